From an optimization exercise on the open Yosys and OpenROAD flow, aimed at small area, a short achievable clock period and few clock cycles per item; shortcuts taken in it are not production practice. In this exercise RTL edits were held to simulation tests only and were not proved equivalent to the original. The runs stand in the order in which they began. Some may have run side by side, so a run need not build on the results above it, and the first need not be the original design. Not every run is shown, and edits may drop behaviour that the tests do not exercise.

## run.sh

```bash
#!/bin/bash
# synth_recipe.tcl (not shown) runs the flow's synth.tcl, then flattens the netlist and writes it again
# the make line also repeats each setting of config.mk as NAME=value (left out here)
make -C /OpenROAD-flow-scripts/flow DESIGN_CONFIG=/design/flow/config.mk WORK_HOME=/design/flow/orfs CLKGATE_MAP_FILE= SYNTH_SCRIPT=/design/flow/synth_recipe.tcl finish
```

## config.mk

```make
export PLATFORM = sky130hd
export DESIGN_NAME = crc_unit
export DESIGN_NICKNAME = crc_unit
export VERILOG_FILES = /design/flow/design.v
export SDC_FILE = /design/flow/constraint.sdc
export NUM_CORES = 8
export LEC_CHECK = 0
export CAP_MARGIN = 20
export CORE_MARGIN = 2
export CORE_UTILIZATION = 30
export SETUP_SLACK_MARGIN = 1.5
export SLEW_MARGIN = 20
```

## constraint.sdc

```tcl
create_clock -name core_clock -period 45.0 [get_ports {clk}]
set_input_delay 9.0000 -clock core_clock [delete_from_list [all_inputs] [get_ports {clk}]]
set_output_delay 9.0000 -clock core_clock [all_outputs]
set_load 0.01 [all_outputs]
```

## design.v

```verilog
module crc_unit (
    input  wire        clk,
    input  wire        rst,              
    input  wire [6:0]  cfg_width,        
    input  wire [63:0] cfg_poly,         
    input  wire [63:0] cfg_init,
    input  wire [63:0] cfg_xorout,
    input  wire [5:0]  cfg_opts,         
    input  wire [63:0] cfg_prefix,       
    input  wire [3:0]  cfg_prefix_len,   
    input  wire [11:0] cfg_alive_off,
    input  wire        in_valid,
    output wire        in_ready,
    input  wire        in_sof,
    input  wire        in_eof,
    input  wire [3:0]  in_count,         
    input  wire [63:0] in_data,          
    input  wire        discard,
    input  wire        rebase,
    output reg         res_valid,
    output reg  [63:0] res_value,
    output reg  [2:0]  res_verdict,      
    output reg  [31:0] messages,
    output reg  [31:0] rejections
);
    localparam [2:0] V_NONE = 3'd0, V_OK = 3'd1, V_DIFFERS = 3'd2,
                     V_OOS  = 3'd3, V_BASE = 3'd4;
    wire opt_refin  = cfg_opts[0];
    wire opt_refout = cfg_opts[1];
    wire opt_schf   = cfg_opts[2];
    wire opt_alive  = cfg_opts[3];
    wire opt_verify = cfg_opts[4];
    wire opt_bigend = cfg_opts[5];
    reg [63:0] crc_q;        
    reg [63:0] hold_q;       
    reg [3:0]  hold_cnt_q;
    reg        open_q;       
    reg        pre_done_q;   
    reg [12:0] pos_q;        
    reg [7:0]  ctr_q;        
    reg [7:0]  base_q;
    reg        base_held_q;
    function automatic [7:0] rev8(input [7:0] d);
        integer i;
        begin
            for (i = 0; i < 8; i = i + 1)
                rev8[i] = d[7-i];
        end
    endfunction
    function automatic [63:0] rev64(input [63:0] d);
        integer i;
        begin
            for (i = 0; i < 64; i = i + 1)
                rev64[i] = d[63-i];
        end
    endfunction
    function automatic [63:0] bswap64(input [63:0] d);
        integer i;
        begin
            for (i = 0; i < 8; i = i + 1)
                bswap64[8*i +: 8] = d[8*(7-i) +: 8];
        end
    endfunction
    function automatic [63:0] crc_octets(input [63:0] r, input [63:0] data,
                                         input [3:0] n, input [63:0] pa,
                                         input refin);
        integer i, b;
        reg [7:0] d;
        reg       fb;
        begin
            for (i = 0; i < 8; i = i + 1) begin
                if (i < n) begin
                    d = refin ? rev8(data[8*i +: 8]) : data[8*i +: 8];
                    for (b = 7; b >= 0; b = b - 1) begin
                        fb = r[63] ^ d[b];
                        r  = {r[62:0], 1'b0} ^ (fb ? pa : 64'd0);
                    end
                end
            end
            crc_octets = r;
        end
    endfunction
    wire [6:0]  align   = 7'd64 - cfg_width;
    wire [63:0] poly_a  = cfg_poly << align;
    wire [63:0] init_a  = cfg_init << align;
    wire [3:0]  chk_len = opt_verify ? ((cfg_width + 7'd7) >> 3) : 4'd0;
    wire need_prefix = in_valid && in_sof && opt_schf &&
                       (cfg_prefix_len != 4'd0) && !pre_done_q;
    assign in_ready = !need_prefix;
    wire accept = in_valid && in_ready;
    wire active = accept && (in_sof || open_q);    
    wire [63:0] crc_start = in_sof ? (pre_done_q ? crc_q : init_a) : crc_q;
    wire [63:0] hold_cur  = in_sof ? 64'd0 : hold_q;
    wire [3:0]  hcnt_cur  = in_sof ? 4'd0  : hold_cnt_q;
    wire [12:0] pos_cur   = in_sof ? 13'd0 : pos_q;
    wire [7:0]  ctr_cur   = in_sof ? 8'd0  : ctr_q;
    wire [63:0] data_mask = (in_count >= 4'd8) ? {64{1'b1}}
                                               : ~({64{1'b1}} << (8 * in_count));
    wire [63:0] data_m    = in_data & data_mask;
    wire [127:0] joined    = ({64'd0, data_m} << (8 * hcnt_cur)) | {64'd0, hold_cur};
    wire [4:0]   total     = hcnt_cur + in_count;
    wire [4:0]   n_proc    = (total > chk_len) ? (total - chk_len) : 5'd0;
    wire [127:0] rest      = joined >> (8 * n_proc);
    wire [63:0]  hold_next = rest[63:0];
    wire [3:0]   hcnt_next = total - n_proc;
    wire [63:0] eng_r    = need_prefix ? init_a     : crc_start;
    wire [63:0] eng_data = need_prefix ? cfg_prefix : joined[63:0];
    wire [3:0]  eng_n    = need_prefix ? cfg_prefix_len : n_proc[3:0];
    wire [63:0] eng_out  = crc_octets(eng_r, eng_data, eng_n, poly_a, opt_refin);
    wire [12:0] alive_rel = {1'b0, cfg_alive_off} - pos_cur;
    wire        alive_hit = ({1'b0, cfg_alive_off} >= pos_cur) &&
                            (alive_rel < {9'd0, in_count});
    wire [7:0]  ctr_next  = alive_hit ? in_data[8*alive_rel[2:0] +: 8] : ctr_cur;
    wire [12:0] pos_next  = pos_cur[12] ? pos_cur : pos_cur + {9'd0, in_count};
    wire [63:0] result = (opt_refout ? rev64(eng_out) : (eng_out >> align))
                         ^ cfg_xorout;
    wire [63:0] recv   = opt_bigend ? (bswap64(hold_next) >> (8 * (4'd8 - chk_len)))
                                    : hold_next;
    wire        match  = (result == recv);
    reg [2:0] verdict;
    always @(*) begin
        if (!opt_verify)
            verdict = V_NONE;
        else if (!match)
            verdict = V_DIFFERS;
        else if (!opt_alive)
            verdict = V_OK;
        else if (!base_held_q)
            verdict = V_BASE;
        else if (ctr_next == base_q + 8'd1)
            verdict = V_OK;
        else
            verdict = V_OOS;
    end
    wire reject = (verdict == V_DIFFERS) || (verdict == V_OOS);
    always @(posedge clk) begin
        if (rst) begin
            open_q      <= 1'b0;
            pre_done_q  <= 1'b0;
            base_held_q <= 1'b0;
            res_valid   <= 1'b0;
            messages    <= 32'd0;
            rejections  <= 32'd0;
        end else begin
            res_valid <= 1'b0;
            if (need_prefix) begin
                crc_q      <= eng_out;
                pre_done_q <= 1'b1;
            end
            if (accept)
                pre_done_q <= 1'b0;
            if (active) begin
                crc_q      <= eng_out;
                hold_q     <= hold_next;
                hold_cnt_q <= hcnt_next;
                pos_q      <= pos_next;
                ctr_q      <= ctr_next;
                open_q     <= !in_eof;
                if (in_eof) begin
                    res_valid   <= 1'b1;
                    res_value   <= result;
                    res_verdict <= verdict;
                    if (messages != 32'hFFFFFFFF)
                        messages <= messages + 32'd1;
                    if (reject && rejections != 32'hFFFFFFFF)
                        rejections <= rejections + 32'd1;
                    if (opt_verify && match && opt_alive &&
                        (verdict == V_BASE || verdict == V_OK)) begin
                        base_q      <= ctr_next;
                        base_held_q <= 1'b1;
                    end
                end
            end
            if (!in_valid) begin
                if (discard)
                    open_q <= 1'b0;
                if (rebase)
                    base_held_q <= 1'b0;
            end
        end
    end
endmodule
```

==> results of run 1 <==
[state kept, by name, indices dropped and copies added, names as in the netlist]
| name | cells |
|---|---|
| base_held_q | 1 |
| base_q | 8 |
| crc_q | 64 |
| ctr_q | 8 |
| hold_cnt_q | 4 |
| hold_q | 64 |
| messages | 32 |
| open_q | 1 |
| pos_q | 13 |
| pre_done_q | 1 |
| rejections | 32 |
| res_valid | 1 |
| res_value | 64 |
| res_verdict | 3 |
[Yosys cell counts, types with 48 or more instances]
| cell type | number |
|---|---|
| a22oi_1 | 197 |
| a21oi_1 | 1108 |
| o221ai_1 | 53 |
| dfxtp_1 | 68 |
| a211oi_1 | 176 |
| edfxtp_1 | 228 |
| o22ai_1 | 259 |
| a32oi_1 | 53 |
| xnor2_1 | 3553 |
| buf_6 | 153 |
| and2_1 | 66 |
| nand2_1 | 1647 |
| nand4_1 | 66 |
| xor2_1 | 240 |
| nor4_1 | 70 |
| o21ai_0 | 928 |
| a22o_1 | 83 |
| nand3_1 | 356 |
| buf_2 | 76 |
| inv_1 | 133 |
| a222oi_1 | 54 |
| a31oi_1 | 111 |
| a21o_1 | 60 |
| clkbuf_8 | 79 |
| buf_4 | 83 |
| mux4_2 | 83 |
| nor2_1 | 4227 |
| o21ai_1 | 117 |
| nor3_1 | 271 |
| a221oi_1 | 66 |
| mux2i_1 | 409 |
| or3_1 | 135 |
| o211ai_1 | 153 |
| and3_1 | 80 |
| o31ai_1 | 80 |
| buf_1 | 378 |
| mux2_2 | 71 |
| o2111ai_1 | 48 |
| clkbuf_1 | 901 |
[kinds of logic after synthesis]
| group | count (synthesis) | share of synthesized area (%) |
|---|---|---|
| buffers and inverters | 1911 | 8.679 |
| AND/OR/NAND/NOR | 7288 | 25.35 |
| adder cells (fa/ha/maj) | 39 | 0.4328 |
| AO/OA/AOI/OAI | 4235 | 23.24 |
| XOR/XNOR | 3904 | 29.17 |
| flip-flops | 296 | 6.760 |
| multiplexers | 631 | 6.378 |
[how the worst max path moves through the flow]
| stage | slack [ns] | startpoint | to |
|---|---|---|---|
| finish | 2.25 | cfg_width[1] | base_q[0] |
| global route | 1.28 | cfg_width[2] | base_q[1] |
| CTS | 1.50 | cfg_width[1] | base_q[0] |
| detailed placement | -0.79 | cfg_width[1] | rejections[30] |
| global placement | -0.83 | cfg_width[1] | rejections[30] |
| floorplan | 1.51 | cfg_width[2] | base_q[0] |
[worst max-delay path, delay by kind of cell]
kind | cells | cell delay [ns]
adder cells (fa/ha/maj) | 1 | 0.29
buffers and inverters | 33 | 5.86
AND/OR/NAND/NOR | 38 | 8.58
XOR/XNOR | 16 | 3.35
AO/OA/AOI/OAI | 53 | 14.04
multiplexers | 6 | 1.94
[final cells by class]
class	count	share of cell area, %
antenna	43	0.07410
clock buffer	63	0.8668
clock inverter	21	0.1413
inverter	148	0.4093
multi-input combinational	16100	72.87
sequential	296	5.652
tap	5405	4.657
timing repair buffer	2657	15.33
[cells in the final DEF, fill, tap and decap left out, types with 158 or more instances in the layout]
| master | netlist | layout |
|---|---|---|
| nor2_1 | 4227 | 4186 |
| xnor2_1 | 3553 | 3520 |
| buf_4 | 83 | 2050 |
| nand2_1 | 1647 | 1613 |
| a21oi_1 | 1108 | 1086 |
| o21ai_0 | 928 | 899 |
| clkdlybuf4s50_1 | 1 | 484 |
| mux2i_1 | 409 | 387 |
| nand3_1 | 356 | 345 |
| nor3_1 | 271 | 249 |
| o22ai_1 | 259 | 249 |
| edfxtp_1 | 228 | 228 |
| xor2_1 | 240 | 221 |
| a22oi_1 | 197 | 193 |
| a211oi_1 | 176 | 158 |
[metal layers]
layer  vias up  track usage [%]
li1      64625                -
met1     72368            48.05
met2     12664            52.97
met3      2960            13.90
met4        38            25.94
met5         -                0
[what timing repair did]
item                       in CTS  in global routing
gates resized for setup        33                349
gates cloned                    1                  8
pin swaps                      13                114
setup endpoints to repair      44                 97
setup buffers                  18                135
hold endpoints to repair        0                  0
hold buffers                    0                  0
[stage by stage]
| step | hold WS [ns] | utilization [%] | cells | setup slack, ns | TNS (ns) |
|---|---|---|---|---|---|
| global route | 0.5015 | 36.02 | 24697 | 1.280 | 0 |
| finish | 0.4785 | 36.04 | 24733 | 2.247 | 0 |
| CTS | 0.4747 | 35.24 | 24542 | 1.502 | 0 |
| floorplan | 0.4444 | - | 18304 | 1.508 | 0 |
| global placement | 0.4572 | 34.77 | 24436 | -0.8261 | -31.59 |
| detailed placement | 0.4662 | 34.78 | 24439 | -0.7874 | -30.35 |
==> qor.txt, run 1 <==
HP Class -> reg -> reg
sequential fraction of the synthesis area -> 6.760%
DRC Markers -> 0
relative slew slack -> 6.459%
root buffer cell -> clkbuf_16
starting density of the core -> 30.14%
synth unique cells -> 192
Crit-path slowest cell -> a222oi_1
Mean Syn Cell Area -> 6.634 sq um
# clock sinks -> 296
global-route wire length before repair -> 1115 mm
FF+latch count, synth -> 296
share of the synthesized area in the top cell type -> 25.63%
die area -> 409,900 sq um
cell count after synthesis -> 18,304
Worst Tran Pin Value -> 1.394 ns
final setup vio count -> 0
Area Growth Syn to Fin -> 19.60%
RSZ-0062 raised after global routing -> false
CP Launch Type -> input port
Congestion Overflow GR -> 0
register area -> 8208 sq um
FFs w/ async S/R, synth -> 0%
clk buf depth -> 3
met2 wire length -> 320.3 mm
GP Congestion -> 1.108
CTS tree -> done
Chip Height -> 640.2 um
area leader, netlist -> xnor2_1
Crit Reg-Reg Endpoint -> base_q[0]
Total Wirelength -> 822.6 mm
Arr. time, crit path -> 43.15 ns
CP peak stage delay -> 0.61 ns
antenna-violating nets left -> 0
Multi-input gate area -> 105,800 sq um
fill count -> 43,195
Post-synth EDFFs -> 228
max_cap viols -> 0
Rows -> 233
Worst EP required -> 45.40 ns
initial antenna violation count -> 62
top_reg_cell synth -> edfxtp_1
Avg WL per Cell -> 33.26 um
PortBufs -> 492
I/O Pins -> 493
CP Max Fanout -> 19
CP Class -> in -> reg
GR Util All Layers -> 37.95%
Num CTS Buffers -> 45
Area contributors post-synth -> xnor2_1, nor2_1, edfxtp_1
hold path cells -> 2
M1 wire length -> 307.6 mm
DR pass1 iterations -> 11
worst-case clock skew -> 0.07959 ns
reg2reg start -> hold_cnt_q[3]
core box area -> 402,900 sq um
Slew Limit Fails -> 0
final period utilization -> 95.01%
clock latency (worst-skew pair) -> 0.73 ns
H-tree levels -> 2
Final Critical Period -> 42.75 ns
DP Area -> 140,100 sq um
Reg clk slew, reported paths -> 0.06 ns
Register-to-Register Path Depth -> 141
highest routed layer -> met5
fin area -> 145,200 sq um
fin nets -> 19,647
via count -> 152,655
hold_sp -> pre_done_q
Final Hold Violating Endpoints -> 0
Met3 Wirelength -> 121.4 mm
largest net degree at the start of global routing -> 132
total number of yosys warnings -> 1
DR iter-0 viols -> 27,787
fmax -> 23.39 MHz
vias in the first global route -> 134,383
Mapped Area -> 121,400 sq um
Hold Path Sink -> pre_done_q
HPWL after DPL -> 618.0 mm
most frequent CP cell -> buf_4
vias per cell -> 6.172
CP Capture Type -> flop
Mapped Nets -> 18,703
status -> complete, no violations
share of layout cells above drive strength 1 -> 17.00%
Die W -> 640.2 um
Worst R2R Setup Slack -> 10.76 ns
Testbench counts, summed over its fixed seeds: cycles 12,612, octets 87,825.
Power of run 1 is left out: the tool's default activity adds up to more than one toggle a clock period on the data nets, which glitch-free logic cannot reach.
==> run 2: changes to the inputs <==
==> design.v (replaced) <==
module crc_unit (
    input  wire        clk,
    input  wire        rst,              
    input  wire [6:0]  cfg_width,        
    input  wire [63:0] cfg_poly,         
    input  wire [63:0] cfg_init,
    input  wire [63:0] cfg_xorout,
    input  wire [5:0]  cfg_opts,         
    input  wire [63:0] cfg_prefix,       
    input  wire [3:0]  cfg_prefix_len,   
    input  wire [11:0] cfg_alive_off,
    input  wire        in_valid,
    output wire        in_ready,
    input  wire        in_sof,
    input  wire        in_eof,
    input  wire [3:0]  in_count,         
    input  wire [63:0] in_data,          
    input  wire        discard,
    input  wire        rebase,
    output reg         res_valid,
    output reg  [63:0] res_value,
    output reg  [2:0]  res_verdict,      
    output reg  [31:0] messages,
    output reg  [31:0] rejections
);
    localparam [2:0] V_NONE = 3'd0, V_OK = 3'd1, V_DIFFERS = 3'd2,
                     V_OOS  = 3'd3, V_BASE = 3'd4;
    localparam [2:0] S_RDY  = 3'd0,   
                     S_LOAD = 3'd1,   
                     S_SHP  = 3'd2,   
                     S_P0   = 3'd3,   
                     S_P1   = 3'd4,   
                     S_P2   = 3'd5,   
                     S_P3   = 3'd6,   
                     S_PF   = 3'd7;   
    integer i, j;
    genvar  gt, gi;
    reg        rst_q;
    reg [5:0]  opts_q;
    reg [6:0]  w_q;
    reg [11:0] aoff_q;
    reg [3:0]  plen_q;
    reg [63:0] xo_q;
    reg [63:0] poly_q;       
    reg [63:0] mu_q;         
    reg [63:0] start_q;      
    reg [2:0]  seq_q;
    reg        rdy_q;
    reg        v0, sof0, eof0, pf0, d0, rb0;
    reg [3:0]  c0;
    reg [63:0] x0;
    reg [63:0] crc_q;        
    reg [63:0] hold_q;       
    reg [3:0]  hcnt_q;
    reg [12:0] pos_q;
    reg [7:0]  ctr_q;
    reg        open_q;
    reg        e1;           
    reg [7:0]  base_q;
    reg        base_held_q;
    assign in_ready = rdy_q;
    wire opt_refin  = opts_q[0];
    wire opt_refout = opts_q[1];
    wire opt_alive  = opts_q[3];
    wire opt_verify = opts_q[4];
    wire opt_bigend = opts_q[5];
    wire [6:0] align = 7'd64 - w_q;
    wire [3:0] k_q   = opt_verify ? ((w_q + 7'd7) >> 3) : 4'd0;
    wire       pref  = opts_q[2] && (plen_q != 4'd0);
    wire        active   = v0 && !pf0 && (sof0 || open_q);
    wire [3:0]  k_eff    = pf0 ? 4'd0 : k_q;
    wire [3:0]  hcnt_cur = sof0 ? 4'd0 : hcnt_q;
    wire [63:0] hold_cur = sof0 ? 64'd0 : hold_q;
    wire [4:0]  total    = hcnt_cur + c0;
    wire [4:0]  nproc    = (total > k_eff) ? (total - k_eff) : 5'd0;
    wire        pad      = eof0 && (total < k_eff);
    wire [3:0]  cy       = pad ? (k_eff - hcnt_cur) : c0;    
    wire [3:0]  hcnt_new = (total > k_eff) ? k_eff : total[3:0];
    wire [63:0]  X = {x0[7:0], x0[15:8], x0[23:16], x0[31:24],
                      x0[39:32], x0[47:40], x0[55:48], x0[63:56]};
    reg  [63:0]  Xm;
    always @(*) begin
        for (i = 0; i < 8; i = i + 1)
            Xm[8*i +: 8] = (7 - i < c0) ? X[8*i +: 8] : 8'd0;
    end
    wire [127:0] J  = {hold_cur, X};
    wire [127:0] Jm = {hold_cur, Xm};
    wire [4:0]  dsh = 5'd8 - {1'b0, c0} + {1'b0, k_eff};
    reg  [16:0] dsel;
    reg  [8:0]  ysel, ksel;
    always @(*) begin
        for (i = 0; i < 17; i = i + 1) dsel[i] = v0 && (dsh == i);
        for (i = 0; i < 9; i = i + 1)  ysel[i] = (cy == i);
        for (i = 0; i < 9; i = i + 1)  ksel[i] = (k_q == i);
    end
    reg [63:0] Dr, Yl;
    always @(*) begin
        Dr = 64'd0;
        Yl = 64'd0;
        for (i = 0; i < 8; i = i + 1) begin
            for (j = 0; j < 17; j = j + 1)
                if (i + j <= 15)
                    Dr[8*i +: 8] = Dr[8*i +: 8] | ({8{dsel[j]}} & J[8*(i+j) +: 8]);
            for (j = 0; j < 9; j = j + 1)
                Yl[8*i +: 8] = Yl[8*i +: 8] | ({8{ysel[j]}} & Jm[8*(i+8-j) +: 8]);
        end
    end
    reg [63:0] hold_new;
    always @(*) begin
        for (i = 0; i < 8; i = i + 1)
            hold_new[8*i +: 8] = (i < k_eff) ? Yl[8*i +: 8] : 8'd0;
    end
    reg [63:0] Dref;
    always @(*) begin
        for (i = 0; i < 64; i = i + 1)
            Dref[i] = opt_refin ? Dr[8*(i/8) + 7 - (i%8)] : Dr[i];
    end
    wire [12:0] pos_cur   = sof0 ? 13'd0 : pos_q;
    wire [7:0]  ctr_cur   = sof0 ? 8'd0  : ctr_q;
    wire [12:0] alive_rel = {1'b0, aoff_q} - pos_cur;
    wire        alive_hit = ({1'b0, aoff_q} >= pos_cur) &&
                            (alive_rel < {9'd0, c0});
    wire [7:0]  ctr_new   = alive_hit ? x0[8*alive_rel[2:0] +: 8] : ctr_cur;
    wire [12:0] pos_new   = pos_cur[12] ? pos_cur : pos_cur + {9'd0, c0};
    reg [3:0] n_eng;
    always @(*) begin
        if (v0)                  n_eng = nproc[3:0];
        else case (seq_q)
            S_P0, S_P1: n_eng = 4'd1;
            S_P2:       n_eng = 4'd2;
            S_P3:       n_eng = 4'd4;
            default:    n_eng = 4'd0;
        endcase
    end
    reg [8:0] nsel;
    always @(*) begin
        for (i = 0; i < 9; i = i + 1) nsel[i] = (n_eng == i);
    end
    wire [63:0] R_in = (seq_q == S_P0) ? poly_q :
                       (v0 && sof0)    ? start_q : crc_q;
    reg [63:0] Rhi, Rlo;
    always @(*) begin
        Rhi = 64'd0;
        Rlo = 64'd0;
        for (i = 0; i < 8; i = i + 1)
            for (j = 0; j < 9; j = j + 1) begin
                if (j > i)
                    Rhi[8*i +: 8] = Rhi[8*i +: 8] | ({8{nsel[j]}} & R_in[8*(i+8-j) +: 8]);
                if (j <= i)
                    Rlo[8*i +: 8] = Rlo[8*i +: 8] | ({8{nsel[j]}} & R_in[8*(i-j) +: 8]);
            end
    end
    wire [63:0] H = Rhi ^ Dref;
    wire [63:0] hp;      
    wire [63:0] q = H ^ hp;
    wire [63:0] lp;      
    assign hp[63] = 1'b0;
    generate
        for (gt = 0; gt < 63; gt = gt + 1) begin : g_hi
            wire [62-gt:0] pp;
            for (gi = gt + 1; gi < 64; gi = gi + 1) begin : g_p
                assign pp[gi-gt-1] = H[gi] & mu_q[64+gt-gi];
            end
            assign hp[gt] = ^pp;
        end
        for (gt = 0; gt < 64; gt = gt + 1) begin : g_lo
            wire [gt:0] pp;
            for (gi = 0; gi <= gt; gi = gi + 1) begin : g_p
                assign pp[gi] = q[gi] & poly_q[gt-gi];
            end
            assign lp[gt] = ^pp;
        end
    endgenerate
    wire [63:0] R_out = lp ^ Rlo;
    wire        sh_cfg = (seq_q == S_SHP) || (seq_q == S_P0);
    reg  [63:0] crc_rev;
    always @(*) begin
        for (i = 0; i < 64; i = i + 1) crc_rev[i] = crc_q[63-i];
    end
    wire [63:0] sh_in  = sh_cfg ? x0 : (opt_refout ? crc_q : crc_rev);
    wire [6:0]  sh_amt = (sh_cfg || !opt_refout) ? align : 7'd0;
    wire [63:0] sh_out = sh_in << sh_amt;
    reg [7:0] mu8;
    reg [7:0] mt;
    always @(*) begin
        mt  = sh_out[63:56];
        mu8 = 8'd0;
        for (i = 7; i >= 0; i = i - 1) begin
            mu8[i] = mt[i];
            if (mt[i])
                for (j = 0; j < i; j = j + 1)
                    mt[j] = mt[j] ^ sh_out[64-i+j];
        end
    end
    reg [63:0] A;
    always @(*) begin
        for (i = 0; i < 64; i = i + 1) A[i] = sh_out[63-i];
    end
    wire [63:0] result = A ^ xo_q;
    reg [63:0] hold_rev;     
    always @(*) begin
        hold_rev = 64'd0;
        for (i = 0; i < 8; i = i + 1)
            for (j = 1; j <= 8; j = j + 1)
                if (i < j)
                    hold_rev[8*i +: 8] = hold_rev[8*i +: 8] |
                                         ({8{ksel[j]}} & hold_q[8*(j-1-i) +: 8]);
    end
    wire [63:0] recv  = opt_bigend ? hold_q : hold_rev;
    wire        match = (result == recv);
    reg [2:0] verdict;
    always @(*) begin
        if (!opt_verify)
            verdict = V_NONE;
        else if (!match)
            verdict = V_DIFFERS;
        else if (!opt_alive)
            verdict = V_OK;
        else if (!base_held_q)
            verdict = V_BASE;
        else if (ctr_q == base_q + 8'd1)
            verdict = V_OK;
        else
            verdict = V_OOS;
    end
    wire reject = (verdict == V_DIFFERS) || (verdict == V_OOS);
    reg open_next;
    always @(*) begin
        open_next = open_q;
        if (active) open_next = !eof0;
        if (d0 || rst_q) open_next = 1'b0;
    end
    wire restart = (!in_valid && !open_next && !(active && eof0)) || rst;
    function [2:0] adv(input [2:0] s, input p);
        case (s)
            S_RDY:   adv = S_RDY;
            S_P3:    adv = p ? S_PF : S_RDY;
            S_PF:    adv = S_RDY;
            default: adv = s + 3'd1;
        endcase
    endfunction
    wire [2:0] seq_next = restart ? S_LOAD : adv(seq_q, pref);
    wire       pfsel    = (seq_q == S_P3) && pref;
    always @(posedge clk) begin
        rst_q  <= rst;
        opts_q <= cfg_opts;
        w_q    <= cfg_width;
        aoff_q <= cfg_alive_off;
        plen_q <= cfg_prefix_len;
        xo_q   <= cfg_xorout;
        seq_q <= seq_next;
        rdy_q <= (adv(seq_next, pref) == S_RDY);
        v0   <= (in_valid && rdy_q) || (pfsel && !restart);
        sof0 <= pfsel ? 1'b1 : in_sof;
        eof0 <= pfsel ? 1'b0 : in_eof;
        pf0  <= pfsel;
        c0   <= pfsel ? cfg_prefix_len : in_count;
        x0   <= (seq_q == S_LOAD) ? cfg_poly :
                (seq_q == S_SHP)  ? cfg_init :
                pfsel             ? cfg_prefix : in_data;
        d0   <= discard && !in_valid;
        rb0  <= rebase && !in_valid;
        if (seq_q == S_SHP) begin
            poly_q <= sh_out;
            mu_q   <= {mu8, 56'd0};
        end
        if (seq_q == S_P0)
            start_q <= sh_out;
        if (seq_q == S_P1) mu_q[55:48] <= q[7:0];
        if (seq_q == S_P2) mu_q[47:32] <= q[15:0];
        if (seq_q == S_P3) mu_q[31:0]  <= q[31:0];
        if (v0 && pf0)
            start_q <= R_out;
        if (active || seq_q == S_P0 || seq_q == S_P1 || seq_q == S_P2)
            crc_q <= R_out;
        if (active) begin
            hold_q <= hold_new;
            hcnt_q <= hcnt_new;
            pos_q  <= pos_new;
            ctr_q  <= ctr_new;
        end
        open_q <= open_next;
        e1     <= active && eof0 && !rst_q;
        res_valid   <= e1 && !rst && !rst_q;
        res_value   <= result;
        res_verdict <= verdict;
        if (e1) begin
            if (messages != 32'hFFFFFFFF)
                messages <= messages + 32'd1;
            if (reject && rejections != 32'hFFFFFFFF)
                rejections <= rejections + 32'd1;
            if (opt_verify && match && opt_alive &&
                (verdict == V_BASE || verdict == V_OK)) begin
                base_q      <= ctr_q;
                base_held_q <= 1'b1;
            end
        end
        if (rb0)
            base_held_q <= 1'b0;
        if (rst_q) begin
            messages    <= 32'd0;
            rejections  <= 32'd0;
            base_held_q <= 1'b0;
        end
    end
endmodule
==> qor.txt, run 2 <==
post-CTS setup buffer count -> 0 (was 18)
Crit-path slowest cell -> fa_4 (was a222oi_1)
Worst Tran Pin Value -> 1.364 ns (was 1.394 ns)
top-count cell post-synth -> nand2_1 (was nor2_1)
CP Launch Type -> flop (was input port)
register area -> 16,700 sq um (was 8208 sq um)
Post-Layout Cell Count -> 19,685 (was 24,733)
Post-synth EDFFs -> 351 (was 228)
dpl ws -> 31.24 ns (was -0.7874 ns)
Slew Limit Fails -> 0 (unchanged)
top_reg_cell synth -> edfxtp_1 (unchanged)
Mapped Area -> 110,700 sq um (was 121,400 sq um)
antenna-violating nets left -> 0 (unchanged)
I/O Pins -> 493 (unchanged)
CP Max Fanout -> 50 (was 19)
vias in the first global route -> 111,071 (was 134,383)
# placed instances -> 19,500 (was 24,439)
Reg clk slew, reported paths -> 0.07 ns (was 0.06 ns)
H-tree levels -> 3 (was 2)
sequential fraction of the synthesis area -> 15.07% (was 6.760%)
CTS tree -> done (unchanged)
synth unique cells -> 112 (was 192)
Die W -> 611.5 um (was 640.2 um)
HPWL after DPL -> 438.1 mm (was 618.0 mm)
# clock sinks -> 658 (was 296)
CP Class -> reg -> reg (was in -> reg)
area leader, netlist -> xnor2_1 (unchanged)
fin util -> 33.41% (was 36.04%)
most frequent cells in the layout -> nand2_1, xnor2_1, xor2_1 (was nor2_1, xnor2_1, buf_4)
post-cts sizing count -> 0 (was 33)
Area Growth Syn to Fin -> 11.14% (was 19.60%)
global-route wire length before repair -> 902.0 mm (was 1115 mm)
status -> complete, no violations (unchanged)
most common library cells after synthesis -> nand2_1, xnor2_1, xor2_1, clkbuf_1, o21ai_0 (was nor2_1, xnor2_1, nand2_1, a21oi_1, o21ai_0)
max_cap viols -> 0 (unchanged)
clock latency (worst-skew pair) -> 0.75 ns (was 0.73 ns)
Mean Syn Cell Area -> 7.364 sq um (was 6.634 sq um)
FF+latch count, synth -> 658 (was 296)
Total Wirelength -> 659.0 mm (was 822.6 mm)
Final Critical Period -> 15.01 ns (was 42.75 ns)
Chip Height -> 611.5 um (was 640.2 um)
Multi-input gate area -> 87,800 sq um (was 105,800 sq um)
cell count after synthesis -> 15,036 (was 18,304)
GP Congestion -> 1.091 (was 1.108)
HP Class -> reg -> reg (unchanged)
relative slew slack -> 9.066% (was 6.459%)
root buffer cell -> clkbuf_16 (unchanged)
RSZ-0062 raised after global routing -> false (unchanged)
Num CTS Buffers -> 79 (was 45)
share of the synthesized area in the top cell type -> 19.63% (was 25.63%)
Avg WL per Cell -> 33.48 um (was 33.26 um)
Arr. time, crit path -> 15.49 ns (was 43.15 ns)
DR iter-0 viols -> 23,715 (was 27,787)
total number of yosys warnings -> 1 (unchanged)
starting density of the core -> 30.06% (was 30.14%)
fmax -> 66.63 MHz (was 23.39 MHz)
die area -> 374,000 sq um (was 409,900 sq um)
final period utilization -> 33.35% (was 95.01%)
CP peak stage delay -> 1.14 ns (was 0.61 ns)
fin nets -> 15,154 (was 19,647)
PortBufs -> 492 (unchanged)
final setup vio count -> 0 (unchanged)
most frequent CP cell -> nand2_1 (was buf_4)
Mapped Nets -> 15,445 (was 18,703)
FFs w/ async S/R, synth -> 0% (unchanged)
Rows -> 223 (was 233)
fill count -> 39,021 (was 43,195)
largest net degree at the start of global routing -> 107 (was 132)
commonest non-fill, non-tap cell in the layout -> nand2_1 (was nor2_1)
CP Capture Type -> flop (unchanged)
Area contributors post-synth -> xnor2_1, nand2_1, xnor3_1 (was xnor2_1, nor2_1, edfxtp_1)
clk buf depth -> 3 (unchanged)
core box area -> 368,300 sq um (was 402,900 sq um)
via count -> 121,618 (was 152,655)
Final Hold Violating Endpoints -> 0 (unchanged)
DRC Markers -> 0 (unchanged)
setup slack after layout -> 29.99 ns (was 2.247 ns)
worst-case clock skew -> 0.07883 ns (was 0.07959 ns)
initial antenna violation count -> 46 (was 62)
share of layout cells above drive strength 1 -> 7.118% (was 17.00%)
hold_buf cts -> 0 (unchanged)
Congestion Overflow GR -> 0 (unchanged)
CP bufs+invs -> 7 (was 33)
vias per cell -> 6.178 (was 6.172)
Worst EP required -> 45.48 ns (was 45.40 ns)
GR Util All Layers -> 33.62% (was 37.95%)
DR pass1 iterations -> 12 (was 11)
CP top delay family -> simple AND/OR/NAND/NOR gates (was compound AO/OA/AOI/OAI gates)
Total Negative Setup Slacks -> 0 ns (unchanged)
run 2: cell count changes in the layout (fill, tap and decap cells not counted), moves of 113 or more:
cell / change
a21oi_1: -570
buf_4: -1470
dfxtp_1: +232
edfxtp_1: +123
nand2_1: +2776
nand3_1: +173
nor2_1: -3672
o21ai_0: -368
o22ai_1: +113
xnor2_1: -1051
xnor3_1: +429
xor2_1: +592
run 2: logic make-up after synthesis:
family,after synthesis,share of synthesized area [%]
muxes,605,6.160
DFF,658,15.07
and+or+nand+nor,6144,22.90
adders and majority gates,50,0.5899
xor gates and xnor gates,3820,36.65
AOI/OAI and AO/OA,2182,12.39
buffers and inverters,1577,6.241
run 2: through the flow:
| step | instance area (sq um) | hold WS, ns |
|---|---|---|
| 2_1_floorplan | 110700 | 0.3732 |
| 3_3_place_gp | 120300 | 0.3784 |
| 3_5_place_dp | 120300 | 0.3956 |
| 4_1_cts | 122900 | 0.3889 |
| 5_1_grt | 123000 | 0.4054 |
| 6_report | 123100 | 0.3602 |
run 2: worst register-to-register path: cells and delay by family (launching register included):
family                     cells  cell delay, ns
buffers and inverters          7            2.59
muxes                          2            0.72
DFF                            1            1.03
adders and majority gates      3            1.60
AOI/OAI and AO/OA              4            1.57
and+or+nand+nor               10            3.72
xor gates and xnor gates      10            3.52
run 2: final cells by class:
cell class,count,share of cell area (%)
Sequential cell,658,13.57
Clock inverter,48,0.3945
Multi-Input combinational cell,12801,71.34
Tap cell,4837,4.918
Timing Repair Buffer,1075,7.579
Antenna cell,41,0.08337
Clock buffer,95,1.706
Inverter,130,0.4026
run 2: metal layers:
layer / routed length (um) / GRT usage [%]
met3: 106600 / 14.06
met1: 238700 / 42.05
met4: 59650 / 23.32
met2: 253800 / 46.23
met5: 261 / 0.1291
run 2: path summary, 6_finish.rpt:
path | slack, ns | startpoint | end | cells after the start
worst max-delay path | 29.99 | w_q[3] | start_q[33] | 36
worst min-delay path | 0.36 | rb0 | base_held_q | 1
worst max register to register | 29.99 | w_q[3] | start_q[33] | 36
worst min register to register | 0.36 | rb0 | base_held_q | 1
Testbench counts for the RTL of run 2, summed over its fixed seeds: cycles 12,900, octets 87,825.
Power of run 2 is left out for the same reason.
==> run 3: changes to the inputs <==
--- a/design.v
+++ b/design.v
@@ -29,3 +29,3 @@
                      S_LOAD = 3'd1,   
-                     S_SHP  = 3'd2,   
+                     S_IDLE = 3'd2,   
                      S_P0   = 3'd3,   
@@ -43,2 +43,19 @@
     reg [63:0] xo_q;
+    wire opt_refin  = opts_q[0];
+    wire opt_refout = opts_q[1];
+    wire opt_alive  = opts_q[3];
+    wire opt_verify = opts_q[4];
+    wire opt_bigend = opts_q[5];
+    reg  [6:0] align;
+    reg  [3:0] k_q;          
+    reg  [8:0] k_oh;
+    reg        pref;
+    wire [3:0] k_w = opt_verify ? ((w_q + 7'd7) >> 3) : 4'd0;
+    always @(posedge clk) begin
+        align <= 7'd64 - w_q;
+        k_q   <= k_w;
+        for (i = 0; i < 9; i = i + 1)
+            k_oh[i] <= (k_w == i);
+        pref  <= opts_q[2] && (plen_q != 4'd0);
+    end
     reg [63:0] poly_q;       
@@ -48,8 +65,16 @@
     reg        rdy_q;
+    reg        rdy_o;        
+    assign in_ready = rdy_o;
     reg        v0, sof0, eof0, pf0, d0, rb0;
     reg [3:0]  c0;
+    reg [8:0]  c0h;          
     reg [63:0] x0;
+    reg [16:0] dsx;          
+    reg [8:0]  n0_q;         
+    reg [8:0]  n1_q;         
+    reg        r_poly;       
+    reg        s_cfg;        
     reg [63:0] crc_q;        
     reg [63:0] hold_q;       
-    reg [3:0]  hcnt_q;
+    reg [8:0]  d_q;          
     reg [12:0] pos_q;
@@ -60,23 +85,23 @@
     reg        base_held_q;
-    assign in_ready = rdy_q;
-    wire opt_refin  = opts_q[0];
-    wire opt_refout = opts_q[1];
-    wire opt_alive  = opts_q[3];
-    wire opt_verify = opts_q[4];
-    wire opt_bigend = opts_q[5];
-    wire [6:0] align = 7'd64 - w_q;
-    wire [3:0] k_q   = opt_verify ? ((w_q + 7'd7) >> 3) : 4'd0;
-    wire       pref  = opts_q[2] && (plen_q != 4'd0);
     wire        active   = v0 && !pf0 && (sof0 || open_q);
-    wire [3:0]  k_eff    = pf0 ? 4'd0 : k_q;
-    wire [3:0]  hcnt_cur = sof0 ? 4'd0 : hcnt_q;
-    wire [63:0] hold_cur = sof0 ? 64'd0 : hold_q;
-    wire [4:0]  total    = hcnt_cur + c0;
-    wire [4:0]  nproc    = (total > k_eff) ? (total - k_eff) : 5'd0;
-    wire        pad      = eof0 && (total < k_eff);
-    wire [3:0]  cy       = pad ? (k_eff - hcnt_cur) : c0;    
-    wire [3:0]  hcnt_new = (total > k_eff) ? k_eff : total[3:0];
-    wire [63:0]  X = {x0[7:0], x0[15:8], x0[23:16], x0[31:24],
-                      x0[39:32], x0[47:40], x0[55:48], x0[63:56]};
-    reg  [63:0]  Xm;
+    wire [8:0]  dcur     = pf0 ? 9'd1 : sof0 ? k_oh : d_q;
+    wire        r_start  = sof0 && !s_cfg;
+    wire [8:0]  nsl      = r_start ? n1_q : n0_q;
+    wire [16:0] dsh      = sof0 ? 17'd0 : dsx;
+    reg  [8:0]  dn, yh;       
+    reg         lt;           
+    always @(*) begin
+        dn = 9'd0; lt = 1'b0;
+        for (i = 0; i < 9; i = i + 1)
+            for (j = 0; j < 9; j = j + 1) begin
+                if (j >= i) dn[j-i] = dn[j-i] | (c0h[i] & dcur[j]);
+                else        dn[0]   = dn[0]   | (c0h[i] & dcur[j]);
+                if (i < j)  lt      = lt      | (c0h[i] & dcur[j]);
+            end
+        yh = (eof0 && lt) ? dcur : c0h;
+    end
+    wire [8:0] d_next = active ? dn : d_q;
+    wire [63:0] X = {x0[7:0], x0[15:8], x0[23:16], x0[31:24],
+                     x0[39:32], x0[47:40], x0[55:48], x0[63:56]};
+    reg  [63:0] Xm;
     always @(*) begin
@@ -85,12 +110,3 @@
     end
-    wire [127:0] J  = {hold_cur, X};
-    wire [127:0] Jm = {hold_cur, Xm};
-    wire [4:0]  dsh = 5'd8 - {1'b0, c0} + {1'b0, k_eff};
-    reg  [16:0] dsel;
-    reg  [8:0]  ysel, ksel;
-    always @(*) begin
-        for (i = 0; i < 17; i = i + 1) dsel[i] = v0 && (dsh == i);
-        for (i = 0; i < 9; i = i + 1)  ysel[i] = (cy == i);
-        for (i = 0; i < 9; i = i + 1)  ksel[i] = (k_q == i);
-    end
+    wire [127:0] Jm = {sof0 ? 64'd0 : hold_q, Xm};
     reg [63:0] Dr, Yl;
@@ -100,7 +116,10 @@
         for (i = 0; i < 8; i = i + 1) begin
-            for (j = 0; j < 17; j = j + 1)
-                if (i + j <= 15)
-                    Dr[8*i +: 8] = Dr[8*i +: 8] | ({8{dsel[j]}} & J[8*(i+j) +: 8]);
+            for (j = 0; j < 17; j = j + 1) begin
+                if (i + j <= 7)
+                    Dr[8*i +: 8] = Dr[8*i +: 8] | ({8{dsx[j]}} & X[8*(i+j) +: 8]);
+                else if (i + j <= 15)
+                    Dr[8*i +: 8] = Dr[8*i +: 8] | ({8{dsh[j]}} & hold_q[8*(i+j-8) +: 8]);
+            end
             for (j = 0; j < 9; j = j + 1)
-                Yl[8*i +: 8] = Yl[8*i +: 8] | ({8{ysel[j]}} & Jm[8*(i+8-j) +: 8]);
+                Yl[8*i +: 8] = Yl[8*i +: 8] | ({8{yh[j]}} & Jm[8*(i+8-j) +: 8]);
         end
@@ -110,3 +129,3 @@
         for (i = 0; i < 8; i = i + 1)
-            hold_new[8*i +: 8] = (i < k_eff) ? Yl[8*i +: 8] : 8'd0;
+            hold_new[8*i +: 8] = (i < k_q) ? Yl[8*i +: 8] : 8'd0;
     end
@@ -124,19 +143,4 @@
     wire [12:0] pos_new   = pos_cur[12] ? pos_cur : pos_cur + {9'd0, c0};
-    reg [3:0] n_eng;
-    always @(*) begin
-        if (v0)                  n_eng = nproc[3:0];
-        else case (seq_q)
-            S_P0, S_P1: n_eng = 4'd1;
-            S_P2:       n_eng = 4'd2;
-            S_P3:       n_eng = 4'd4;
-            default:    n_eng = 4'd0;
-        endcase
-    end
-    reg [8:0] nsel;
-    always @(*) begin
-        for (i = 0; i < 9; i = i + 1) nsel[i] = (n_eng == i);
-    end
-    wire [63:0] R_in = (seq_q == S_P0) ? poly_q :
-                       (v0 && sof0)    ? start_q : crc_q;
-    reg [63:0] Rhi, Rlo;
+    wire [63:0] R_in = r_poly ? poly_q : r_start ? start_q : crc_q;
+    reg  [63:0] Rhi, Rlo;
     always @(*) begin
@@ -147,5 +151,5 @@
                 if (j > i)
-                    Rhi[8*i +: 8] = Rhi[8*i +: 8] | ({8{nsel[j]}} & R_in[8*(i+8-j) +: 8]);
+                    Rhi[8*i +: 8] = Rhi[8*i +: 8] | ({8{nsl[j]}} & R_in[8*(i+8-j) +: 8]);
                 if (j <= i)
-                    Rlo[8*i +: 8] = Rlo[8*i +: 8] | ({8{nsel[j]}} & R_in[8*(i-j) +: 8]);
+                    Rlo[8*i +: 8] = Rlo[8*i +: 8] | ({8{nsl[j]}} & R_in[8*(i-j) +: 8]);
             end
@@ -174,3 +178,3 @@
     wire [63:0] R_out = lp ^ Rlo;
-    wire        sh_cfg = (seq_q == S_SHP) || (seq_q == S_P0);
+    wire        sh_cfg = (seq_q == S_IDLE) || (seq_q == S_P0);
     reg  [63:0] crc_rev;
@@ -179,4 +183,7 @@
     end
-    wire [63:0] sh_in  = sh_cfg ? x0 : (opt_refout ? crc_q : crc_rev);
-    wire [6:0]  sh_amt = (sh_cfg || !opt_refout) ? align : 7'd0;
+    wire [63:0] sh_in  = (seq_q == S_IDLE) ? x0 :
+                         (seq_q == S_P0)   ? start_q :
+                         opt_refout        ? crc_q : crc_rev;
+    wire [6:0]  sh_amt = (seq_q == S_IDLE)        ? 7'd64 - w_q :
+                         (sh_cfg || !opt_refout) ? align : 7'd0;
     wire [63:0] sh_out = sh_in << sh_amt;
@@ -206,3 +213,3 @@
                     hold_rev[8*i +: 8] = hold_rev[8*i +: 8] |
-                                         ({8{ksel[j]}} & hold_q[8*(j-1-i) +: 8]);
+                                         ({8{k_oh[j]}} & hold_q[8*(j-1-i) +: 8]);
     end
@@ -241,4 +248,38 @@
     endfunction
-    wire [2:0] seq_next = restart ? S_LOAD : adv(seq_q, pref);
+    wire [2:0] seq_adv  = adv(seq_q, pref);
     wire       pfsel    = (seq_q == S_P3) && pref;
+    wire       x0_poly  = !rdy_q && !pfsel;           
+    wire [2:0] seq_next = restart ? (x0_poly ? S_IDLE : S_LOAD) : seq_adv;
+    wire       capn = rdy_q || pfsel;                 
+    reg  [8:0] inh, n0, n1, n_seq, n_pf;
+    reg [16:0] dsn, ds_pf;
+    always @(*) begin
+        case (seq_adv)
+            S_P0, S_P1: n_seq = 9'b000000010;
+            S_P2:       n_seq = 9'b000000100;
+            S_P3:       n_seq = 9'b000010000;
+            default:    n_seq = 9'b000000001;
+        endcase
+        for (i = 0; i < 9; i = i + 1) begin
+            n_pf[i] = (plen_q == i);
+            inh[i]  = (in_count == i);
+        end
+        for (i = 0; i < 17; i = i + 1)
+            ds_pf[i] = ({1'b0, plen_q} == 8 - i);
+        n0 = 9'd0; n1 = 9'd0; dsn = 17'd0;
+        for (i = 0; i < 9; i = i + 1)
+            for (j = 0; j < 9; j = j + 1) begin
+                if (i >= j) begin
+                    n0[i-j] = n0[i-j] | (inh[i] & d_next[j]);
+                    n1[i-j] = n1[i-j] | (inh[i] & k_oh[j]);
+                end else begin
+                    n0[0] = n0[0] | (inh[i] & d_next[j]);
+                    n1[0] = n1[0] | (inh[i] & k_oh[j]);
+                end
+                dsn[8-i+j] = dsn[8-i+j] | (inh[i] & k_oh[j]);
+            end
+    end
+    wire [8:0]  n0_n  = rdy_q ? n0 : n_seq;
+    wire [8:0]  n1_n  = pfsel ? n_pf : n1;
+    wire [16:0] dsx_n = pfsel ? ds_pf : rdy_q ? dsn : 17'd0;
     always @(posedge clk) begin
@@ -251,16 +292,22 @@
         seq_q <= seq_next;
-        rdy_q <= (adv(seq_next, pref) == S_RDY);
+        rdy_q <= !restart && (adv(seq_adv, pref) == S_RDY);
+        rdy_o <= !restart && (adv(seq_adv, pref) == S_RDY);
         v0   <= (in_valid && rdy_q) || (pfsel && !restart);
-        sof0 <= pfsel ? 1'b1 : in_sof;
+        sof0 <= pfsel || in_sof;
         eof0 <= pfsel ? 1'b0 : in_eof;
         pf0  <= pfsel;
-        c0   <= pfsel ? cfg_prefix_len : in_count;
-        x0   <= (seq_q == S_LOAD) ? cfg_poly :
-                (seq_q == S_SHP)  ? cfg_init :
-                pfsel             ? cfg_prefix : in_data;
+        c0   <= pfsel ? plen_q : in_count;
+        c0h  <= pfsel ? n_pf : inh;
+        x0   <= rdy_q ? in_data : pfsel ? cfg_prefix : cfg_poly;
         d0   <= discard && !in_valid;
         rb0  <= rebase && !in_valid;
-        if (seq_q == S_SHP) begin
-            poly_q <= sh_out;
-            mu_q   <= {mu8, 56'd0};
+        n0_q   <= n0_n;
+        n1_q   <= n1_n;
+        dsx    <= dsx_n;
+        r_poly <= !capn && (seq_adv == S_P0);
+        s_cfg  <= !capn;
+        if (seq_q == S_IDLE) begin
+            poly_q  <= sh_out;
+            mu_q    <= {mu8, 56'd0};
+            start_q <= cfg_init;
         end
@@ -277,3 +324,2 @@
             hold_q <= hold_new;
-            hcnt_q <= hcnt_new;
             pos_q  <= pos_new;
@@ -281,2 +327,3 @@
         end
+        d_q    <= d_next;
         open_q <= open_next;
==> flow/run.sh (new file) <==
#!/bin/bash
# The standard layout (standard.sh, unchanged synthesis and steps),
# with one change: the port buffers that global placement inserts on every
# input and output are sky130_fd_sc_hd__buf_4 instead of the default cell.
set -euo pipefail
echo "export BUFFER_PORTS_ARGS = -buffer_cell sky130_fd_sc_hd__buf_4" >> config.mk
bash standard.sh > standard.log 2>&1
==> standard.sh (new file) <==
#!/bin/bash
# synth_recipe.tcl (not shown) runs the flow's synth.tcl, then flattens the netlist and writes it again
# the make line also repeats each setting of config.mk as NAME=value (left out here)
make -C /OpenROAD-flow-scripts/flow DESIGN_CONFIG=/design/flow/config.mk WORK_HOME=/design/flow/orfs CLKGATE_MAP_FILE= SYNTH_SCRIPT=/design/flow/synth_recipe.tcl "${@:-finish}"
--- a/config.mk
+++ b/config.mk
@@ -12 +12,2 @@
 export SLEW_MARGIN = 20
+export BUFFER_PORTS_ARGS = -buffer_cell sky130_fd_sc_hd__buf_4
removed: run.sh
==> qor.txt, run 3 <==
vias per cell -> 6.230 (was 6.178)
final setup vio count -> 0 (unchanged)
CP top delay family -> flip-flops (was simple AND/OR/NAND/NOR gates)
Final Critical Period -> 10.52 ns (was 15.01 ns)
largest net degree at the start of global routing -> 143 (was 107)
setup slack after layout -> 34.48 ns (was 29.99 ns)
DR iter-0 viols -> 24,044 (was 23,715)
H-tree levels -> 3 (unchanged)
relative slew slack -> 3.829% (was 9.066%)
I/O Pins -> 493 (unchanged)
top_reg_cell synth -> dfxtp_1 (was edfxtp_1)
Congestion Overflow GR -> 0 (unchanged)
register area -> 18,100 sq um (was 16,700 sq um)
Total Negative Setup Slacks -> 0 ns (unchanged)
post-cts sizing count -> 0 (unchanged)
Register-to-Register Path Depth -> 22 (was 36)
CP Launch Type -> flop (unchanged)
Critical Path Start -> res_value[20] (was w_q[3])
core box area -> 373,000 sq um (was 368,300 sq um)
# placed instances -> 19,521 (was 19,500)
Rows -> 224 (was 223)
via count -> 123,275 (was 121,618)
CP peak stage delay -> 0.54 ns (was 1.14 ns)
Mapped Nets -> 15,379 (was 15,445)
hold_buf cts -> 0 (unchanged)
hold_sp -> rb0 (unchanged)
hold path cells -> 1 (unchanged)
top-count cell post-synth -> nand2_1 (unchanged)
status -> complete, no violations (unchanged)
FFs w/ async S/R, synth -> 0% (unchanged)
reg2reg start -> r_poly (was w_q[3])
CP Capture Type -> primary output (was flop)
Mean Syn Cell Area -> 7.515 sq um (was 7.364 sq um)
GP Congestion -> 1.034 (was 1.091)
dpl ws -> 33.80 ns (was 31.24 ns)
Post-Layout Cell Count -> 19,787 (was 19,685)
GR Util All Layers -> 33.73% (was 33.62%)
Arr. time, crit path -> 1.52 ns (was 15.49 ns)
DR pass1 iterations -> 22 (was 12)
die area -> 380,300 sq um (was 374,000 sq um)
share of layout cells above drive strength 1 -> 10.97% (was 7.118%)
DRC Markers -> 0 (unchanged)
Num CTS Buffers -> 83 (was 79)
# clock sinks -> 729 (was 658)
Worst R2R Setup Slack -> 34.77 ns (was 29.99 ns)
Area Growth Syn to Fin -> 10.75% (was 11.14%)
area leader, netlist -> xnor2_1 (unchanged)
synth unique cells -> 104 (was 112)
Crit Reg-Reg Endpoint -> start_q[51] (was start_q[33])
vias in the first global route -> 111,564 (was 111,071)
Total Wirelength -> 671.4 mm (was 659.0 mm)
RSZ-0062 raised after global routing -> false (unchanged)
Multi-input gate area -> 88,210 sq um (was 87,800 sq um)
CP bufs+invs -> 1 (was 7)
starting density of the core -> 30.19% (was 30.06%)
Avg WL per Cell -> 33.93 um (was 33.48 um)
crit path cell chain -> buf_4
most common library cells after synthesis -> nand2_1, xnor2_1, xor2_1, clkbuf_1, a22oi_1 (was nand2_1, xnor2_1, xor2_1, clkbuf_1, o21ai_0)
Slew Limit Fails -> 0 (unchanged)
most frequent cells in the layout -> nand2_1, xnor2_1, buf_4 (was nand2_1, xnor2_1, xor2_1)
Final Hold Violating Endpoints -> 0 (unchanged)
HP Class -> reg -> reg (unchanged)
post-CTS setup buffer count -> 0 (unchanged)
Area contributors post-synth -> xnor2_1, nand2_1, edfxtp_1 (was xnor2_1, nand2_1, xnor3_1)
FF+latch count, synth -> 729 (was 658)
total number of yosys warnings -> 1 (unchanged)
clk buf depth -> 3 (unchanged)
Die W -> 616.7 um (was 611.5 um)
antenna-violating nets left -> 0 (unchanged)
clock latency (worst-skew pair) -> 0.77 ns (was 0.75 ns)
CP Class -> reg -> out (was reg -> reg)
Worst EP required -> 36.00 ns (was 45.48 ns)
Mapped Area -> 112,600 sq um (was 110,700 sq um)
Worst Tran Pin Value -> 1.432 ns (was 1.364 ns)
initial antenna violation count -> 75 (was 46)
fmax -> 95.10 MHz (was 66.63 MHz)
root buffer cell -> clkbuf_16 (unchanged)
sequential fraction of the synthesis area -> 16.04% (was 15.07%)
share of the synthesized area in the top cell type -> 19.89% (was 19.63%)
final period utilization -> 23.37% (was 33.35%)
worst-case clock skew -> 0.06185 ns (was 0.07883 ns)
cell count after synthesis -> 14,984 (was 15,036)
Chip Height -> 616.7 um (was 611.5 um)
Hold Path Sink -> base_held_q (unchanged)
CP Max Fanout -> 1 (was 50)
max_cap viols -> 0 (unchanged)
Post-synth EDFFs -> 347 (was 351)
fin nets -> 15,032 (was 15,154)
commonest non-fill, non-tap cell in the layout -> nand2_1 (unchanged)
PortBufs -> 492 (unchanged)
Crit-path slowest cell -> dfxtp_1 (was fa_4)
global-route wire length before repair -> 919.2 mm (was 902.0 mm)
CTS tree -> done (unchanged)
fill count -> 39,285 (was 39,021)
Reg clk slew, reported paths -> 0.07 ns (about the same)
HPWL after DPL -> 438.2 mm (was 438.1 mm)
Fin Hold WS -> 0.4044 ns (was 0.3602 ns)
run 3: cell count changes in the layout (fill, tap and decap cells not counted), sizes merged, moves of 152 or more:
cell / change
clkdlybuf4s50: -492
a22oi: +481
o22ai: -174
buf: +532
a21oi: -254
nand3: -152
o21ai: -238
run 3: layout make-up:
class | count | share of cell area, %
antenna | 108 | 0.2167
clock buffer | 105 | 1.841
clock inverter | 50 | 0.5368
inverter | 127 | 0.3913
multi-input combinational | 12582 | 70.73
sequential | 729 | 14.52
tap | 4972 | 4.988
timing repair buffer | 1114 | 6.782
run 3: worst register-to-register path: stages, from the launching register on:
cell      delay [ns]
dfxtp_4         0.65
buf_4           0.70
buf_4           0.67
nor4bb_1        0.15
a311o_1         0.53
a222oi_1        0.81
xor2_4          0.29
buf_4           0.77
nand2_1         0.23
xnor2_1         0.23
xnor2_1         0.10
xnor2_1         0.31
xnor2_1         0.20
xnor3_1         0.43
xnor2_4         0.15
buf_4           0.46
buf_4           0.75
nand2_1         0.15
xnor2_1         0.17
xnor2_1         0.13
xnor2_1         0.86
xor3_1          0.79
mux2_2          0.40
run 3: metrics by stage:
| stage | cell area (sq um) | util (%) |
|---|---|---|
| CTS | 124300 | 33.31 |
| global route | 124600 | 33.39 |
| finish | 124700 | 33.43 |
| floorplan | 112600 | - |
| detailed placement | 121300 | 32.52 |
| global placement | 121300 | 32.51 |
run 3: cell families (layout without fill, tap and decap cells):
family | Yosys count | in the layout | synth area share, %
AOI/OAI and AO/OA | 2348 | 2348 | 14.95
DFF | 729 | 729 | 16.04
other | 0 | 108 | 0
adders and majority gates | 35 | 35 | 0.4022
xor gates and xnor gates | 3943 | 3943 | 36.30
buffers and inverters | 1673 | 1396 | 6.533
and+or+nand+nor | 5787 | 5787 | 21.13
muxes | 469 | 469 | 4.641
run 3: worst max path at each step:
stage	endpoint	slack [ns]	cells past startpoint
floorplan	n0_q[0]	34.06	7
global placement	n1_q[0]	33.81	7
detailed placement	n1_q[0]	33.80	7
CTS	rejections[10]	34.49	1
global route	rejections[10]	34.49	1
finish	res_value[20]	34.48	1
run 3: per-layer routing:
metal	GRT usage (%)	vias to the layer above	part of all wire (%)
li1	-	49808	-
met1	39.58	58308	34
met2	47.18	11776	39
met3	13.78	3341	16
met4	29.13	42	11
met5	1.111	-	0.090
Testbench counts for the RTL of run 3, summed over its fixed seeds: cycles 12,804, octets 87,825.
Power of run 3 is left out for the same reason.
## Run 4: large edit since run 3, in outline
design.v: 353 -> 2624 lines; modules unchanged: 0
  crc_unit: edited, 353 -> 333 lines
  crc_unit_mullo: new, 2270 lines, shown in part
  crc_unit_mulhi: new, 21 lines
==> module crc_unit, changes in run 4 <==
@@ -79,3 +79,3 @@
     reg [8:0]  d_q;          
-    reg [12:0] pos_q;
+    reg [12:0] arem_q;       
     reg [7:0]  ctr_q;
@@ -136,9 +136,8 @@
     end
-    wire [12:0] pos_cur   = sof0 ? 13'd0 : pos_q;
-    wire [7:0]  ctr_cur   = sof0 ? 8'd0  : ctr_q;
-    wire [12:0] alive_rel = {1'b0, aoff_q} - pos_cur;
-    wire        alive_hit = ({1'b0, aoff_q} >= pos_cur) &&
-                            (alive_rel < {9'd0, c0});
-    wire [7:0]  ctr_new   = alive_hit ? x0[8*alive_rel[2:0] +: 8] : ctr_cur;
-    wire [12:0] pos_new   = pos_cur[12] ? pos_cur : pos_cur + {9'd0, c0};
+    wire [12:0] arem_cur  = sof0 ? {1'b0, aoff_q} : arem_q;
+    wire [7:0]  ctr_cur   = sof0 ? 8'd0 : ctr_q;
+    wire [12:0] arem_sub  = arem_cur - {9'd0, c0};
+    wire        alive_hit = !arem_cur[12] && arem_sub[12];     
+    wire [7:0]  ctr_new   = alive_hit ? x0[8*arem_cur[2:0] +: 8] : ctr_cur;
+    wire [12:0] arem_new  = arem_cur[12] ? arem_cur : arem_sub;
     wire [63:0] R_in = r_poly ? poly_q : r_start ? start_q : crc_q;
@@ -160,19 +159,4 @@
     wire [63:0] lp;      
-    assign hp[63] = 1'b0;
-    generate
-        for (gt = 0; gt < 63; gt = gt + 1) begin : g_hi
-            wire [62-gt:0] pp;
-            for (gi = gt + 1; gi < 64; gi = gi + 1) begin : g_p
-                assign pp[gi-gt-1] = H[gi] & mu_q[64+gt-gi];
-            end
-            assign hp[gt] = ^pp;
-        end
-        for (gt = 0; gt < 64; gt = gt + 1) begin : g_lo
-            wire [gt:0] pp;
-            for (gi = 0; gi <= gt; gi = gi + 1) begin : g_p
-                assign pp[gi] = q[gi] & poly_q[gt-gi];
-            end
-            assign lp[gt] = ^pp;
-        end
-    endgenerate
+    crc_unit_mulhi u_mulhi (.a(H), .b(mu_q), .p(hp));
+    crc_unit_mullo u_mullo (.a(q), .b(poly_q), .p(lp));
     wire [63:0] R_out = lp ^ Rlo;
@@ -281,5 +265,6 @@
     end
-    wire [8:0]  n0_n  = rdy_q ? n0 : n_seq;
+    wire        capb  = in_valid && rdy_q;            
+    wire [8:0]  n0_n  = rdy_q ? (in_valid ? n0 : 9'd1) : n_seq;
     wire [8:0]  n1_n  = pfsel ? n_pf : n1;
-    wire [16:0] dsx_n = pfsel ? ds_pf : rdy_q ? dsn : 17'd0;
+    wire [16:0] dsx_n = pfsel ? ds_pf : capb ? dsn : 17'd0;
     always @(posedge clk) begin
@@ -295,7 +280,7 @@
         v0   <= (in_valid && rdy_q) || (pfsel && !restart);
-        sof0 <= pfsel || in_sof;
-        eof0 <= pfsel ? 1'b0 : in_eof;
+        sof0 <= pfsel || (capb && in_sof);
+        eof0 <= !pfsel && capb && in_eof;
         pf0  <= pfsel;
-        c0   <= pfsel ? plen_q : in_count;
-        c0h  <= pfsel ? n_pf : inh;
+        c0   <= pfsel ? plen_q : capb ? in_count : 4'd0;
+        c0h  <= pfsel ? n_pf : capb ? inh : 9'd1;
         x0   <= rdy_q ? in_data : pfsel ? cfg_prefix : cfg_poly;
@@ -320,9 +305,6 @@
             start_q <= R_out;
-        if (active || seq_q == S_P0 || seq_q == S_P1 || seq_q == S_P2)
-            crc_q <= R_out;
-        if (active) begin
-            hold_q <= hold_new;
-            pos_q  <= pos_new;
-            ctr_q  <= ctr_new;
-        end
+        crc_q  <= R_out;
+        hold_q <= hold_new;
+        arem_q <= arem_new;
+        ctr_q  <= ctr_new;
         d_q    <= d_next;
@@ -333,7 +315,5 @@
         res_verdict <= verdict;
+        messages   <= messages + {31'd0, e1 && !(&messages)};
+        rejections <= rejections + {31'd0, e1 && reject && !(&rejections)};
         if (e1) begin
-            if (messages != 32'hFFFFFFFF)
-                messages <= messages + 32'd1;
-            if (reject && rejections != 32'hFFFFFFFF)
-                rejections <= rejections + 32'd1;
             if (opt_verify && match && opt_alive &&
==> module crc_unit_mullo as of run 4, first 44 of 2270 lines <==
module crc_unit_mullo (
    input  wire [63:0] a,
    input  wire [63:0] b,
    output wire [63:0] p
);
    wire [6:0] w1;
    assign w1[0] = (a[0] & b[0]);
    assign w1[1] = (a[0] & b[1]) ^ (a[1] & b[0]);
    assign w1[2] = (a[0] & b[2]) ^ (a[1] & b[1]) ^ (a[2] & b[0]);
    assign w1[3] = (a[0] & b[3]) ^ (a[1] & b[2]) ^ (a[2] & b[1]) ^ (a[3] & b[0]);
    assign w1[4] = (a[1] & b[3]) ^ (a[2] & b[2]) ^ (a[3] & b[1]);
    assign w1[5] = (a[2] & b[3]) ^ (a[3] & b[2]);
    assign w1[6] = (a[3] & b[3]);
    wire [6:0] w2;
    assign w2[0] = (a[4] & b[4]);
    assign w2[1] = (a[4] & b[5]) ^ (a[5] & b[4]);
    assign w2[2] = (a[4] & b[6]) ^ (a[5] & b[5]) ^ (a[6] & b[4]);
    assign w2[3] = (a[4] & b[7]) ^ (a[5] & b[6]) ^ (a[6] & b[5]) ^ (a[7] & b[4]);
    assign w2[4] = (a[5] & b[7]) ^ (a[6] & b[6]) ^ (a[7] & b[5]);
    assign w2[5] = (a[6] & b[7]) ^ (a[7] & b[6]);
    assign w2[6] = (a[7] & b[7]);
    wire [3:0] w3;
    assign w3[0] = a[0] ^ a[4];
    assign w3[1] = a[1] ^ a[5];
    assign w3[2] = a[2] ^ a[6];
    assign w3[3] = a[3] ^ a[7];
    wire [3:0] w4;
    assign w4[0] = b[0] ^ b[4];
    assign w4[1] = b[1] ^ b[5];
    assign w4[2] = b[2] ^ b[6];
    assign w4[3] = b[3] ^ b[7];
    wire [6:0] w5;
    assign w5[0] = (w3[0] & w4[0]);
    assign w5[1] = (w3[0] & w4[1]) ^ (w3[1] & w4[0]);
    assign w5[2] = (w3[0] & w4[2]) ^ (w3[1] & w4[1]) ^ (w3[2] & w4[0]);
    assign w5[3] = (w3[0] & w4[3]) ^ (w3[1] & w4[2]) ^ (w3[2] & w4[1]) ^ (w3[3] & w4[0]);
    assign w5[4] = (w3[1] & w4[3]) ^ (w3[2] & w4[2]) ^ (w3[3] & w4[1]);
    assign w5[5] = (w3[2] & w4[3]) ^ (w3[3] & w4[2]);
    assign w5[6] = (w3[3] & w4[3]);
    wire [6:0] w6;
    assign w6[0] = w5[0] ^ w1[0];
    assign w6[1] = w5[1] ^ w1[1];
    assign w6[2] = w5[2] ^ w1[2];
    assign w6[3] = w5[3] ^ w1[3];
==> module crc_unit_mulhi as of run 4 <==
module crc_unit_mulhi (
    input  wire [63:0] a,
    input  wire [63:0] b,
    output wire [63:0] p
);
    wire [63:0] ar, br, lr;
    genvar gi;
    generate
        for (gi = 0; gi < 64; gi = gi + 1) begin : g_r
            assign ar[gi] = a[63-gi];
            assign br[gi] = b[63-gi];
        end
    endgenerate
    crc_unit_mullo u_lo (.a(ar), .b(br), .p(lr));
    generate
        for (gi = 0; gi < 63; gi = gi + 1) begin : g_o
            assign p[gi] = lr[62-gi];
        end
    endgenerate
    assign p[63] = 1'b0;
endmodule
==> flow/run.sh (replaced) <==
#!/bin/bash
# The standard layout (standard.sh: the standard synthesis and ORFS
# steps, unchanged), with two changes to how the layout is made:
#  - the port buffers that global placement puts on every input and output
#    are sky130_fd_sc_hd__buf_2 instead of the default delay cell;
#  - the timing repair steps (floorplan, CTS, global route) aim for more
#    setup slack than the default margin, so that they size up the gates on
#    the slowest paths.  The clock period and constraints are the standard flow's.
# The whole make output goes to standard.log; ORFS keeps each step's log
# under orfs/logs.
set -euo pipefail
echo "export BUFFER_PORTS_ARGS = -buffer_cell sky130_fd_sc_hd__buf_2" >> config.mk
bash standard.sh SETUP_SLACK_MARGIN=35.2 finish > standard.log 2>&1
--- a/config.mk
+++ b/config.mk
@@ -12,2 +12,3 @@
 export SLEW_MARGIN = 20
-export BUFFER_PORTS_ARGS = -buffer_cell sky130_fd_sc_hd__buf_4
+export SYNTH_HIERARCHICAL = 1
+export BUFFER_PORTS_ARGS = -buffer_cell sky130_fd_sc_hd__buf_2
==> qor.txt, run 4 <==
via count -> 99,793 (was 123,275)
CP bufs+invs -> 1 (unchanged)
GR Util All Layers -> 32.21% (was 33.73%)
commonest non-fill, non-tap cell in the layout -> xnor2_1 (was nand2_1)
worst-case clock skew -> 0.02854 ns (was 0.06185 ns)
fmax -> 97.58 MHz (was 95.10 MHz)
DP Area -> 98,860 sq um (was 121,300 sq um)
GP Congestion -> 1.079 (was 1.034)
most frequent cells in the layout -> xnor2_1, nand2_1, nor2_1 (was nand2_1, xnor2_1, buf_4)
Hold Path Sink -> base_held_q (unchanged)
Slew Limit Fails -> 0 (unchanged)
global-route wire length before repair -> 718.6 mm (was 919.2 mm)
grt peak-use layer -> met2 (unchanged)
CP Class -> reg -> out (unchanged)
vias per cell -> 6.039 (was 6.230)
fin area -> 105,600 sq um (was 124,700 sq um)
final setup vio count -> 0 (unchanged)
fin nets -> 12,819 (was 15,032)
Worst EP required -> 36.00 ns (about the same)
cell count after synthesis -> 12,270 (was 14,984)
relative slew slack -> 11.97% (was 3.829%)
Global Route met1 Usage -> 38.22% (was 39.58%)
# clock sinks -> 729 (unchanged)
Area Growth Syn to Fin -> 16.06% (was 10.75%)
CP top delay family -> flip-flops (unchanged)
die area -> 307,700 sq um (was 380,300 sq um)
Mapped Area -> 90,980 sq um (was 112,600 sq um)
cell depth of the worst setup path -> 1 (unchanged)
Worst R2R Setup Slack -> 35.04 ns (was 34.77 ns)
PortBufs -> 492 (unchanged)
Mapped Nets -> 12,649 (was 15,379)
root buffer cell -> clkbuf_16 (unchanged)
hold_sp -> rb0 (unchanged)
clk buf depth -> 3 (unchanged)
HP Class -> reg -> reg (unchanged)
status -> complete, no violations (unchanged)
Num CTS Buffers -> 78 (was 83)
Crit-path slowest cell -> dfxtp_4 (was dfxtp_1)
antenna-violating nets left -> 0 (unchanged)
core box area -> 302,300 sq um (was 373,000 sq um)
Die W -> 554.7 um (was 616.7 um)
I/O Pins -> 493 (unchanged)
starting density of the core -> 30.10% (was 30.19%)
max_cap viols -> 0 (unchanged)
Worst Tran Pin Value -> 1.321 ns (was 1.432 ns)
CTS tree -> done (unchanged)
CP Capture Type -> primary output (unchanged)
vias in the first global route -> 92,879 (was 111,564)
Congestion Overflow GR -> 0 (unchanged)
Reg clk slew, reported paths -> 0.07 ns (about the same)
met2 GRT Util -> 46.26% (was 47.18%)
Total Wirelength -> 521.6 mm (was 671.4 mm)
Total Negative Setup Slacks -> 0 ns (unchanged)
Crit Reg-Reg Endpoint -> start_q[34] (was start_q[51])
crit path cell chain -> buf_6 (was buf_4)
Final Critical Period -> 10.25 ns (was 10.52 ns)
final period utilization -> 22.77% (was 23.37%)
RSZ-0062 raised after global routing -> true (was false)
Mean Syn Cell Area -> 7.415 sq um (was 7.515 sq um)
clock latency (worst-skew pair) -> 0.76 ns (was 0.77 ns)
hold path cells -> 1 (unchanged)
Arr. time, crit path -> 1.25 ns (was 1.52 ns)
Avg WL per Cell -> 31.57 um (was 33.93 um)
Rows -> 202 (was 224)
share of layout cells above drive strength 1 -> 15.50% (was 10.97%)
CP Launch Type -> flop (unchanged)
DR iter-0 viols -> 18,771 (was 24,044)
H-tree levels -> 3 (unchanged)
M3 GR Usage -> 11.92% (was 13.78%)
Register-to-Register Path Depth -> 34 (was 22)
HPWL after DPL -> 375.3 mm (was 438.2 mm)
reg2reg start -> sof0 (was r_poly)
Chip Height -> 554.7 um (was 616.7 um)
CP Max Fanout -> 1 (unchanged)
largest net degree at the start of global routing -> 149 (was 143)
total number of yosys warnings -> 7 (was 1)
CP peak stage delay -> 0.40 ns (was 0.54 ns)
DRC Markers -> 0 (unchanged)
Final Hold Violating Endpoints -> 0 (unchanged)
DR pass1 iterations -> 20 (was 22)
initial antenna violation count -> 53 (was 75)
==> run 4: worst max-delay path by stage <==
stage,start,to
final,res_value[2],res_value[2]
after CTS,rdy_q,in_ready
after global placement,sof0,start_q[34]
after floorplan,in_count[1],n1_q[0]
after global routing,rdy_q,in_ready
after detailed placement,sof0,start_q[34]
==> run 4: cell type report <==
| type | count | area (sq um) |
|---|---|---|
| diodes | 42 | 105.1 |
| clock buffers | 101 | 2191 |
| clock inverters | 44 | 523.0 |
| fillers | 31943 | 196700 |
| inverters | 133 | 540.5 |
| multi-input cells | 10369 | 72200 |
| flip-flops and latches | 729 | 16890 |
| well taps | 3978 | 4977 |
| repair buffers | 1129 | 8173 |
==> run 4: per-layer routing <==
metal	wire, um	part of all wire, %
met1	183200	35
met2	209200	40
met3	75380	14
met4	53470	10
met5	347	0.067
==> run 4: timing repair <==
action	in CTS	in global routing
endpoints found under the setup margin	298	245
resized for setup	360	180
setup buffers	85	33
endpoints found under the hold margin	0	0
pin swaps	5	13
hold buffers	0	0
gates cloned	0	2
==> run 4: stage by stage <==
stage / std cells / utilization, % / hold WS, ns / worst slack [ns]
global route: 16500 / 34.91 / 0.4426 / 34.72
global placement: 16215 / 32.68 / 0.4166 / 33.50
finish: 16525 / 34.93 / 0.4248 / 34.75
detailed placement: 16216 / 32.71 / 0.4040 / 33.58
CTS: 16446 / 34.36 / 0.4311 / 34.70
floorplan: 12270 / - / 0.3842 / 34.72
Testbench counts for the RTL of run 4, summed over its fixed seeds: cycles 12,804, octets 87,825.
Power of run 4 is left out for the same reason.
==> run 5: changes to the inputs <==
--- a/flow/run.sh
+++ b/flow/run.sh
@@ -12,2 +12,2 @@
 echo "export BUFFER_PORTS_ARGS = -buffer_cell sky130_fd_sc_hd__buf_2" >> config.mk
-bash standard.sh SETUP_SLACK_MARGIN=35.2 finish > standard.log 2>&1
+bash standard.sh SETUP_SLACK_MARGIN=34.8 finish > standard.log 2>&1
==> qor.txt, run 5 <==
status -> complete, no violations (unchanged)
CP Capture Type -> primary output (unchanged)
most frequent cells in the layout -> xnor2_1, nand2_1, nor2_1 (unchanged)
# clock sinks -> 729 (unchanged)
GP Congestion -> 1.096 (was 1.079)
Mapped Nets -> 12,649 (unchanged)
Total Negative Setup Slacks -> 0 ns (unchanged)
Arr. time, crit path -> 1.26 ns (was 1.25 ns)
CP peak stage delay -> 0.40 ns (about the same)
GR Util All Layers -> 32.55% (was 32.21%)
H-tree levels -> 3 (unchanged)
Reg clk slew, reported paths -> 0.06 ns (was 0.07 ns)
Worst EP required -> 36.00 ns (about the same)
root buffer cell -> clkbuf_16 (unchanged)
starting density of the core -> 30.10% (unchanged)
DR iter-0 viols -> 18,179 (was 18,771)
fin nets -> 12,806 (was 12,819)
DR pass1 iterations -> 14 (was 20)
hold path cells -> 2 (was 1)
vias per cell -> 6.030 (was 6.039)
CP Class -> reg -> out (unchanged)
HPWL after DPL -> 380.7 mm (was 375.3 mm)
DRC Markers -> 0 (unchanged)
Register-to-Register Path Depth -> 30 (was 34)
I/O Pins -> 493 (unchanged)
Mapped Area -> 90,980 sq um (unchanged)
fmax -> 97.42 MHz (was 97.58 MHz)
vias in the first global route -> 92,189 (was 92,879)
Area Growth Syn to Fin -> 15.18% (was 16.06%)
Mean Syn Cell Area -> 7.415 sq um (unchanged)
CP top delay family -> flip-flops (unchanged)
clock latency (worst-skew pair) -> 0.76 ns (about the same)
Chip Height -> 554.7 um (unchanged)
RSZ-0062 raised after global routing -> true (unchanged)
hold_sp -> arem_q[2] (was rb0)
Num CTS Buffers -> 81 (was 78)
antenna-violating nets left -> 0 (unchanged)
Worst Tran Pin Value -> 1.287 ns (was 1.321 ns)
final setup vio count -> 0 (unchanged)
initial antenna violation count -> 57 (was 53)
die area -> 307,700 sq um (unchanged)
PortBufs -> 492 (unchanged)
reg2reg start -> sof0 (unchanged)
commonest non-fill, non-tap cell in the layout -> xnor2_1 (unchanged)
Hold Path Sink -> arem_q[2] (was base_held_q)
relative slew slack -> 14.11% (was 11.97%)
core box area -> 302,300 sq um (unchanged)
final period utilization -> 22.81% (was 22.77%)
largest net degree at the start of global routing -> 90 (was 149)
max_cap viols -> 0 (unchanged)
global-route wire length before repair -> 723.7 mm (was 718.6 mm)
share of layout cells above drive strength 1 -> 14.87% (was 15.50%)
crit path cell chain -> buf_6 (unchanged)
Final Hold Violating Endpoints -> 0 (unchanged)
Final Critical Period -> 10.26 ns (was 10.25 ns)
Avg WL per Cell -> 31.93 um (was 31.57 um)
CTS tree -> done (unchanged)
Worst R2R Setup Slack -> 34.77 ns (was 35.04 ns)
total number of yosys warnings -> 7 (unchanged)
Die W -> 554.7 um (unchanged)
Rows -> 202 (unchanged)
Slew Limit Fails -> 0 (unchanged)
Crit Reg-Reg Endpoint -> start_q[34] (unchanged)
CP Max Fanout -> 2 (was 1)
via count -> 99,572 (was 99,793)
fill count -> 32,014 (was 31,943)
clk buf depth -> 3 (unchanged)
CP bufs+invs -> 1 (unchanged)
Total Wirelength -> 527.3 mm (was 521.6 mm)
HP Class -> reg -> reg (unchanged)
Congestion Overflow GR -> 0 (unchanged)
worst-case clock skew -> 0.05070 ns (was 0.02854 ns)
Crit-path slowest cell -> dfxtp_4 (unchanged)
hold_buf cts -> 0 (unchanged)
cell count after synthesis -> 12,270 (unchanged)
CP Launch Type -> flop (unchanged)
==> run 5: stage by stage <==
| step | std cells | hold slack (ns) | util, % | cell area (sq um) | setup slack [ns] |
|---|---|---|---|---|---|
| 6_report | 16513 | 0.4566 | 34.67 | 104800 | 34.74 |
| 3_3_place_gp | 16227 | 0.4356 | 32.66 | 98730 | 33.57 |
| 3_5_place_dp | 16228 | 0.4415 | 32.67 | 98760 | 33.65 |
| 5_1_grt | 16490 | 0.4631 | 34.65 | 104700 | 34.72 |
| 2_1_floorplan | 12270 | 0.3842 | - | 91100 | 34.72 |
| 4_1_cts | 16456 | 0.4533 | 34.20 | 103400 | 34.70 |
==> run 5: layout make-up <==
| cell class | count | area (sq um) | area share [%] |
|---|---|---|---|
| multi-input cells | 10368 | 71560 | 68.29 |
| flip-flops and latches | 729 | 16870 | 16.10 |
| repair buffers | 1114 | 7891 | 7.530 |
| well taps | 3978 | 4977 | 4.749 |
| clock buffers | 105 | 2323 | 2.217 |
| clock inverters | 46 | 541.8 | 0.5170 |
| inverters | 133 | 531.8 | 0.5074 |
| diodes | 40 | 100.1 | 0.09551 |
==> run 5: worst max path at each step <==
stage                           start          end  slack [ns]  cells after the start
after floorplan           in_count[1]      n1_q[0]       34.72                      8
after global placement           sof0  start_q[44]       33.57                     34
after detailed placement         sof0  start_q[44]       33.65                     34
after CTS                       rdy_q     in_ready       34.70                      1
after global routing            rdy_q     in_ready       34.72                      1
final                           rdy_q     in_ready       34.74                      1
==> run 5: metal layers <==
metal	track usage [%]	vias to the layer above	share of wire, %
li1	-	41849	-
met1	39.22	46721	36
met2	46.96	8589	40
met3	11.44	2393	14
met4	25.24	20	9.9
met5	0.03125	-	0.035
==> run 5: repair_timing <==
action                     in CTS  in global routing
setup buffers                  77                 17
setup endpoints to repair     195                208
pin swaps                       2                  7
gates resized for setup       257                191
Power of run 5 is left out for the same reason.
==> run 6: changes to the inputs <==
--- a/design.v
+++ b/design.v
@@ -27,10 +27,3 @@
                      V_OOS  = 3'd3, V_BASE = 3'd4;
-    localparam [2:0] S_RDY  = 3'd0,   
-                     S_LOAD = 3'd1,   
-                     S_IDLE = 3'd2,   
-                     S_P0   = 3'd3,   
-                     S_P1   = 3'd4,   
-                     S_P2   = 3'd5,   
-                     S_P3   = 3'd6,   
-                     S_PF   = 3'd7;   
+    localparam [3:0] S_RDY  = 4'd0, S_LOAD = 4'd1, S_IDLE = 4'd2, S_P0 = 4'd3, S_P1 = 4'd4, S_P2 = 4'd5, S_P3 = 4'd6, S_PF = 4'd7, S_PC = 4'd8;
     integer i, j;
@@ -63,3 +56,3 @@
     reg [63:0] start_q;      
-    reg [2:0]  seq_q;
+    reg [3:0]  seq_q;
     reg        rdy_q;
@@ -224,3 +217,3 @@
     wire restart = (!in_valid && !open_next && !(active && eof0)) || rst;
-    function [2:0] adv(input [2:0] s, input p);
+    function [3:0] adv(input [3:0] s, input p);
         case (s)
@@ -228,10 +221,10 @@
             S_P3:    adv = p ? S_PF : S_RDY;
-            S_PF:    adv = S_RDY;
-            default: adv = s + 3'd1;
+            S_PC:    adv = S_RDY;
+            default: adv = s + 4'd1;
         endcase
     endfunction
-    wire [2:0] seq_adv  = adv(seq_q, pref);
+    wire [3:0] seq_adv  = adv(seq_q, pref);
     wire       pfsel    = (seq_q == S_P3) && pref;
     wire       x0_poly  = !rdy_q && !pfsel;           
-    wire [2:0] seq_next = restart ? (x0_poly ? S_IDLE : S_LOAD) : seq_adv;
+    wire [3:0] seq_next = restart ? (x0_poly ? S_IDLE : S_LOAD) : seq_adv;
     wire       capn = rdy_q || pfsel;                 
@@ -303,4 +296,4 @@
         if (seq_q == S_P3) mu_q[31:0]  <= q[31:0];
-        if (v0 && pf0)
-            start_q <= R_out;
+        if (seq_q == S_PC)
+            start_q <= crc_q;
         crc_q  <= R_out;
@@ -316,3 +309,4 @@
         messages   <= messages + {31'd0, e1 && !(&messages)};
-        rejections <= rejections + {31'd0, e1 && reject && !(&rejections)};
+        if (e1 && reject && !(&rejections))
+            rejections <= rejections + 32'd1;
         if (e1) begin
==> qor.txt, run 6 <==
HP Class -> reg -> reg (unchanged)
HPWL after DPL -> 369.4 mm (was 380.7 mm)
status -> complete, no violations (unchanged)
DRC Markers -> 0 (unchanged)
CP Capture Type -> flop (was primary output)
clk buf depth -> 3 (unchanged)
vias per cell -> 6.010 (was 6.030)
Chip Height -> 557.6 um (was 554.7 um)
vias in the first global route -> 91,827 (was 92,189)
relative slew slack -> 7.326% (was 14.11%)
fmax -> 96.89 MHz (was 97.42 MHz)
starting density of the core -> 30.12% (was 30.10%)
RSZ-0062 raised after global routing -> true (unchanged)
Multi-input gate area -> 71,070 sq um (was 71,560 sq um)
CP peak stage delay -> 0.71 ns (was 0.40 ns)
Crit-path slowest cell -> dfxtp_4 (unchanged)
Num CTS Buffers -> 82 (was 81)
H-tree levels -> 3 (unchanged)
Rows -> 203 (was 202)
fill count -> 32,553 (was 32,014)
register area -> 16,910 sq um (was 16,870 sq um)
setup slack after layout -> 34.68 ns (was 34.74 ns)
GR Util All Layers -> 31.73% (was 32.55%)
CP Class -> reg -> reg (was reg -> out)
max_cap viols -> 0 (unchanged)
Area Growth Syn to Fin -> 13.07% (was 15.18%)
CTS tree -> done (unchanged)
final period utilization -> 22.94% (was 22.81%)
Fin Hold WS -> 0.4165 ns (was 0.4566 ns)
cell count after synthesis -> 12,429 (was 12,270)
# clock sinks -> 730 (was 729)
clock latency (worst-skew pair) -> 0.76 ns (about the same)
final setup vio count -> 0 (unchanged)
antenna-violating nets left -> 0 (unchanged)
Congestion Overflow GR -> 0 (unchanged)
Slew Limit Fails -> 0 (unchanged)
DR pass1 iterations -> 13 (was 14)
PortBufs -> 492 (unchanged)
DR iter-0 viols -> 18,558 (was 18,179)
Mapped Area -> 91,950 sq um (was 90,980 sq um)
Final Hold Violating Endpoints -> 0 (unchanged)
Final Critical Period -> 10.32 ns (was 10.26 ns)
Worst Tran Pin Value -> 1.390 ns (was 1.287 ns)
global-route wire length before repair -> 713.6 mm (was 723.7 mm)
root buffer cell -> clkbuf_16 (unchanged)
commonest non-fill, non-tap cell in the layout -> xnor2_1 (unchanged)
CP Max Fanout -> 51 (was 2)
dpl ws -> 33.67 ns (was 33.65 ns)
Total Negative Setup Slacks -> 0 ns (unchanged)
Total Wirelength -> 519.2 mm (was 527.3 mm)
total number of yosys warnings -> 7 (unchanged)
most frequent cells in the layout -> xnor2_1, nand2_1, nor2_1 (unchanged)
Avg WL per Cell -> 31.09 um (was 31.93 um)
fin nets -> 12,893 (was 12,806)
GP Congestion -> 1.057 (was 1.096)
die area -> 311,000 sq um (was 307,700 sq um)
via count -> 100,352 (was 99,572)
CP Launch Type -> flop (unchanged)
fin util -> 34.06% (was 34.67%)
most frequent CP cell -> xnor2_1
largest net degree at the start of global routing -> 108 (was 90)
Reg clk slew, reported paths -> 0.06 ns (about the same)
Die W -> 557.6 um (was 554.7 um)
Mean Syn Cell Area -> 7.398 sq um (was 7.415 sq um)
Mapped Nets -> 12,809 (was 12,649)
share of layout cells above drive strength 1 -> 13.46% (was 14.87%)
initial antenna violation count -> 42 (was 57)
Worst EP required -> 45.60 ns (was 36.00 ns)
I/O Pins -> 493 (unchanged)
core box area -> 305,300 sq um (was 302,300 sq um)
worst-case clock skew -> 0.06387 ns (was 0.05070 ns)
Arr. time, crit path -> 10.92 ns (was 1.26 ns)
[run 6: changes by cell type in the layout (fill, tap and decap cells not counted), sizes merged, moves of 42 or more]
cell | before | now
a211oi | 75 | 33
o22ai | 179 | 290
a2111oi | 70 | 21
a22oi | 641 | 696
mux2i | 354 | 279
a21oi | 256 | 392
nand2b | 88 | 34
nor3 | 288 | 91
nand3 | 148 | 233
a221oi | 55 | 118
o211ai | 17 | 74
[run 6: per-layer routing]
metal  routed length (um)  global-route usage, %
met4                50130                  24.60
met2               205100                  44.84
met1               185800                  38.42
met5                  660                  1.297
met3                77460                  11.88
[run 6: per-stage QoR]
step | instance area (sq um) | std cells
6_report | 104000 | 16698
5_1_grt | 103900 | 16687
4_1_cts | 103200 | 16655
3_5_place_dp | 99560 | 16466
3_3_place_gp | 99530 | 16466
2_1_floorplan | 92040 | 12429
[run 6: cell type report]
cell class	instances	share of cell area, %
well taps	4100	4.934
clock inverters	42	0.5187
diodes	17	0.04092
inverters	134	0.4958
flip-flops and latches	730	16.27
repair buffers	1074	7.168
multi-input cells	10491	68.36
clock buffers	110	2.218
[run 6: final timing paths]
path | slack, ns | start | depth (start not counted) | end
min reg2reg | 0.42 | rst_q | 1 | open_q
max | 34.68 | sof0 | 31 | crc_q[31]
max reg2reg | 34.68 | sof0 | 31 | crc_q[31]
min | 0.42 | rst_q | 1 | open_q
[run 6: worst max-delay path: cells and delay by family, from the launching register on]
kind	cells	cell delay, ns
simple gates	3	0.43
compound gates	2	0.96
mux	1	0.19
flops	1	0.71
buf+inv	7	1.91
xor+xnor	18	5.86
[run 6: timing repair]
action / CTS / global route
setup endpoints to repair: 129 / 137
gates resized for setup: 188 / 103
pin swaps: 0 / 0
hold buffers: 0 / 0
setup buffers: 37 / 25
Testbench counts for the RTL of run 6, summed over its fixed seeds: cycles 12,820, octets 87,825.
Power of run 6 is left out for the same reason.
==> run 7: changes to the inputs <==
--- a/flow/run.sh
+++ b/flow/run.sh
@@ -12,2 +12,2 @@
 echo "export BUFFER_PORTS_ARGS = -buffer_cell sky130_fd_sc_hd__buf_2" >> config.mk
-bash standard.sh SETUP_SLACK_MARGIN=34.8 finish > standard.log 2>&1
+bash standard.sh SETUP_SLACK_MARGIN=35.2 finish > standard.log 2>&1
==> qor.txt, run 7 <==
clock latency (worst-skew pair) -> 0.75 ns (was 0.76 ns)
Register-to-Register Path Depth -> 29 (was 31)
Hold Path Sink -> res_verdict[2] (was open_q)
vias per cell -> 6.058 (was 6.010)
hold_sp -> base_held_q (was rst_q)
Reg clk slew, reported paths -> 0.06 ns (about the same)
worst-case clock skew -> 0.06406 ns (was 0.06387 ns)
vias in the first global route -> 92,668 (was 91,827)
Congestion Overflow GR -> 0 (unchanged)
fin util -> 34.42% (was 34.06%)
RSZ-0062 raised after global routing -> true (unchanged)
hold path cells -> 1 (unchanged)
Area Growth Syn to Fin -> 14.27% (was 13.07%)
final period utilization -> 22.82% (was 22.94%)
root buffer cell -> clkbuf_16 (unchanged)
DR iter-0 viols -> 19,047 (was 18,558)
Mapped Area -> 91,950 sq um (unchanged)
final setup vio count -> 0 (unchanged)
commonest non-fill, non-tap cell in the layout -> xnor2_1 (unchanged)
Total Negative Setup Slacks -> 0 ns (unchanged)
core box area -> 305,300 sq um (unchanged)
GP Congestion -> 1.050 (was 1.057)
Final Hold Violating Endpoints -> 0 (unchanged)
Total Wirelength -> 527.9 mm (was 519.2 mm)
largest net degree at the start of global routing -> 93 (was 108)
PortBufs -> 492 (unchanged)
total number of yosys warnings -> 7 (unchanged)
Final Critical Period -> 10.27 ns (was 10.32 ns)
Mean Syn Cell Area -> 7.398 sq um (unchanged)
CP Launch Type -> flop (unchanged)
cell count after synthesis -> 12,429 (unchanged)
antenna-violating nets left -> 0 (unchanged)
clk buf depth -> 3 (unchanged)
relative slew slack -> 10.91% (was 7.326%)
Multi-input gate area -> 71,450 sq um (was 71,070 sq um)
status -> complete, no violations (unchanged)
CP Class -> reg -> out (was reg -> reg)
reg2reg start -> sof0 (unchanged)
# clock sinks -> 730 (unchanged)
via count -> 101,512 (was 100,352)
Worst R2R Setup Slack -> 35.16 ns (was 34.68 ns)
DR pass1 iterations -> 14 (was 13)
Chip Height -> 557.6 um (unchanged)
fmax -> 97.39 MHz (was 96.89 MHz)
Crit Reg-Reg Endpoint -> crc_q[29] (was crc_q[31])
CP Max Fanout -> 2 (was 51)
CP peak stage delay -> 0.44 ns (was 0.71 ns)
register area -> 16,920 sq um (was 16,910 sq um)
CP bufs+invs -> 1 (was 7)
starting density of the core -> 30.12% (unchanged)
DRC Markers -> 0 (unchanged)
Worst EP required -> 36.00 ns (was 45.60 ns)
Slew Limit Fails -> 0 (unchanged)
HP Class -> reg -> reg (unchanged)
crit path cell chain -> buf_6
Avg WL per Cell -> 31.50 um (was 31.09 um)
max_cap viols -> 0 (unchanged)
Mapped Nets -> 12,809 (unchanged)
initial antenna violation count -> 34 (was 42)
share of layout cells above drive strength 1 -> 14.27% (was 13.46%)
hold_buf cts -> 0 (unchanged)
most frequent cells in the layout -> xnor2_1, nand2_1, nor2_1 (unchanged)
global-route wire length before repair -> 724.3 mm (was 713.6 mm)
I/O Pins -> 493 (unchanged)
Die W -> 557.6 um (unchanged)
Arr. time, crit path -> 1.27 ns (was 10.92 ns)
H-tree levels -> 3 (unchanged)
DP Area -> 99,640 sq um (was 99,560 sq um)
fin nets -> 12,937 (was 12,893)
Worst Tran Pin Value -> 1.336 ns (was 1.390 ns)
CTS tree -> done (unchanged)
GR Util All Layers -> 32.27% (was 31.73%)
Num CTS Buffers -> 84 (was 82)
Crit-path slowest cell -> dfxtp_4 (unchanged)
fill count -> 32,398 (was 32,553)
CP top delay family -> flip-flops (was XOR/XNOR gates)
HPWL after DPL -> 375.3 mm (was 369.4 mm)
fin area -> 105,100 sq um (was 104,000 sq um)
CP Capture Type -> primary output (was flop)
die area -> 311,000 sq um (unchanged)
Rows -> 203 (unchanged)
==> run 7: cell count changes in the layout (fill, tap and decap cells not counted), sizes merged, moves of 2 or more <==
cell	before	now
clkinv	18	20
clkbuf	110	116
bufinv	9	5
buf	1074	1114
diode	17	31
==> run 7: layer usage <==
metal  track usage (%)  part of all wire [%]  vias up
met3             12.06                    15     2221
li1                  -                     -    42633
met1             39.26                    36    47856
met4             24.72                   9.3       21
met5            0.6329                 0.065        -
met2             45.63                    40     8781
==> run 7: how the worst max path moves through the flow <==
stage	from	end	depth (start not counted)
global route	rdy_q	in_ready	1
floorplan	in_count[3]	n1_q[0]	8
detailed placement	in_count[0]	n1_q[0]	7
global placement	in_count[0]	n1_q[0]	7
CTS	rdy_q	in_ready	1
finish	rdy_q	in_ready	1
==> run 7: cell type report <==
| cell class | count | share of cell area [%] |
|---|---|---|
| diodes | 31 | 0.07383 |
| clock buffers | 114 | 2.323 |
| clock inverters | 40 | 0.4561 |
| inverters | 134 | 0.4978 |
| multi-input cells | 10491 | 68.00 |
| flip-flops and latches | 730 | 16.10 |
| well taps | 4100 | 4.882 |
| repair buffers | 1116 | 7.662 |
==> run 7: stage by stage <==
| step | setup WS (ns) | hold WS, ns | instances |
|---|---|---|---|
| floorplan | 34.75 | 0.3753 | 12429 |
| global placement | 34.03 | 0.4068 | 16478 |
| detailed placement | 34.03 | 0.4115 | 16478 |
| CTS | 34.71 | 0.4197 | 16691 |
| global route | 34.72 | 0.4430 | 16735 |
| finish | 34.73 | 0.4235 | 16756 |
==> run 7: repair_timing <==
| action | in CTS | in global routing |
|---|---|---|
| endpoints found under the setup margin | 220 | 206 |
| setup buffers | 59 | 31 |
| pin swaps | 1 | 10 |
| gates cloned | 0 | 2 |
| gates resized for setup | 283 | 111 |
Power of run 7 is left out for the same reason.
==> run 8: changes to the inputs <==
--- a/config.mk
+++ b/config.mk
@@ -10,2 +10,4 @@
 export CORE_UTILIZATION = 30
+export CTS_CLUSTER_DIAMETER = 100
+export CTS_CLUSTER_SIZE = 20
 export SETUP_SLACK_MARGIN = 1.5
==> qor.txt, run 8 <==
status -> complete, no violations (unchanged)
Worst R2R Setup Slack -> 35.14 ns (was 35.16 ns)
final setup vio count -> 0 (unchanged)
# clock sinks -> 730 (unchanged)
vias in the first global route -> 92,176 (was 92,668)
Crit Reg-Reg Endpoint -> crc_q[47] (was crc_q[29])
Mapped Nets -> 12,809 (unchanged)
Slew Limit Fails -> 0 (unchanged)
reg2reg start -> sof0 (unchanged)
total number of yosys warnings -> 7 (unchanged)
I/O Pins -> 493 (unchanged)
final period utilization -> 22.82% (about the same)
grt peak-use layer -> met2 (unchanged)
global-route wire length before repair -> 722.2 mm (was 724.3 mm)
fin nets -> 12,901 (was 12,937)
Global Route met1 Usage -> 39.49% (was 39.26%)
worst setup path end -> res_value[6] (was in_ready)
Area Growth Syn to Fin -> 12.70% (was 14.27%)
vias per cell -> 6.059 (was 6.058)
CTS tree -> done (unchanged)
Worst EP required -> 36.00 ns (about the same)
hold_buf cts -> 0 (unchanged)
fill count -> 32,564 (was 32,398)
Chip Height -> 557.6 um (unchanged)
Arr. time, crit path -> 1.27 ns (about the same)
HP Class -> reg -> reg (unchanged)
Final Critical Period -> 10.27 ns (about the same)
Total Negative Setup Slacks -> 0 ns (unchanged)
CP peak stage delay -> 0.38 ns (was 0.44 ns)
DR iter-0 viols -> 19,162 (was 19,047)
Reg clk slew, reported paths -> 0.10 ns (was 0.06 ns)
root buffer cell -> clkbuf_16 (unchanged)
crit path cell chain -> buf_6 (unchanged)
Final Hold Violating Endpoints -> 0 (unchanged)
CP Max Fanout -> 1 (was 2)
Total Wirelength -> 526.3 mm (was 527.9 mm)
CP Launch Type -> flop (unchanged)
core box area -> 305,300 sq um (unchanged)
GP Congestion -> 1.050 (unchanged)
via count -> 101,041 (was 101,512)
worst-case clock skew -> 0.08316 ns (was 0.06406 ns)
antenna-violating nets left -> 0 (unchanged)
relative slew slack -> 8.356% (was 10.91%)
CP Capture Type -> primary output (unchanged)
Crit-path slowest cell -> dfxtp_4 (unchanged)
cell count after synthesis -> 12,429 (unchanged)
DRC Markers -> 0 (unchanged)
Mapped Area -> 91,950 sq um (unchanged)
CP top delay family -> flip-flops (unchanged)
HPWL after DPL -> 375.3 mm (unchanged)
H-tree levels -> 2 (was 3)
Mean Syn Cell Area -> 7.398 sq um (unchanged)
Critical Path Start -> res_value[6] (was rdy_q)
cell depth of the worst setup path -> 1 (unchanged)
die area -> 311,000 sq um (unchanged)
fmax -> 97.40 MHz (was 97.39 MHz)
Worst Tran Pin Value -> 1.375 ns (was 1.336 ns)
Die W -> 557.6 um (unchanged)
GR Util All Layers -> 32.18% (was 32.27%)
met2 GRT Util -> 45.29% (was 45.63%)
largest net degree at the start of global routing -> 93 (unchanged)
initial antenna violation count -> 32 (was 34)
RSZ-0062 raised after global routing -> true (unchanged)
clock latency (worst-skew pair) -> 0.77 ns (was 0.75 ns)
starting density of the core -> 30.12% (unchanged)
clk buf depth -> 3 (unchanged)
most frequent cells in the layout -> xnor2_1, nand2_1, nor2_1 (unchanged)
M3 GR Usage -> 11.72% (was 12.06%)
Rows -> 203 (unchanged)
Num CTS Buffers -> 49 (was 84)
PortBufs -> 492 (unchanged)
commonest non-fill, non-tap cell in the layout -> xnor2_1 (unchanged)
Avg WL per Cell -> 31.56 um (was 31.50 um)
DR pass1 iterations -> 12 (was 14)
Congestion Overflow GR -> 0 (unchanged)
CP Class -> reg -> out (unchanged)
Register-to-Register Path Depth -> 28 (was 29)
share of layout cells above drive strength 1 -> 13.78% (was 14.27%)
max_cap viols -> 0 (unchanged)
CP bufs+invs -> 1 (unchanged)
## run 8: worst min path at each step
stage                 from              to  cells past startpoint
4_1_cts              rst_q          open_q                      1
2_1_floorplan          rb0     base_held_q                      1
3_3_place_gp         rst_q          open_q                      1
6_report       base_held_q  res_verdict[2]                      1
5_1_grt              rst_q          open_q                      1
3_5_place_dp         rst_q          open_q                      1
## run 8: stage by stage
stage                     setup WS, ns  cells  hold slack [ns]  instance area (sq um)  utilization (%)
after global placement           34.03  16478           0.4068                  99640            32.64
after global routing             34.71  16654           0.4576                 103600            33.93
final                            34.73  16675           0.4356                 103600            33.94
after floorplan                  34.75  12429           0.3753                  92100                -
after CTS                        34.70  16615           0.4242                 102600            33.61
after detailed placement         34.03  16478           0.4115                  99640            32.64
## run 8: cell type report
cell class                 instances  area [sq um]  area share [%]
sequential                       730         16920           16.33
antenna                           26         65.06         0.06278
tap                             4100          5130           4.950
clock buffer                      61          1292           1.247
timing repair buffer            1115          8020           7.739
clock inverter                    18         239.0          0.2306
inverter                         134         523.0          0.5047
multi-input combinational      10491         71440           68.94
## run 8: worst register-to-register path, delay by kind of cell, from the launching register on
family                 cells  cell delay [ns]
XOR/XNOR                  18             5.87
multiplexers               1             0.20
buffers and inverters      6             2.16
flip-flops                 1             0.64
AND/OR/NAND/NOR            2             0.36
AO/OA/AOI/OAI              1             0.53
## run 8: what timing repair did
item,4_1_cts,5_1_grt
setup buffers,58,31
pin swaps,1,10
cloned,0,2
resized for setup,283,106
hold endpoints to repair,0,0
endpoints found under the setup margin,218,203
## run 8: layer usage
| metal | part of all wire (%) | wire length, um |
|---|---|---|
| met2 | 40 | 208300 |
| met1 | 36 | 187800 |
| met4 | 9.5 | 49920 |
| met5 | 0.033 | 174 |
| met3 | 15 | 80170 |
Power of run 8 is left out for the same reason.
==> run 9: changes to the inputs <==
--- a/flow/run.sh
+++ b/flow/run.sh
@@ -4,3 +4,4 @@
 #  - the port buffers that global placement puts on every input and output
-#    are sky130_fd_sc_hd__buf_2 instead of the default delay cell;
+#    are sky130_fd_sc_hd__buf_1 (the timing repair sizes up those on
+#    slow paths) instead of the default delay cell;
 #  - the timing repair steps (floorplan, CTS, global route) aim for more
@@ -11,3 +12,3 @@
 set -euo pipefail
-echo "export BUFFER_PORTS_ARGS = -buffer_cell sky130_fd_sc_hd__buf_2" >> config.mk
+echo "export BUFFER_PORTS_ARGS = -buffer_cell sky130_fd_sc_hd__buf_1" >> config.mk
 bash standard.sh SETUP_SLACK_MARGIN=35.2 finish > standard.log 2>&1
--- a/config.mk
+++ b/config.mk
@@ -9,5 +9,3 @@
 export CORE_MARGIN = 2
-export CORE_UTILIZATION = 30
-export CTS_CLUSTER_DIAMETER = 100
-export CTS_CLUSTER_SIZE = 20
+export CORE_UTILIZATION = 50
 export SETUP_SLACK_MARGIN = 1.5
@@ -15,2 +13,2 @@
 export SYNTH_HIERARCHICAL = 1
-export BUFFER_PORTS_ARGS = -buffer_cell sky130_fd_sc_hd__buf_2
+export BUFFER_PORTS_ARGS = -buffer_cell sky130_fd_sc_hd__buf_1
==> qor.txt, run 9 <==
root buffer cell -> clkbuf_16 (unchanged)
Crit. endpoint post-GRT repair -> messages[17]
Chip Height -> 432.8 um (was 557.6 um)
Congestion Overflow GR -> 4
Mean Syn Cell Area -> 7.398 sq um (unchanged)
clk buf depth -> 3 (unchanged)
WEP type -> primary output
PortBufs -> 492 (unchanged)
error msg -> [ERROR GRT-0232] Routing congestion too high. Check the congestion heatmap in the GUI.
Num CTS Buffers -> 78 (was 49)
Mapped Area -> 91,950 sq um (unchanged)
Die W -> 432.8 um (was 557.6 um)
GP Congestion -> 1.074 (was 1.050)
status -> stopped before the end (was complete, no violations)
total number of yosys warnings -> 7 (unchanged)
Rows -> 157 (was 203)
hold_buf cts -> 0 (unchanged)
Mapped Nets -> 12,809 (unchanged)
cell count after synthesis -> 12,429 (unchanged)
stage reached -> 5_1_grt
starting density of the core -> 50.28% (was 30.12%)
HPWL after DPL -> 380.2 mm (was 375.3 mm)
H-tree levels -> 3 (was 2)
GR Util All Layers -> 55.64%
I/O Pins -> 493 (unchanged)
largest net degree at the start of global routing -> 124
run 9: metal layers:
layer  overflow  GRT usage, %
met3          0         25.43
met4          2         50.49
met2          2         75.64
met1          0         64.37
met5          0         2.030
run 9: how the worst max path moves through the flow:
stage                            start            to  slack (ns)
after CTS                 messages[18]  messages[18]       34.75
after detailed placement   in_count[2]       n1_q[1]       33.69
after global placement     in_count[2]       n1_q[1]       33.70
after floorplan            in_count[3]       n1_q[0]       34.75
run 9: stage by stage:
| step | instances | setup WS [ns] | area [sq um] | utilization (%) |
|---|---|---|---|---|
| detailed placement | 14823 | 33.69 | 96910 | 52.99 |
| floorplan | 12429 | 34.75 | 92100 | - |
| global placement | 14823 | 33.70 | 96900 | 52.99 |
| CTS | 15032 | 34.75 | 101600 | 55.55 |
run 9: what timing repair did:
item / in CTS
endpoints found under the setup margin: 217
setup buffers: 64
gates cloned: 2
resized for setup: 483
pin swaps: 7
==> run 10: changes to the inputs <==
--- a/config.mk
+++ b/config.mk
@@ -10,2 +10,4 @@
 export CORE_UTILIZATION = 50
+export CTS_CLUSTER_DIAMETER = 100
+export CTS_CLUSTER_SIZE = 20
 export SETUP_SLACK_MARGIN = 1.5
==> qor.txt, run 10 <==
Worst R2R Setup Slack -> 34.94 ns
dpl ws -> 33.69 ns (unchanged)
Critical Path Start -> rejections[18]
final period utilization -> 22.75%
Chip Height -> 432.8 um (unchanged)
Worst EP required -> 36.00 ns
CP peak stage delay -> 0.40 ns
CTS tree -> done
Total Wirelength -> 537.7 mm
Num CTS Buffers -> 47 (was 78)
relative slew slack -> 6.707%
via count -> 105,039
clock latency (worst-skew pair) -> 0.73 ns
CP top delay family -> flip-flops
Worst Tran Pin Value -> 1.399 ns
GR Util All Layers -> 54.79%
Mean Syn Cell Area -> 7.398 sq um (unchanged)
Die W -> 432.8 um (unchanged)
PortBufs -> 492 (unchanged)
max_cap viols -> 0
Crit Reg-Reg Endpoint -> crc_q[56]
Area Growth Syn to Fin -> 9.923%
largest net degree at the start of global routing -> 124
total number of yosys warnings -> 7 (unchanged)
cell depth of the worst setup path -> 1
GP Congestion -> 1.074 (unchanged)
most frequent cells in the layout -> xnor2_1, nand2_1, nor2_1
status -> complete, no violations (was stopped before the end)
core box area -> 182,900 sq um
hold_buf cts -> 0 (unchanged)
fmax -> 97.66 MHz
Final Hold Violating Endpoints -> 0
fin nets -> 12,876
# clock sinks -> 730
commonest non-fill, non-tap cell in the layout -> xnor2_1
setup slack after layout -> 34.76 ns
Mapped Area -> 91,950 sq um (unchanged)
share of layout cells above drive strength 1 -> 10.95%
CP bufs+invs -> 1
Final Critical Period -> 10.24 ns
HP Class -> reg -> reg
Avg WL per Cell -> 35.82 um
root buffer cell -> clkbuf_16 (unchanged)
Slew Limit Fails -> 0
worst-case clock skew -> 0.04662 ns
DR pass1 iterations -> 22
worst setup path end -> rejections[18]
hold path cells -> 1
final setup vio count -> 0
reg2reg start -> dsx[10]
clk buf depth -> 3 (unchanged)
cell count after synthesis -> 12,429 (unchanged)
CP Capture Type -> primary output
DRC Markers -> 0
H-tree levels -> 2 (was 3)
Arr. time, crit path -> 1.24 ns
starting density of the core -> 50.28% (unchanged)
CP Launch Type -> flop
DR iter-0 viols -> 21,502
antenna-violating nets left -> 0
Reg clk slew, reported paths -> 0.09 ns
CP Class -> reg -> out
RSZ-0062 raised after global routing -> true
Rows -> 157 (unchanged)
Mapped Nets -> 12,809 (unchanged)
HPWL after DPL -> 380.2 mm (unchanged)
I/O Pins -> 493 (unchanged)
vias per cell -> 6.998
vias in the first global route -> 97,792
initial antenna violation count -> 39
Crit-path slowest cell -> dfxtp_4
Register-to-Register Path Depth -> 28
die area -> 187,400 sq um
CP Max Fanout -> 5
crit path cell chain -> buf_6
global-route wire length before repair -> 741.6 mm
Total Negative Setup Slacks -> 0 ns
Congestion Overflow GR -> 0
-- run 10: how the worst min path moves through the flow --
stage                            from              to
after floorplan                   rb0     base_held_q
after global placement            rb0     base_held_q
after detailed placement          rb0     base_held_q
after CTS                         rb0     base_held_q
after global routing      base_held_q  res_verdict[2]
final                             rb0     base_held_q
-- run 10: per-layer routing --
layer | wire length, um | up-vias | global-route usage (%)
met4 | 61490 | 40 | 47.84
met2 | 207000 | 10275 | 75.27
li1 | - | 42441 | -
met5 | 632 | - | 1.874
met1 | 181600 | 48941 | 63.86
met3 | 86970 | 3342 | 24.38
-- run 10: metrics by stage --
step | hold WS (ns) | std cells | instance area [sq um] | util, %
final | 0.4131 | 15010 | 101100 | 55.27
after global routing | 0.4323 | 14991 | 101000 | 55.24
after CTS | 0.4162 | 14971 | 100400 | 54.90
after detailed placement | 0.3986 | 14823 | 96910 | 52.99
after global placement | 0.4036 | 14823 | 96900 | 52.99
after floorplan | 0.3753 | 12429 | 92100 | -
-- run 10: timing repair --
action	4_1_cts	5_1_grt
gates resized for setup	490	80
endpoints found under the setup margin	222	197
cloned	2	0
setup buffers	70	13
pin swaps	8	7
-- run 10: final cells by class --
| cell class | count | area (sq um) |
|---|---|---|
| Inverter | 134 | 510.5 |
| Clock buffer | 62 | 1285 |
| Multi-Input combinational cell | 10491 | 71540 |
| Sequential cell | 730 | 16920 |
| Timing Repair Buffer | 1092 | 7495 |
| Fill cell | 17188 | 81800 |
| Tap cell | 2464 | 3083 |
| Clock inverter | 14 | 185.2 |
| Antenna cell | 23 | 57.56 |
Power of run 10 is left out for the same reason.
==> run 11: changes to the inputs <==
--- a/flow/run.sh
+++ b/flow/run.sh
@@ -4,4 +4,3 @@
 #  - the port buffers that global placement puts on every input and output
-#    are sky130_fd_sc_hd__buf_1 (the timing repair sizes up those on
-#    slow paths) instead of the default delay cell;
+#    are sky130_fd_sc_hd__buf_2 instead of the default delay cell;
 #  - the timing repair steps (floorplan, CTS, global route) aim for more
@@ -12,3 +11,3 @@
 set -euo pipefail
-echo "export BUFFER_PORTS_ARGS = -buffer_cell sky130_fd_sc_hd__buf_1" >> config.mk
-bash standard.sh SETUP_SLACK_MARGIN=35.2 finish > standard.log 2>&1
+echo "export BUFFER_PORTS_ARGS = -buffer_cell sky130_fd_sc_hd__buf_2" >> config.mk
+bash standard.sh SETUP_SLACK_MARGIN=35.0 finish > standard.log 2>&1
--- a/config.mk
+++ b/config.mk
@@ -9,3 +9,3 @@
 export CORE_MARGIN = 2
-export CORE_UTILIZATION = 50
+export CORE_UTILIZATION = 30
 export CTS_CLUSTER_DIAMETER = 100
@@ -15,2 +15,2 @@
 export SYNTH_HIERARCHICAL = 1
-export BUFFER_PORTS_ARGS = -buffer_cell sky130_fd_sc_hd__buf_1
+export BUFFER_PORTS_ARGS = -buffer_cell sky130_fd_sc_hd__buf_2
==> qor.txt, run 11 <==
share of layout cells above drive strength 1 -> 13.51% (was 10.95%)
GP Congestion -> 1.055 (was 1.074)
DR pass1 iterations -> 19 (was 22)
Num CTS Buffers -> 50 (was 47)
Reg clk slew, reported paths -> 0.09 ns (about the same)
register area -> 16,910 sq um (was 16,920 sq um)
root buffer cell -> clkbuf_16 (unchanged)
Worst Tran Pin Value -> 1.348 ns (was 1.399 ns)
commonest non-fill, non-tap cell in the layout -> xnor2_1 (unchanged)
hold path cells -> 1 (unchanged)
DR iter-0 viols -> 19,012 (was 21,502)
final period utilization -> 22.90% (was 22.75%)
Slew Limit Fails -> 0 (unchanged)
Congestion Overflow GR -> 0 (unchanged)
initial antenna violation count -> 44 (was 39)
global-route wire length before repair -> 721.4 mm (was 741.6 mm)
DRC Markers -> 0 (unchanged)
Mean Syn Cell Area -> 7.398 sq um (unchanged)
RSZ-0062 raised after global routing -> true (unchanged)
antenna-violating nets left -> 0 (unchanged)
Mapped Area -> 91,950 sq um (unchanged)
CP Capture Type -> primary output (unchanged)
Arr. time, crit path -> 1.30 ns (was 1.24 ns)
total number of yosys warnings -> 7 (unchanged)
CP Class -> reg -> out (unchanged)
starting density of the core -> 30.12% (was 50.28%)
most frequent cells in the layout -> xnor2_1, nand2_1, nor2_1 (unchanged)
# clock sinks -> 730 (unchanged)
fmax -> 97.06 MHz (was 97.66 MHz)
fill count -> 32,610 (was 17,188)
Chip Height -> 557.6 um (was 432.8 um)
PortBufs -> 492 (unchanged)
CP top delay family -> flip-flops (unchanged)
HP Class -> reg -> reg (unchanged)
largest net degree at the start of global routing -> 105 (was 124)
Register-to-Register Path Depth -> 29 (was 28)
worst-case clock skew -> 0.04586 ns (was 0.04662 ns)
hold_buf cts -> 0 (unchanged)
cell count after synthesis -> 12,429 (unchanged)
Final Critical Period -> 10.30 ns (was 10.24 ns)
Final Hold Violating Endpoints -> 0 (unchanged)
vias per cell -> 6.051 (was 6.998)
HPWL after DPL -> 377.4 mm (was 380.2 mm)
Worst EP required -> 36.00 ns (about the same)
CTS tree -> done (unchanged)
Crit-path slowest cell -> dfxtp_4 (unchanged)
CP Max Fanout -> 2 (was 5)
CP bufs+invs -> 1 (unchanged)
H-tree levels -> 2 (unchanged)
Avg WL per Cell -> 31.67 um (was 35.82 um)
status -> complete, no violations (unchanged)
via count -> 100,815 (was 105,039)
Area Growth Syn to Fin -> 12.39% (was 9.923%)
core box area -> 305,300 sq um (was 182,900 sq um)
fin nets -> 12,881 (was 12,876)
cell depth of the worst setup path -> 1 (unchanged)
vias in the first global route -> 91,583 (was 97,792)
Rows -> 203 (was 157)
clk buf depth -> 3 (unchanged)
Multi-input gate area -> 71,370 sq um (was 71,540 sq um)
crit path cell chain -> buf_6 (unchanged)
max_cap viols -> 0 (unchanged)
Total Wirelength -> 527.7 mm (was 537.7 mm)
GR Util All Layers -> 32.16% (was 54.79%)
Total Negative Setup Slacks -> 0 ns (unchanged)
die area -> 311,000 sq um (was 187,400 sq um)
I/O Pins -> 493 (unchanged)
CP Launch Type -> flop (unchanged)
final setup vio count -> 0 (unchanged)
clock latency (worst-skew pair) -> 0.74 ns (was 0.73 ns)
relative slew slack -> 9.965% (was 6.707%)
Mapped Nets -> 12,809 (unchanged)
Die W -> 557.6 um (was 432.8 um)
CP peak stage delay -> 0.46 ns (was 0.40 ns)
-- run 11: final timing paths --
check                            endpoint  slack [ns]  startpoint
worst max register to register  crc_q[33]       34.77        sof0
worst min-delay path               open_q        0.41          d0
worst max-delay path             in_ready       34.70       rdy_q
worst min register to register     open_q        0.41          d0
-- run 11: area by class of cell --
cell class,instances,area share [%]
diodes,33,0.07990
well taps,4100,4.964
clock inverters,18,0.2276
repair buffers,1093,7.557
flip-flops and latches,730,16.36
clock buffers,61,1.251
inverters,134,0.4988
multi-input cells,10492,69.06
-- run 11: what timing repair did --
action,4_1_cts,5_1_grt
cloned,0,1
gates resized for setup,297,80
endpoints found under the setup margin,209,182
endpoints found under the hold margin,0,0
setup buffers,65,14
pin swaps,0,2
-- run 11: per-stage QoR --
step	util (%)	std cells	area, sq um	hold slack, ns	worst slack (ns)
floorplan	-	12429	92090	0.3753	34.75
global placement	32.60	16465	99520	0.3958	33.72
detailed placement	32.61	16465	99540	0.3948	33.72
CTS	33.61	16609	102600	0.4101	34.69
global route	33.84	16645	103300	0.4203	34.68
finish	33.85	16661	103400	0.4088	34.70
-- run 11: per-layer routing --
metal  part of all wire (%)  track usage [%]  vias to the layer above
met1                     35            38.97                    47312
met5                  0.042                0                        -
met2                     39            45.25                     8727
met4                    9.6            24.41                       32
met3                     15            12.76                     2246
li1                       -                -                    42498
Power of run 11 is left out for the same reason.
==> run 12: changes to the inputs <==
--- a/flow/run.sh
+++ b/flow/run.sh
@@ -12,2 +12,2 @@
 echo "export BUFFER_PORTS_ARGS = -buffer_cell sky130_fd_sc_hd__buf_2" >> config.mk
-bash standard.sh SETUP_SLACK_MARGIN=35.0 finish > standard.log 2>&1
+bash standard.sh SETUP_SLACK_MARGIN=35.2 finish > standard.log 2>&1
--- a/config.mk
+++ b/config.mk
@@ -9,3 +9,3 @@
 export CORE_MARGIN = 2
-export CORE_UTILIZATION = 30
+export CORE_UTILIZATION = 40
 export CTS_CLUSTER_DIAMETER = 100
==> qor.txt, run 12 <==
crit path cell chain -> buf_6 (unchanged)
register area -> 16,910 sq um (about the same)
final setup vio count -> 0 (unchanged)
core box area -> 229,200 sq um (was 305,300 sq um)
CP Capture Type -> primary output (unchanged)
relative slew slack -> 9.978% (was 9.965%)
CP Launch Type -> flop (unchanged)
PortBufs -> 492 (unchanged)
Mean Syn Cell Area -> 7.398 sq um (unchanged)
Total Wirelength -> 502.6 mm (was 527.7 mm)
CTS tree -> done (unchanged)
vias in the first global route -> 91,292 (was 91,583)
CP peak stage delay -> 0.42 ns (was 0.46 ns)
RSZ-0062 raised after global routing -> true (unchanged)
GP Congestion -> 1.085 (was 1.055)
DR pass1 iterations -> 14 (was 19)
Reg clk slew, reported paths -> 0.09 ns (about the same)
DRC Markers -> 0 (unchanged)
clock latency (worst-skew pair) -> 0.73 ns (was 0.74 ns)
CP top delay family -> flip-flops (unchanged)
CP Max Fanout -> 2 (unchanged)
HPWL after DPL -> 354.7 mm (was 377.4 mm)
Total Negative Setup Slacks -> 0 ns (unchanged)
HP Class -> reg -> reg (unchanged)
DR iter-0 viols -> 19,125 (was 19,012)
# clock sinks -> 730 (unchanged)
via count -> 100,737 (was 100,815)
clk buf depth -> 3 (unchanged)
final period utilization -> 22.74% (was 22.90%)
fin nets -> 12,874 (was 12,881)
total number of yosys warnings -> 7 (unchanged)
Rows -> 176 (was 203)
CP bufs+invs -> 1 (unchanged)
Worst Tran Pin Value -> 1.345 ns (was 1.348 ns)
GR Util All Layers -> 40.67% (was 32.16%)
Mapped Nets -> 12,809 (unchanged)
Multi-input gate area -> 71,430 sq um (was 71,370 sq um)
global-route wire length before repair -> 696.8 mm (was 721.4 mm)
vias per cell -> 6.462 (was 6.051)
initial antenna violation count -> 46 (was 44)
root buffer cell -> clkbuf_16 (unchanged)
Num CTS Buffers -> 48 (was 50)
Area Growth Syn to Fin -> 11.14% (was 12.39%)
Final Hold Violating Endpoints -> 0 (unchanged)
cell count after synthesis -> 12,429 (unchanged)
Slew Limit Fails -> 0 (unchanged)
fill count -> 23,292 (was 32,610)
die area -> 233,700 sq um (was 311,000 sq um)
hold_buf cts -> 0 (unchanged)
I/O Pins -> 493 (unchanged)
Arr. time, crit path -> 1.23 ns (was 1.30 ns)
CP Class -> reg -> out (unchanged)
Final Critical Period -> 10.23 ns (was 10.30 ns)
largest net degree at the start of global routing -> 105 (unchanged)
max_cap viols -> 0 (unchanged)
Congestion Overflow GR -> 0 (unchanged)
most frequent cells in the layout -> xnor2_1, nand2_1, nor2_1 (unchanged)
Worst EP required -> 36.00 ns (about the same)
H-tree levels -> 2 (unchanged)
antenna-violating nets left -> 0 (unchanged)
Avg WL per Cell -> 32.24 um (was 31.67 um)
commonest non-fill, non-tap cell in the layout -> xnor2_1 (unchanged)
worst-case clock skew -> 0.06304 ns (was 0.04586 ns)
Mapped Area -> 91,950 sq um (unchanged)
share of layout cells above drive strength 1 -> 13.64% (was 13.51%)
fmax -> 97.74 MHz (was 97.06 MHz)
Chip Height -> 483.5 um (was 557.6 um)
Die W -> 483.5 um (was 557.6 um)
Crit-path slowest cell -> dfxtp_4 (unchanged)
status -> complete, no violations (unchanged)
starting density of the core -> 40.11% (was 30.12%)
==> run 12: layer usage <==
layer	GRT usage, %	up-vias	part of all wire [%]
met1	49.88	47020	36
met2	56.49	8837	39
li1	-	42504	-
met3	15.56	2352	15
met4	31.78	24	9.9
met5	1.347	-	0.092
==> run 12: path summary, 6_finish.rpt <==
kind / to / cells past startpoint / from / slack (ns)
hold reg to reg: open_q / 1 / d0 / 0.42
setup / recovery: in_ready / 1 / rdy_q / 34.77
hold / removal: open_q / 1 / d0 / 0.42
setup reg to reg: crc_q[47] / 29 / dsx[5] / 35.13
==> run 12: per-stage QoR <==
step	worst slack, ns	cell area, sq um	instances	hold slack (ns)	util, %
floorplan	34.75	92100	12429	0.3753	-
detailed placement	33.83	97970	15361	0.4016	42.74
global placement	33.79	97960	15360	0.3992	42.73
CTS	34.77	101100	15510	0.4149	44.12
finish	34.77	102200	15589	0.4218	44.58
global route	34.75	102100	15560	0.4542	44.55
==> run 12: cell type report <==
class	count	area share [%]
clock inverters	15	0.2608
diodes	42	0.1028
clock buffers	62	1.278
well taps	3026	3.705
repair buffers	1089	7.693
flip-flops and latches	730	16.55
multi-input cells	10491	69.89
inverters	134	0.5228
==> run 12: timing repair <==
action,CTS,global route
gates resized for setup,317,99
setup buffers,72,34
cloned,0,2
pin swaps,1,13
endpoints found under the setup margin,214,204
Power of run 12 is left out for the same reason.
==> run 13: changes to the inputs <==
--- a/flow/run.sh
+++ b/flow/run.sh
@@ -4,3 +4,4 @@
 #  - the port buffers that global placement puts on every input and output
-#    are sky130_fd_sc_hd__buf_2 instead of the default delay cell;
+#    are sky130_fd_sc_hd__buf_1 (the timing repair sizes up those on
+#    slow paths) instead of the default delay cell;
 #  - the timing repair steps (floorplan, CTS, global route) aim for more
@@ -11,3 +12,3 @@
 set -euo pipefail
-echo "export BUFFER_PORTS_ARGS = -buffer_cell sky130_fd_sc_hd__buf_2" >> config.mk
+echo "export BUFFER_PORTS_ARGS = -buffer_cell sky130_fd_sc_hd__buf_1" >> config.mk
 bash standard.sh SETUP_SLACK_MARGIN=35.2 finish > standard.log 2>&1
--- a/config.mk
+++ b/config.mk
@@ -9,3 +9,3 @@
 export CORE_MARGIN = 2
-export CORE_UTILIZATION = 40
+export CORE_UTILIZATION = 30
 export CTS_CLUSTER_DIAMETER = 100
@@ -15,2 +15,2 @@
 export SYNTH_HIERARCHICAL = 1
-export BUFFER_PORTS_ARGS = -buffer_cell sky130_fd_sc_hd__buf_2
+export BUFFER_PORTS_ARGS = -buffer_cell sky130_fd_sc_hd__buf_1
==> qor.txt, run 13 <==
H-tree levels -> 2 (unchanged)
Avg WL per Cell -> 31.36 um (was 32.24 um)
register area -> 16,920 sq um (was 16,910 sq um)
starting density of the core -> 30.12% (was 40.11%)
CP bufs+invs -> 1 (unchanged)
RSZ-0062 raised after global routing -> true (unchanged)
CP Max Fanout -> 2 (unchanged)
Num CTS Buffers -> 50 (was 48)
Crit-path slowest cell -> dfxtp_4 (unchanged)
clk buf depth -> 3 (unchanged)
via count -> 101,067 (was 100,737)
cell count after synthesis -> 12,429 (unchanged)
Reg clk slew, reported paths -> 0.09 ns (about the same)
final setup vio count -> 0 (unchanged)
antenna-violating nets left -> 0 (unchanged)
largest net degree at the start of global routing -> 108 (was 105)
Chip Height -> 557.6 um (was 483.5 um)
CP peak stage delay -> 0.45 ns (was 0.42 ns)
Congestion Overflow GR -> 0 (unchanged)
final period utilization -> 22.89% (was 22.74%)
Multi-input gate area -> 71,720 sq um (was 71,430 sq um)
die area -> 311,000 sq um (was 233,700 sq um)
vias per cell -> 6.072 (was 6.462)
Fin Hold WS -> 0.4228 ns (was 0.4218 ns)
PortBufs -> 492 (unchanged)
crit path cell chain -> buf_6 (unchanged)
CP Launch Type -> flop (unchanged)
Worst EP required -> 36.00 ns (about the same)
vias in the first global route -> 91,796 (was 91,292)
DR iter-0 viols -> 19,279 (was 19,125)
fmax -> 97.08 MHz (was 97.74 MHz)
global-route wire length before repair -> 716.6 mm (was 696.8 mm)
Die W -> 557.6 um (was 483.5 um)
Final Critical Period -> 10.30 ns (was 10.23 ns)
share of layout cells above drive strength 1 -> 10.97% (was 13.64%)
HP Class -> reg -> reg (unchanged)
GP Congestion -> 1.077 (was 1.085)
Slew Limit Fails -> 0 (unchanged)
CTS tree -> done (unchanged)
worst-case clock skew -> 0.09336 ns (was 0.06304 ns)
initial antenna violation count -> 30 (was 46)
Rows -> 203 (was 176)
commonest non-fill, non-tap cell in the layout -> xnor2_1 (unchanged)
DR pass1 iterations -> 19 (was 14)
most frequent cells in the layout -> xnor2_1, nand2_1, nor2_1 (unchanged)
GR Util All Layers -> 31.89% (was 40.67%)
root buffer cell -> clkbuf_16 (unchanged)
total number of yosys warnings -> 7 (unchanged)
fin area -> 103,400 sq um (was 102,200 sq um)
DP Area -> 98,830 sq um (was 97,970 sq um)
Mean Syn Cell Area -> 7.398 sq um (unchanged)
max_cap viols -> 0 (unchanged)
fill count -> 32,593 (was 23,292)
Final Hold Violating Endpoints -> 0 (unchanged)
# clock sinks -> 730 (unchanged)
HPWL after DPL -> 369.6 mm (was 354.7 mm)
core box area -> 305,300 sq um (was 229,200 sq um)
Mapped Area -> 91,950 sq um (unchanged)
Total Negative Setup Slacks -> 0 ns (unchanged)
clock latency (worst-skew pair) -> 0.78 ns (was 0.73 ns)
Arr. time, crit path -> 1.30 ns (was 1.23 ns)
Total Wirelength -> 522.0 mm (was 502.6 mm)
I/O Pins -> 493 (unchanged)
fin nets -> 12,877 (was 12,874)
status -> complete, no violations (unchanged)
Worst Tran Pin Value -> 1.442 ns (was 1.345 ns)
Area Growth Syn to Fin -> 12.44% (was 11.14%)
DRC Markers -> 0 (unchanged)
CP Class -> reg -> out (unchanged)
Mapped Nets -> 12,809 (unchanged)
CP Capture Type -> primary output (unchanged)
CP top delay family -> flip-flops (unchanged)
relative slew slack -> 3.869% (was 9.978%)
## run 13: timing repair
item	in CTS	in global routing
gates resized for setup	470	119
gates cloned	2	2
setup buffers	74	15
pin swaps	7	13
setup endpoints to repair	233	194
hold buffers	0	0
## run 13: cell type report
cell class,instances,share of cell area [%]
Multi-Input combinational cell,10492,69.36
Sequential cell,730,16.37
Timing Repair Buffer,1089,7.221
Tap cell,4100,4.961
Clock buffer,63,1.278
Inverter,134,0.4913
Clock inverter,16,0.2723
Antenna cell,21,0.05082
## run 13: layer usage
metal | share of wire, % | vias to the layer above | wire, um | GRT usage (%)
met5 | 0.11 | - | 572 | 1.065
li1 | - | 42470 | - | -
met1 | 35 | 47271 | 182300 | 38.39
met2 | 39 | 8956 | 204000 | 44.37
met3 | 16 | 2348 | 83180 | 13.19
met4 | 9.9 | 22 | 51900 | 24.82
## run 13: final timing paths
check	to	depth (start not counted)	slack (ns)	from
worst max-delay path	in_ready	1	34.70	rdy_q
worst min-delay path	res_verdict[2]	1	0.42	base_held_q
worst max register to register	crc_q[29]	29	35.12	sof0
worst min register to register	res_verdict[2]	1	0.42	base_held_q
## run 13: per-stage QoR
step                cells  worst slack, ns  utilization, %
floorplan           12429            34.75               -
global placement    16448            33.70           32.35
detailed placement  16449            33.77           32.37
CTS                 16604            34.69           33.56
global route        16627            34.69           33.85
finish              16645            34.70           33.87
Power of run 13 is left out for the same reason.
==> run 14: changes to the inputs <==
--- a/design.v
+++ b/design.v
@@ -27,3 +27,11 @@
                      V_OOS  = 3'd3, V_BASE = 3'd4;
-    localparam [3:0] S_RDY  = 4'd0, S_LOAD = 4'd1, S_IDLE = 4'd2, S_P0 = 4'd3, S_P1 = 4'd4, S_P2 = 4'd5, S_P3 = 4'd6, S_PF = 4'd7, S_PC = 4'd8;
+    localparam [3:0] S_RDY  = 4'd0,   
+                     S_LOAD = 4'd1,   
+                     S_IDLE = 4'd2,   
+                     S_P0   = 4'd3,   
+                     S_P1   = 4'd4,   
+                     S_P2   = 4'd5,   
+                     S_P3   = 4'd6,   
+                     S_PF   = 4'd7,   
+                     S_PC   = 4'd8;   
     integer i, j;
@@ -57,5 +65,4 @@
     reg [3:0]  seq_q;
-    reg        rdy_q;
-    reg        rdy_o;        
-    assign in_ready = rdy_o;
+    reg        rdy_q;        
+    assign in_ready = rdy_q;
     reg        v0, sof0, eof0, pf0, d0, rb0;
@@ -226,6 +233,7 @@
     wire [3:0] seq_adv  = adv(seq_q, pref);
+    wire       rdy      = (seq_adv == S_RDY);
     wire       pfsel    = (seq_q == S_P3) && pref;
-    wire       x0_poly  = !rdy_q && !pfsel;           
+    wire       x0_poly  = !rdy && !pfsel;             
     wire [3:0] seq_next = restart ? (x0_poly ? S_IDLE : S_LOAD) : seq_adv;
-    wire       capn = rdy_q || pfsel;                 
+    wire       capn = rdy || pfsel;                   
     reg  [8:0] inh, n0, n1, n_seq, n_pf;
@@ -258,4 +266,4 @@
     end
-    wire        capb  = in_valid && rdy_q;            
-    wire [8:0]  n0_n  = rdy_q ? (in_valid ? n0 : 9'd1) : n_seq;
+    wire        capb  = in_valid && rdy;              
+    wire [8:0]  n0_n  = rdy ? (in_valid ? n0 : 9'd1) : n_seq;
     wire [8:0]  n1_n  = pfsel ? n_pf : n1;
@@ -271,4 +279,3 @@
         rdy_q <= !restart && (adv(seq_adv, pref) == S_RDY);
-        rdy_o <= !restart && (adv(seq_adv, pref) == S_RDY);
-        v0   <= (in_valid && rdy_q) || (pfsel && !restart);
+        v0   <= (in_valid && rdy) || (pfsel && !restart);
         sof0 <= pfsel || (capb && in_sof);
@@ -278,3 +285,3 @@
         c0h  <= pfsel ? n_pf : capb ? inh : 9'd1;
-        x0   <= rdy_q ? in_data : pfsel ? cfg_prefix : cfg_poly;
+        x0   <= rdy ? in_data : pfsel ? cfg_prefix : cfg_poly;
         d0   <= discard && !in_valid;
--- a/flow/run.sh
+++ b/flow/run.sh
@@ -4,4 +4,3 @@
 #  - the port buffers that global placement puts on every input and output
-#    are sky130_fd_sc_hd__buf_1 (the timing repair sizes up those on
-#    slow paths) instead of the default delay cell;
+#    are sky130_fd_sc_hd__buf_2 instead of the default delay cell;
 #  - the timing repair steps (floorplan, CTS, global route) aim for more
@@ -12,3 +11,3 @@
 set -euo pipefail
-echo "export BUFFER_PORTS_ARGS = -buffer_cell sky130_fd_sc_hd__buf_1" >> config.mk
+echo "export BUFFER_PORTS_ARGS = -buffer_cell sky130_fd_sc_hd__buf_2" >> config.mk
 bash standard.sh SETUP_SLACK_MARGIN=35.2 finish > standard.log 2>&1
--- a/config.mk
+++ b/config.mk
@@ -9,3 +9,3 @@
 export CORE_MARGIN = 2
-export CORE_UTILIZATION = 30
+export CORE_UTILIZATION = 40
 export CTS_CLUSTER_DIAMETER = 100
@@ -15,2 +15,2 @@
 export SYNTH_HIERARCHICAL = 1
-export BUFFER_PORTS_ARGS = -buffer_cell sky130_fd_sc_hd__buf_1
+export BUFFER_PORTS_ARGS = -buffer_cell sky130_fd_sc_hd__buf_2
==> qor.txt, run 14 <==
starting density of the core -> 40.24% (was 30.12%)
Worst EP required -> 36.00 ns (about the same)
Worst Tran Pin Value -> 1.393 ns (was 1.442 ns)
# clock sinks -> 730 (unchanged)
CP bufs+invs -> 1 (unchanged)
commonest non-fill, non-tap cell in the layout -> xnor2_1 (unchanged)
DR iter-0 viols -> 20,726 (was 19,279)
worst-case clock skew -> 0.05742 ns (was 0.09336 ns)
DP Area -> 99,130 sq um (was 98,830 sq um)
Area Growth Syn to Fin -> 11.15% (was 12.44%)
fin nets -> 13,040 (was 12,877)
die area -> 235,400 sq um (was 311,000 sq um)
fin area -> 102,900 sq um (was 103,400 sq um)
via count -> 102,393 (was 101,067)
Worst R2R Setup Slack -> 35.05 ns (was 35.12 ns)
Total Wirelength -> 525.3 mm (was 522.0 mm)
I/O Pins -> 493 (unchanged)
Arr. time, crit path -> 1.27 ns (was 1.30 ns)
GR Util All Layers -> 42.52% (was 31.89%)
final setup vio count -> 0 (unchanged)
core box area -> 230,100 sq um (was 305,300 sq um)
max_cap viols -> 0 (unchanged)
DRC Markers -> 0 (unchanged)
H-tree levels -> 2 (unchanged)
largest net degree at the start of global routing -> 108 (unchanged)
Hold Path Sink -> base_held_q (was res_verdict[2])
Die W -> 485.1 um (was 557.6 um)
HP Class -> reg -> reg (unchanged)
Avg WL per Cell -> 33.38 um (was 31.36 um)
Rows -> 176 (was 203)
fmax -> 97.38 MHz (was 97.08 MHz)
clk buf depth -> 3 (unchanged)
Final Hold Violating Endpoints -> 0 (unchanged)
total number of yosys warnings -> 7 (unchanged)
CP top delay family -> flip-flops (unchanged)
Total Negative Setup Slacks -> 0 ns (unchanged)
status -> complete, no violations (unchanged)
most frequent cells in the layout -> xnor2_1, nand2_1, nor2_1 (unchanged)
Mapped Nets -> 12,958 (was 12,809)
DR pass1 iterations -> 14 (was 19)
vias per cell -> 6.507 (was 6.072)
CP Launch Type -> flop (unchanged)
cell count after synthesis -> 12,578 (was 12,429)
final period utilization -> 22.82% (was 22.89%)
reg2reg start -> dsx[7] (was sof0)
CTS tree -> done (unchanged)
Register-to-Register Path Depth -> 30 (was 29)
GP Congestion -> 1.077 (about the same)
PortBufs -> 492 (unchanged)
vias in the first global route -> 93,272 (was 91,796)
Slew Limit Fails -> 0 (unchanged)
Final Critical Period -> 10.27 ns (was 10.30 ns)
Crit-path slowest cell -> dfxtp_4 (unchanged)
root buffer cell -> clkbuf_16 (unchanged)
Num CTS Buffers -> 47 (was 50)
share of layout cells above drive strength 1 -> 13.91% (was 10.97%)
hold_sp -> rb0 (was base_held_q)
CP peak stage delay -> 0.40 ns (was 0.45 ns)
Congestion Overflow GR -> 0 (unchanged)
clock latency (worst-skew pair) -> 0.73 ns (was 0.78 ns)
RSZ-0062 raised after global routing -> true (unchanged)
CP Max Fanout -> 1 (was 2)
Crit Reg-Reg Endpoint -> crc_q[36] (was crc_q[29])
initial antenna violation count -> 38 (was 30)
Mean Syn Cell Area -> 7.362 sq um (was 7.398 sq um)
Chip Height -> 485.1 um (was 557.6 um)
fin util -> 44.72% (was 33.87%)
antenna-violating nets left -> 0 (unchanged)
global-route wire length before repair -> 729.2 mm (was 716.6 mm)
Reg clk slew, reported paths -> 0.09 ns (about the same)
relative slew slack -> 6.504% (was 3.869%)
Mapped Area -> 92,600 sq um (was 91,950 sq um)
crit path cell chain -> buf_8 (was buf_6)
CP Capture Type -> primary output (unchanged)
hold path cells -> 1 (unchanged)
CP Class -> reg -> out (unchanged)
HPWL after DPL -> 374.6 mm (was 369.6 mm)
run 14: worst max path at each step:
stage | slack (ns) | startpoint | to | cells after the start
final | 34.73 | rdy_q | in_ready | 1
after global routing | 34.73 | rdy_q | in_ready | 1
after CTS | 34.72 | rdy_q | in_ready | 1
after detailed placement | 33.95 | in_count[0] | n0_q[1] | 8
after global placement | 33.92 | in_count[0] | n0_q[1] | 8
after floorplan | 34.72 | in_count[2] | n0_q[1] | 9
run 14: cell type report:
type | count | area [sq um]
Fill cell | 23478 | 127200
Multi-Input combinational cell | 10634 | 72120
Sequential cell | 730 | 16930
Timing Repair Buffer | 1120 | 8082
Tap cell | 3026 | 3786
Clock buffer | 62 | 1254
Inverter | 127 | 494.2
Clock inverter | 13 | 196.4
Antenna cell | 24 | 60.06
run 14: per-layer routing:
| metal | vias up | wire length [um] | GRT usage, % |
|---|---|---|---|
| met4 | 34 | 49170 | 30.19 |
| met1 | 48084 | 191500 | 53.75 |
| met5 | - | 533 | 0.4695 |
| li1 | 43070 | - | - |
| met2 | 8975 | 202000 | 58.34 |
| met3 | 2230 | 82100 | 16.52 |
run 14: repair_timing:
action                                  in CTS  in global routing
gates cloned                                 0                  0
hold buffers                                 0                  0
pin swaps                                    0                  5
setup buffers                               56                 22
endpoints found under the setup margin     189                194
resized for setup                          350                 81
run 14: stage by stage:
stage | cells | hold WS (ns) | setup slack, ns
floorplan | 12578 | 0.3732 | 34.72
global placement | 15555 | 0.3807 | 33.92
detailed placement | 15556 | 0.3896 | 33.95
CTS | 15687 | 0.4026 | 34.72
global route | 15716 | 0.4093 | 34.73
finish | 15736 | 0.4027 | 34.73
Testbench counts for the RTL of run 14, summed over its fixed seeds: cycles 12,820, octets 87,825.
Power of run 14 is left out for the same reason.

==> separate check: timing with driven ports <==
The results above use ideal ports. As a check the final layouts listed here were re-extracted and re-timed, cells and wires unchanged.
Step 1, drivers: a clkbuf_16 drives clk and a buf_2 each remaining input, both assumed.
Step 2, shift: input delay + t, output delay - t, t = (earliest + latest rising clock arrival at the registers) / 2. This alone moves slack from input paths to output paths.
Three values: ideal, step 1, step 2; two values: the first two.
run	t (ns)	slack for setup (ns)	worst data-port slew with drivers (ns)
run 1	0.756	2.247 / 2.235 / 1.479	0.23
run 2	0.794	29.992 / 29.992 / 29.992	0.18
run 3	0.838	34.484 / 34.384 / 33.776	0.12
run 4	0.830	34.752 / 34.665 / 34.377	0.22
run 5	0.817	34.736 / 34.655 / 34.039	0.19
run 6	0.827	34.679 / 34.629 / 34.147	0.21
run 7	0.827	34.732 / 34.624 / 34.256	0.23
run 8	0.833	34.733 / 34.627 / 34.287	0.23
run 10	0.803	34.761 / 34.666 / 34.378	0.18
run 11	0.833	34.697 / 34.586 / 34.242	0.25
run 12	0.788	34.769 / 34.675 / 34.321	0.25
run 13	0.839	34.700 / 34.590 / 34.288	0.16
run 14	0.789	34.731 / 34.644 / 34.208	0.39
After both steps setup and hold are still met in every run listed. The setup slack of run 1, which loses most, moves by -0.012 ns with the drivers and by -0.768 ns with both steps.
